Background: an optimization exercise with open tools, aiming at small area, a short achievable clock period and few clock cycles. Do not read the settings as production practice. RTL that was checked went through simulation tests only; none was proved equivalent to the original. Order is by start time. A run may have started before the one above it ended, and the first run may already hold edits. The series may have gaps, and a smaller design here may also do less where the tests do not look. The RTL of runs 2, 3 and 6 was laid out without a check of its function. Power is estimated from default activity; no workload was simulated.

**flow/run.sh**
```bash
#!/bin/bash
# synth_recipe.tcl (not shown) runs the flow's synth.tcl, then flattens the netlist and writes it again
# the make line also repeats each setting of config.mk as NAME=value (left out here)
make -C /OpenROAD-flow-scripts/flow DESIGN_CONFIG=/design/flow/config.mk WORK_HOME=/design/flow/orfs CLKGATE_MAP_FILE= SYNTH_SCRIPT=/design/flow/synth_recipe.tcl finish
```
**flow/config.mk**
```make
export PLATFORM = sky130hd
export DESIGN_NAME = ecath_enc
export DESIGN_NICKNAME = ecath_enc
export VERILOG_FILES = /design/flow/design.v
export SDC_FILE = /design/flow/constraint.sdc
export NUM_CORES = 8
export LEC_CHECK = 0
export CAP_MARGIN = 20
export CORE_MARGIN = 2
export CORE_UTILIZATION = 30
export PLACE_DENSITY = 0.5
export SLEW_MARGIN = 20
```
**flow/constraint.sdc**
```tcl
create_clock -name core_clock -period 11.5 [get_ports {clk}]
set_input_delay 2.3000 -clock core_clock [delete_from_list [all_inputs] [get_ports {clk}]]
set_output_delay 2.3000 -clock core_clock [all_outputs]
set_load 0.01 [all_outputs]
```
**flow/design.v**
```verilog
module gf_inv (
    input  wire [7:0] a,
    output reg  [7:0] y
);
    always @(*) begin
        case (a)
            8'h00: y = 8'h00;
            8'h01: y = 8'h01;
            8'h02: y = 8'h8e;
            8'h03: y = 8'hf4;
            8'h04: y = 8'h47;
            8'h05: y = 8'ha7;
            8'h06: y = 8'h7a;
            8'h07: y = 8'hba;
            8'h08: y = 8'had;
            8'h09: y = 8'h9d;
            8'h0a: y = 8'hdd;
            8'h0b: y = 8'h98;
            8'h0c: y = 8'h3d;
            8'h0d: y = 8'haa;
            8'h0e: y = 8'h5d;
            8'h0f: y = 8'h96;
            8'h10: y = 8'hd8;
            8'h11: y = 8'h72;
            8'h12: y = 8'hc0;
            8'h13: y = 8'h58;
            8'h14: y = 8'he0;
            8'h15: y = 8'h3e;
            8'h16: y = 8'h4c;
            8'h17: y = 8'h66;
            8'h18: y = 8'h90;
            8'h19: y = 8'hde;
            8'h1a: y = 8'h55;
            8'h1b: y = 8'h80;
            8'h1c: y = 8'ha0;
            8'h1d: y = 8'h83;
            8'h1e: y = 8'h4b;
            8'h1f: y = 8'h2a;
            8'h20: y = 8'h6c;
            8'h21: y = 8'hed;
            8'h22: y = 8'h39;
            8'h23: y = 8'h51;
            8'h24: y = 8'h60;
            8'h25: y = 8'h56;
            8'h26: y = 8'h2c;
            8'h27: y = 8'h8a;
            8'h28: y = 8'h70;
            8'h29: y = 8'hd0;
            8'h2a: y = 8'h1f;
            8'h2b: y = 8'h4a;
            8'h2c: y = 8'h26;
            8'h2d: y = 8'h8b;
            8'h2e: y = 8'h33;
            8'h2f: y = 8'h6e;
            8'h30: y = 8'h48;
            8'h31: y = 8'h89;
            8'h32: y = 8'h6f;
            8'h33: y = 8'h2e;
            8'h34: y = 8'ha4;
            8'h35: y = 8'hc3;
            8'h36: y = 8'h40;
            8'h37: y = 8'h5e;
            8'h38: y = 8'h50;
            8'h39: y = 8'h22;
            8'h3a: y = 8'hcf;
            8'h3b: y = 8'ha9;
            8'h3c: y = 8'hab;
            8'h3d: y = 8'h0c;
            8'h3e: y = 8'h15;
            8'h3f: y = 8'he1;
            8'h40: y = 8'h36;
            8'h41: y = 8'h5f;
            8'h42: y = 8'hf8;
            8'h43: y = 8'hd5;
            8'h44: y = 8'h92;
            8'h45: y = 8'h4e;
            8'h46: y = 8'ha6;
            8'h47: y = 8'h04;
            8'h48: y = 8'h30;
            8'h49: y = 8'h88;
            8'h4a: y = 8'h2b;
            8'h4b: y = 8'h1e;
            8'h4c: y = 8'h16;
            8'h4d: y = 8'h67;
            8'h4e: y = 8'h45;
            8'h4f: y = 8'h93;
            8'h50: y = 8'h38;
            8'h51: y = 8'h23;
            8'h52: y = 8'h68;
            8'h53: y = 8'h8c;
            8'h54: y = 8'h81;
            8'h55: y = 8'h1a;
            8'h56: y = 8'h25;
            8'h57: y = 8'h61;
            8'h58: y = 8'h13;
            8'h59: y = 8'hc1;
            8'h5a: y = 8'hcb;
            8'h5b: y = 8'h63;
            8'h5c: y = 8'h97;
            8'h5d: y = 8'h0e;
            8'h5e: y = 8'h37;
            8'h5f: y = 8'h41;
            8'h60: y = 8'h24;
            8'h61: y = 8'h57;
            8'h62: y = 8'hca;
            8'h63: y = 8'h5b;
            8'h64: y = 8'hb9;
            8'h65: y = 8'hc4;
            8'h66: y = 8'h17;
            8'h67: y = 8'h4d;
            8'h68: y = 8'h52;
            8'h69: y = 8'h8d;
            8'h6a: y = 8'hef;
            8'h6b: y = 8'hb3;
            8'h6c: y = 8'h20;
            8'h6d: y = 8'hec;
            8'h6e: y = 8'h2f;
            8'h6f: y = 8'h32;
            8'h70: y = 8'h28;
            8'h71: y = 8'hd1;
            8'h72: y = 8'h11;
            8'h73: y = 8'hd9;
            8'h74: y = 8'he9;
            8'h75: y = 8'hfb;
            8'h76: y = 8'hda;
            8'h77: y = 8'h79;
            8'h78: y = 8'hdb;
            8'h79: y = 8'h77;
            8'h7a: y = 8'h06;
            8'h7b: y = 8'hbb;
            8'h7c: y = 8'h84;
            8'h7d: y = 8'hcd;
            8'h7e: y = 8'hfe;
            8'h7f: y = 8'hfc;
            8'h80: y = 8'h1b;
            8'h81: y = 8'h54;
            8'h82: y = 8'ha1;
            8'h83: y = 8'h1d;
            8'h84: y = 8'h7c;
            8'h85: y = 8'hcc;
            8'h86: y = 8'he4;
            8'h87: y = 8'hb0;
            8'h88: y = 8'h49;
            8'h89: y = 8'h31;
            8'h8a: y = 8'h27;
            8'h8b: y = 8'h2d;
            8'h8c: y = 8'h53;
            8'h8d: y = 8'h69;
            8'h8e: y = 8'h02;
            8'h8f: y = 8'hf5;
            8'h90: y = 8'h18;
            8'h91: y = 8'hdf;
            8'h92: y = 8'h44;
            8'h93: y = 8'h4f;
            8'h94: y = 8'h9b;
            8'h95: y = 8'hbc;
            8'h96: y = 8'h0f;
            8'h97: y = 8'h5c;
            8'h98: y = 8'h0b;
            8'h99: y = 8'hdc;
            8'h9a: y = 8'hbd;
            8'h9b: y = 8'h94;
            8'h9c: y = 8'hac;
            8'h9d: y = 8'h09;
            8'h9e: y = 8'hc7;
            8'h9f: y = 8'ha2;
            8'ha0: y = 8'h1c;
            8'ha1: y = 8'h82;
            8'ha2: y = 8'h9f;
            8'ha3: y = 8'hc6;
            8'ha4: y = 8'h34;
            8'ha5: y = 8'hc2;
            8'ha6: y = 8'h46;
            8'ha7: y = 8'h05;
            8'ha8: y = 8'hce;
            8'ha9: y = 8'h3b;
            8'haa: y = 8'h0d;
            8'hab: y = 8'h3c;
            8'hac: y = 8'h9c;
            8'had: y = 8'h08;
            8'hae: y = 8'hbe;
            8'haf: y = 8'hb7;
            8'hb0: y = 8'h87;
            8'hb1: y = 8'he5;
            8'hb2: y = 8'hee;
            8'hb3: y = 8'h6b;
            8'hb4: y = 8'heb;
            8'hb5: y = 8'hf2;
            8'hb6: y = 8'hbf;
            8'hb7: y = 8'haf;
            8'hb8: y = 8'hc5;
            8'hb9: y = 8'h64;
            8'hba: y = 8'h07;
            8'hbb: y = 8'h7b;
            8'hbc: y = 8'h95;
            8'hbd: y = 8'h9a;
            8'hbe: y = 8'hae;
            8'hbf: y = 8'hb6;
            8'hc0: y = 8'h12;
            8'hc1: y = 8'h59;
            8'hc2: y = 8'ha5;
            8'hc3: y = 8'h35;
            8'hc4: y = 8'h65;
            8'hc5: y = 8'hb8;
            8'hc6: y = 8'ha3;
            8'hc7: y = 8'h9e;
            8'hc8: y = 8'hd2;
            8'hc9: y = 8'hf7;
            8'hca: y = 8'h62;
            8'hcb: y = 8'h5a;
            8'hcc: y = 8'h85;
            8'hcd: y = 8'h7d;
            8'hce: y = 8'ha8;
            8'hcf: y = 8'h3a;
            8'hd0: y = 8'h29;
            8'hd1: y = 8'h71;
            8'hd2: y = 8'hc8;
            8'hd3: y = 8'hf6;
            8'hd4: y = 8'hf9;
            8'hd5: y = 8'h43;
            8'hd6: y = 8'hd7;
            8'hd7: y = 8'hd6;
            8'hd8: y = 8'h10;
            8'hd9: y = 8'h73;
            8'hda: y = 8'h76;
            8'hdb: y = 8'h78;
            8'hdc: y = 8'h99;
            8'hdd: y = 8'h0a;
            8'hde: y = 8'h19;
            8'hdf: y = 8'h91;
            8'he0: y = 8'h14;
            8'he1: y = 8'h3f;
            8'he2: y = 8'he6;
            8'he3: y = 8'hf0;
            8'he4: y = 8'h86;
            8'he5: y = 8'hb1;
            8'he6: y = 8'he2;
            8'he7: y = 8'hf1;
            8'he8: y = 8'hfa;
            8'he9: y = 8'h74;
            8'hea: y = 8'hf3;
            8'heb: y = 8'hb4;
            8'hec: y = 8'h6d;
            8'hed: y = 8'h21;
            8'hee: y = 8'hb2;
            8'hef: y = 8'h6a;
            8'hf0: y = 8'he3;
            8'hf1: y = 8'he7;
            8'hf2: y = 8'hb5;
            8'hf3: y = 8'hea;
            8'hf4: y = 8'h03;
            8'hf5: y = 8'h8f;
            8'hf6: y = 8'hd3;
            8'hf7: y = 8'hc9;
            8'hf8: y = 8'h42;
            8'hf9: y = 8'hd4;
            8'hfa: y = 8'he8;
            8'hfb: y = 8'h75;
            8'hfc: y = 8'h7f;
            8'hfd: y = 8'hff;
            8'hfe: y = 8'h7e;
            8'hff: y = 8'hfd;
            default: y = 8'h00;
        endcase
    end
endmodule
module gf_mul (
    input  wire [7:0] a,
    input  wire [7:0] b,
    output reg  [7:0] y
);
    integer n;
    reg [7:0] aa;
    always @(*) begin
        y  = 8'h00;
        aa = a;
        for (n = 0; n < 8; n = n + 1) begin
            if (b[n])
                y = y ^ aa;
            aa = {aa[6:0], 1'b0} ^ (aa[7] ? 8'h1d : 8'h00);
        end
    end
endmodule
module ecath_enc (
    input  wire        clk,
    input  wire        rst,
    input  wire        s_valid,
    output wire        s_ready,
    input  wire [31:0] s_data,
    input  wire [6:0]  s_k,       
    input  wire [3:0]  s_m,       
    output wire        m_valid,
    input  wire        m_ready,
    output wire [31:0] m_data,
    output wire        m_last
);
    localparam MAXM  = 8;
    localparam LANES = 4;
    localparam ST_IN  = 1'b0;
    localparam ST_OUT = 1'b1;
    reg        state;
    reg [6:0]  k_r;
    reg [3:0]  m_r;
    reg [6:0]  idx;      
    reg [2:0]  oj;       
    reg [32*MAXM-1:0] acc;   
    wire       first = (idx == 7'd0);
    wire [6:0] k_cur = first ? s_k : k_r;
    wire [3:0] m_cur = first ? s_m : m_r;
    wire [7:0] mi    = {4'd0, m_cur} + {1'b0, idx};
    wire       s_fire = s_valid && s_ready;
    wire       m_fire = m_valid && m_ready;
    assign s_ready = (state == ST_IN);
    assign m_valid = (state == ST_OUT);
    assign m_data  = acc[32*oj +: 32];
    assign m_last  = ({1'b0, oj} == m_r - 4'd1);
    wire [7:0]  den  [0:MAXM-1];
    wire [7:0]  dinv [0:MAXM-1];
    wire [7:0]  coef [0:MAXM-1];
    wire [31:0] prod [0:MAXM-1];
    genvar j, b;
    generate
        for (j = 0; j < MAXM; j = j + 1) begin : g_row
            assign den[j] = mi ^ j;
            gf_inv u_inv (.a(den[j]), .y(dinv[j]));
            gf_mul u_coef (.a(mi), .b(dinv[j]), .y(coef[j]));
            for (b = 0; b < LANES; b = b + 1) begin : g_lane
                gf_mul u_mul (.a(s_data[8*b +: 8]), .b(coef[j]), .y(prod[j][8*b +: 8]));
            end
        end
    endgenerate
    integer r;
    always @(posedge clk) begin
        if (rst) begin
            state <= ST_IN;
            idx   <= 7'd0;
            oj    <= 3'd0;
        end else begin
            case (state)
                ST_IN: begin
                    if (s_fire) begin
                        if (first) begin
                            k_r <= s_k;
                            m_r <= s_m;
                        end
                        for (r = 0; r < MAXM; r = r + 1)
                            acc[32*r +: 32] <= (first ? 32'd0 : acc[32*r +: 32]) ^ prod[r];
                        if (idx + 7'd1 == k_cur) begin
                            idx   <= 7'd0;
                            oj    <= 3'd0;
                            state <= ST_OUT;
                        end else begin
                            idx <= idx + 7'd1;
                        end
                    end
                end
                ST_OUT: begin
                    if (m_fire) begin
                        if (m_last)
                            state <= ST_IN;
                        else
                            oj <= oj + 3'd1;
                    end
                end
            endcase
        end
    end
endmodule
```
==> flow_summary.json, run 1 <==
{
  "port_buffers": 81,
  "crit_slowest_cell": "and3_1",
  "die_h_um": 484.2,
  "status": "complete, no violations",
  "postLayoutCoreUtil_pct": 38.09,
  "core_um2": 229700,
  "cp_max_fo": 22,
  "hold_path.class": "reg -> reg",
  "place_congestion": 1.187,
  "drtIter0Drc": 19680,
  "path_buf_inv": 7,
  "ys_ff_latch": 278,
  "critPathArrivalTime_ns": 11.33,
  "r2r_slack_ns": 1.21,
  "synthTopCellsByArea": "xnor2_1 21%, edfxtp_1 12%, nand2_1 7.8%, nor2_1 7.4%, xor2_1 5.0%",
  "fin_crit_sh_pct": 94.60,
  "start_util_pct": 30.12,
  "clock_latency_ns": 0.73,
  "critPathKind": "in -> reg",
  "hold_viol": 0,
  "mostFrequentLayoutCell": "xnor2_1",
  "drive_gt1_share_pct": 21.57,
  "post_drt_wl_per_cell_um": 49.97,
  "synth_top_cell_area_share_pct": 20.94,
  "die_x_um": 484.2,
  "postCtsSetupBuffers": 0,
  "grt_use_total_pct": 56.77,
  "clk_pin_slew_worst_paths_ns": 0.06,
  "dp.cells": 13730,
  "finish.net_count": 10840,
  "max_freq_ghz": 0.09192,
  "post_drt_via_cell_ratio": 7.017,
  "relSlewSlack_pct": 6.905,
  "grt_max_degree": 112,
  "dp_hpwl_um": 523900,
  "grt_pass1_vias": 87700,
  "final_cell_count_no_fill": 13920,
  "drtPass1Iterations": 10,
  "end_kind": "flop",
  "synthArstFlopShare_pct": 0,
  "overflow": 0,
  "cts_tree": "done",
  "drv_slew": 0,
  "finalCriticalPeriod_ns": 10.88,
  "vias": 97680,
  "io_pins": 82,
  "grt_setup_unrepaired": "no",
  "maxCapViolCount": 0,
  "slowest_delay_ns": 0.92,
  "cp.required_ns": 11.95,
  "crit_family": "simple AND/OR/NAND/NOR gates",
  "cts-resized-gates": 0,
  "syn_inst": 9903,
  "crit_top_cell": "buf_4",
  "die_area_um2": 234500,
  "htree_levels": 2,
  "synth-seq-area-share_pct": 11.91,
  "clock-sinks": 278,
  "cts_buffers": 47,
  "final_cell_mix": "1,587 x xnor2_1, 1,564 x buf_4, 1,436 x nand2_1",
  "ant_nets": 0,
  "yosys_warnings": 3,
  "antenna_found_initial": 125,
  "ctsLongestPathBuffers": 3,
  "setup-violations-final": 0,
  "area_growth_pct": 26.47,
  "row_count": 176,
  "synth_ff_type": "edfxtp_1",
  "worstSetupStartpointType": "primary input",
  "synth-edff-count": 267,
  "wl_um": 695600,
  "syn_avg_cell_area_um2": 6.986,
  "tightest_slew_ns": 1.391,
  "synth_top_cell_by_area": "xnor2_1",
  "syn-cell-area_um2": 69180,
  "grt_pass1_wl_um": 892800,
  "place_area_um2": 85580,
  "drc": 0,
  "worst_clock_skew_ns": 0.06094,
  "cts_hold_buffers": 0,
  "synth_cell_types": 122,
  "root_buffer": "clkbuf_16",
  "stdcell_area_um2": 87490
}
-- synth_stat cells (19+ instances only) --
cell type  instances
xnor2_1         1654
nand2_1         1441
nor2_1          1364
o21ai_0          671
a21oi_1          625
clkbuf_1         546
xor2_1           395
buf_2            275
edfxtp_1         267
a211oi_1         215
nor3_1           189
nand3_1          159
o211ai_1         140
mux2i_1          130
a22oi_1          112
o22ai_1          100
a31oi_1           88
mux4_2            84
buf_4             83
xnor3_1           80
buf_1             73
mux2_2            56
nand2b_1          56
o31ai_1           52
a221oi_1          50
nand4_1           49
a32oi_1           42
inv_1             40
buf_6             39
o221ai_1          39
a311oi_1          37
nor4_1            37
a222oi_1          36
and2_1            34
and3_1            34
or2_2             34
a211o_1           33
o21ai_1           33
ha_1              29
nor2b_1           27
o2111ai_1         27
or3_1             25
o311ai_0          19
-- final timing paths --
path	depth (start not counted)	endpoint	startpoint
max	25	acc[170]$_DFFE_PP_	s_m[2]
min	1	k_r[1]$_DFFE_PP_	k_r[1]$_DFFE_PP_
max reg2reg	27	acc[170]$_DFFE_PP_	idx[4]$_SDFFE_PP0P_
min reg2reg	1	k_r[1]$_DFFE_PP_	k_r[1]$_DFFE_PP_
-- metrics by stage --
step / TNS (ns) / worst slack (ns) / hold slack, ns
after global routing: 0 / 0.9392 / 0.6183
after floorplan: 0 / 1.564 / 0.5465
after detailed placement: 0 / 0.5748 / 0.5673
after CTS: 0 / 1.263 / 0.5796
final: 0 / 0.6207 / 0.5795
after global placement: -0.5285 / -0.3904 / 0.5482
-- state kept, by name (all words and copies together) (netlist names) --
signal	cells
k_r	7
m_r	4
acc	256
state	1
oj	3
idx	7
-- kinds of logic (layout without fill, tap and decap cells) --
family                     count (synthesis)  in the layout  share of synthesized area [%]
other                                      0            106                              0
and+or+nand+nor                         3522           3522                          21.29
muxes                                    271            271                          5.543
buffers and inverters                   1074           1960                          7.198
xor gates and xnor gates                2162           2162                          29.51
adders and majority gates                 30             30                         0.5534
AOI/OAI and AO/OA                       2566           2566                          23.99
DFF                                      278            278                          11.91
-- per-layer routing --
layer	track usage, %	part of all wire [%]
met5	0.9390	0.14
met4	47.00	11
met3	31.29	17
met2	74.20	37
met1	66.58	36
-- final cells by class --
type	count	area (um^2)
fill	24130	142200
multi-input combinational	8551	57500
timing repair buffer	1823	15940
sequential	278	8249
tap	3026	3786
clock buffer	50	1187
clock inverter	29	344.1
antenna	106	265.3
inverter	58	220.2
Testbench counts, summed over its fixed seeds: cycles 41,605.
Power of run 1 is left out: the tool's default activity adds up to more than one toggle a clock period on the data nets, which glitch-free logic cannot reach.
==> run 2, diff against run 1 <==
==> flow/design.v (replaced) <==
module gf_inv (
    input  wire [3:0]  h,
    output reg  [63:0] t
);
    always @(*) begin
        case (h)
            4'd0: t = 64'hba7aa747f48e0100;
            4'd1: t = 64'h965daa3d98dd9dad;
            4'd2: t = 64'h664c3ee058c072d8;
            4'd3: t = 64'h2a4b83a08055de90;
            4'd4: t = 64'h8a2c56605139ed6c;
            4'd5: t = 64'h6e338b264a1fd070;
            4'd6: t = 64'h5e40c3a42e6f8948;
            4'd7: t = 64'he1150caba9cf2250;
            4'd8: t = 64'h04a64e92d5f85f36;
            4'd9: t = 64'h934567161e2b8830;
            4'd10: t = 64'h61251a818c682338;
            4'd11: t = 64'h41370e9763cbc113;
            4'd12: t = 64'h4d17c4b95bca5724;
            4'd13: t = 64'h322fec20b3ef8d52;
            4'd14: t = 64'h79dafbe9d911d128;
            4'd15: t = 64'hfcfecd84bb0677db;
            default: t = 64'h0;
        endcase
    end
endmodule
module gf_mul (
    input  wire [7:0] a,
    input  wire [7:0] b,
    output reg  [7:0] y
);
    integer n;
    reg [7:0] aa;
    always @(*) begin
        y  = 8'h00;
        aa = a;
        for (n = 0; n < 8; n = n + 1) begin
            if (b[n])
                y = y ^ aa;
            aa = {aa[6:0], 1'b0} ^ (aa[7] ? 8'h1d : 8'h00);
        end
    end
endmodule
module ecath_coef0 (
    input  wire [3:0]  m,
    output reg  [55:0] c
);
    always @(*) begin
        case (m)
            4'd0: c = 56'h00000000000000;
            4'd1: c = 56'h00000000000000;
            4'd2: c = 56'h000000000000f5;
            4'd3: c = 56'h0000000000038f;
            4'd4: c = 56'h00000000d2f5a6;
            4'd5: c = 56'h000000058f6846;
            4'd6: c = 56'h00000203f58fbb;
            4'd7: c = 56'h00078df6c8527b;
            4'd8: c = 56'hc4d239f5b4a69c;
            4'd9: c = 56'h00000000000000;
            4'd10: c = 56'h00000000000000;
            4'd11: c = 56'h00000000000000;
            4'd12: c = 56'h00000000000000;
            4'd13: c = 56'h00000000000000;
            4'd14: c = 56'h00000000000000;
            4'd15: c = 56'h00000000000000;
            default: c = 56'h0;
        endcase
    end
endmodule
module ecath_enc (
    input  wire        clk,
    input  wire        rst,
    input  wire        s_valid,
    output wire        s_ready,
    input  wire [31:0] s_data,
    input  wire [6:0]  s_k,       
    input  wire [3:0]  s_m,       
    output wire        m_valid,
    input  wire        m_ready,
    output wire [31:0] m_data,
    output wire        m_last
);
    localparam MAXM = 8;
    reg        sr;        
    reg        fn;        
    reg [6:0]  rem;       
    reg [6:0]  xn;        
    reg [3:0]  mt;        
    wire       fire   = s_valid & sr;
    wire       last_t = fn ? (s_k == 7'd1) : (rem == 7'd1);
    always @(posedge clk) begin
        if (rst) begin
            fn <= 1'b1;
        end else if (fire) begin
            fn <= last_t;
            if (fn) begin
                rem <= s_k - 7'd1;
                xn  <= {3'd0, s_m} + 7'd1;
                mt  <= s_m;
            end else begin
                rem <= rem - 7'd1;
                xn  <= xn + 7'd1;
            end
        end
    end
    wire [63:0] tinv;
    gf_inv u_tab (.h(xn[6:3]), .t(tinv));
    wire [7:0] e0 [0:7];
    wire [7:0] e1 [0:7];
    wire [7:0] e2 [0:7];
    wire [7:0] e3 [0:7];
    wire [55:0] cn;        
    wire [55:0] cf;        
    function [7:0] xt;     
        input [7:0] a;
        xt = {a[6:0], 1'b0} ^ (a[7] ? 8'h1d : 8'h00);
    endfunction
    genvar u;
    generate
        for (u = 0; u < 8; u = u + 1) begin : g_perm
            assign e0[u] = tinv[8*u +: 8];
            assign e1[u] = xn[0] ? e0[u ^ 1] : e0[u];
            assign e2[u] = xn[1] ? e1[u ^ 2] : e1[u];
            assign e3[u] = xn[2] ? e2[u ^ 4] : e2[u];    
        end
        for (u = 1; u < 8; u = u + 1) begin : g_cn
            wire [7:0] y1 = e3[u];
            wire [7:0] y2 = xt(y1);
            wire [7:0] y4 = xt(y2);
            wire [7:0] jy = ((u & 1) ? y1 : 8'h00) ^ ((u & 2) ? y2 : 8'h00) ^ ((u & 4) ? y4 : 8'h00);
            assign cn[8*(u-1) +: 8] = jy ^ 8'h01;
        end
    endgenerate
    reg [31:0] d0;         
    reg [55:0] cr;         
    reg        v0;         
    reg        f0;         
    reg        l0;         
    reg        hold;       
    reg        g;          
    reg        clr;        
    wire [3:0] mf = hold ? mt : s_m;
    ecath_coef0 u_c0 (.m(mf), .c(cf));
    always @(posedge clk) begin
        if (!hold) begin
            d0 <= s_data;
        end
        cr <= (hold | fn) ? cf : cn;
    end
    reg [32*MAXM-1:0] acc;         
    wire [31:0] dg = d0 & {32{g}};
    wire [32*MAXM-1:0] accn;
    genvar j, b;
    generate
        for (j = 0; j < MAXM; j = j + 1) begin : g_row
            wire [31:0] prod;
            if (j == 0) begin : g_one
                assign prod = dg;
            end else begin : g_mul
                for (b = 0; b < 4; b = b + 1) begin : g_lane
                    gf_mul u_mul (.a(dg[8*b +: 8]), .b(cr[8*(j-1) +: 8]), .y(prod[8*b +: 8]));
                end
            end
            assign accn[32*j +: 32] = (acc[32*j +: 32] & {32{~clr}}) ^ prod;
        end
    endgenerate
    always @(posedge clk) begin
        acc <= accn;
    end
    reg        have;      
    reg [2:0]  jo;        
    reg [3:0]  mo;        
    reg [31:0] r1, r2;    
    reg        r1v, r2v, r1l, r2l;
    wire       done    = g & l0;                   
    wire       pop     = r1v & m_ready;
    wire       push_ok = ~r2v | pop;
    wire       lastrow = (jo == mo[2:0] - 3'd1);   
    wire       push    = (done | have) & push_ok;
    wire [31:0] pdata  = have ? acc[32*jo +: 32] : accn[31:0];
    wire       plast   = have ? lastrow : (mt == 4'd1);
    reg        have_n;
    reg [2:0]  jo_n;
    always @(*) begin
        have_n = have;
        jo_n   = jo;
        if (done) begin
            have_n = have | ~(push_ok & (mt == 4'd1));
            jo_n   = (~have & push_ok) ? 3'd1 : 3'd0;
        end else if (have & push_ok) begin
            have_n = ~lastrow;
            jo_n   = jo + 3'd1;
        end
    end
    wire [3:0] mo_n = done ? mt : mo;
    wire       lastrow_n = (jo_n == mo_n[2:0] - 3'd1);
    wire r1_take = ~r1v | pop;                      
    always @(posedge clk) begin
        if (rst) begin
            r1v <= 1'b0;
            r2v <= 1'b0;
        end else begin
            if (r1_take) begin
                if (r2v) begin
                    r1  <= r2;
                    r1l <= r2l;
                    r1v <= 1'b1;
                    if (push) begin
                        r2  <= pdata;
                        r2l <= plast;
                    end
                    r2v <= push;
                end else begin
                    if (push) begin
                        r1  <= pdata;
                        r1l <= plast;
                    end
                    r1v <= push;
                end
            end else if (push) begin
                r2  <= pdata;
                r2l <= plast;
                r2v <= 1'b1;
            end
        end
    end
    wire v0_n  = hold | fire;
    wire f0_n  = hold ? f0 : fn;
    wire l0_n  = hold ? l0 : last_t;
    wire r2v_nx = r1_take ? (r2v & push) : (r2v | push);
    wire hold_n = v0_n & f0_n & have_n & ~(lastrow_n & ~r2v_nx);
    always @(posedge clk) begin
        if (rst) begin
            sr   <= 1'b1;
            v0   <= 1'b0;
            hold <= 1'b0;
            g    <= 1'b0;
            clr  <= 1'b0;
            have <= 1'b0;
        end else begin
            sr   <= ~hold_n;
            v0   <= v0_n;
            f0   <= f0_n;
            l0   <= l0_n;
            hold <= hold_n;
            g    <= v0_n & ~hold_n;
            clr  <= v0_n & ~hold_n & f0_n;
            have <= have_n;
            jo   <= jo_n;
            mo   <= mo_n;
        end
    end
    assign s_ready = sr;
    assign m_valid = r1v;
    assign m_data  = r1;
    assign m_last  = r1l;
endmodule
==> flow_summary.json, run 2 <==
{
  "drv_slew": 0,
  "synthArstFlopShare_pct": 0,
  "clock-sinks": 444,
  "cts_tree": "done",
  "cp_max_fo": 16,
  "die_h_um": 398.7,
  "post_drt_wl_per_cell_um": 24.16,
  "swShare_pct": 41.86,
  "cts_buffers": 58,
  "grt_pass1_wl_um": 278900,
  "syn-cell-area_um2": 46750,
  "drtIter0Drc": 3799,
  "registers.top_by_ff_count": "acc",
  "grt_max_degree": 99,
  "final_cell_mix": "1,867 x nand2_1, 1,662 x xnor2_1, 260 x dfxtp_1",
  "synth-seq-area-share_pct": 21.67,
  "drtPass1Iterations": 6,
  "crit_slowest_cell": "clkdlybuf4s50_1",
  "grt_use_total_pct": 23.75,
  "postCtsSetupBuffers": 0,
  "row_count": 144,
  "root_buffer": "clkbuf_16",
  "postLayoutCoreUtil_pct": 33.07,
  "fin_setup_tns_ns": 0,
  "relSlewSlack_pct": 19.11,
  "grt_pass1_vias": 39420,
  "whs_endpoint": "acc[0]$_DFF_P_",
  "r2r_slack_ns": 7.48,
  "critPathKind": "in -> reg",
  "place_congestion": 0.8487,
  "start_util_pct": 30.27,
  "hold_ws_ns": 0.5069,
  "dp.cells": 7848,
  "ff2ff_path_depth": 8,
  "crit_chain": "clkdlybuf4s50_1 -> mux2_2 -> inv_1 -> ha_1 -> nand3_1 -> inv_1 -> a21oi_1 -> o21ai_0",
  "fin_crit_sh_pct": 36.46,
  "core_um2": 154400,
  "p_per_area_nw_per_um2": 192.7,
  "maxCapViolCount": 0,
  "drc": 0,
  "crit_family": "buffers and inverters",
  "cts_hold_buffers": 0,
  "ant_nets": 0,
  "ys_ff_latch": 444,
  "largest_register_ff_count": 256,
  "cts-resized-gates": 0,
  "status": "complete, no violations",
  "finalCriticalPeriod_ns": 4.193,
  "syn_inst": 6138,
  "critPathArrivalTime_ns": 4.72,
  "slowest_delay_ns": 0.54,
  "worstSetupStartpointType": "primary input",
  "ir_drop_mv": 0.1486,
  "reg2reg_from": "g$_SDFF_PP0_",
  "worst_clock_skew_ns": 0.03218,
  "drive_gt1_share_pct": 7.575,
  "comb_power_share_pct": 52.6,
  "clock_latency_ns": 0.71,
  "setup-violations-final": 0,
  "area_growth_pct": 9.245,
  "antenna_found_initial": 4,
  "port_buffers": 81,
  "vias": 41160,
  "yosys_warnings": 4,
  "synth_ff_type": "dfxtp_1",
  "yosysMostFrequentCell": "nand2_1",
  "finish.net_count": 5948,
  "tightest_slew_ns": 1.211,
  "top_regs": "acc: 256 flops, cr: 56 flops",
  "grt_setup_unrepaired": "no",
  "htree_levels": 2,
  "wl_um": 192400,
  "die_x_um": 398.7,
  "clockPowerShare_pct": 19.6,
  "hold_path.class": "reg -> reg",
  "post_drt_via_cell_ratio": 5.168,
  "mostFrequentLayoutCell": "nand2_1",
  "synth_cell_types": 74,
  "synth_top_cell_area_share_pct": 31.16,
  "synth-edff-count": 124,
  "clk_pin_slew_worst_paths_ns": 0.06,
  "dp_hpwl_um": 105100,
  "ctsLongestPathBuffers": 3,
  "path_buf_inv": 3,
  "final_cell_count_no_fill": 7963,
  "syn_avg_cell_area_um2": 7.616,
  "p_seq_share_pct": 27.8,
  "internal-power_mw": 5.720,
  "worstReg2RegEnd": "acc[236]$_DFF_P_",
  "io_pins": 82,
  "die_area_um2": 159000,
  "max_freq_ghz": 0.2385,
  "hold_start": "acc[0]$_DFF_P_",
  "crit_top_cell": "inv_1",
  "end_kind": "flop",
  "p_leak_nw": 15.95,
  "overflow": 0,
  "synth_top_cell_by_area": "xnor2_1",
  "synthTopCellsByArea": "xnor2_1 31%, nand2_1 15%, dfxtp_1 14%, edfxtp_1 8.0%, mux4_2 4.2%",
  "cp.required_ns": 12.03,
  "synth_common_cells": "1,867 x nand2_1, 1,663 x xnor2_1, 342 x clkbuf_1",
  "hold_viol": 0,
  "holdPathStages": 2,
  "p_switching_mw": 4.119
}
[run 2: cell types whose count changed in the layout (fill, tap and decap cells not counted), moves of 168 or more]
cell	delta
buf_4	-1457
nor2_1	-1206
a21oi_1	-575
nand2_1	+431
o21ai_0	-425
dfxtp_1	+252
a211oi_1	-199
nand2b_1	+187
buf_12	-169
nor3_1	-168
[run 2: worst max-delay path by stage]
stage / startpoint / end / cells after the start
after floorplan: rst / r2[0]$_DFFE_PP_ / 3
after global placement: s_m[1] / cr[28]$_DFF_P_ / 8
after detailed placement: s_m[1] / cr[28]$_DFF_P_ / 8
after CTS: s_m[1] / cr[28]$_DFF_P_ / 8
after global routing: s_m[1] / cr[28]$_DFF_P_ / 8
final: s_m[1] / cr[28]$_DFF_P_ / 8
[run 2: power groups by stage]
stage | Combinational [mW] | Sequential, mW | Clock (mW)
after floorplan | 4.13 | 2.39 | 0
after global placement | 5.03 | 2.74 | 0
after detailed placement | 5.10 | 2.74 | 0
after CTS | 5.13 | 2.72 | 1.98
after global routing | 5.54 | 2.77 | 2.03
final | 5.18 | 2.73 | 1.93
[run 2: through the flow]
| step | worst slack (ns) | total power [mW] | area (um^2) |
|---|---|---|---|
| final | 7.307 | 9.839 | 51070 |
| after global placement | 6.628 | 7.770 | 49070 |
| after global routing | 7.083 | 10.34 | 51060 |
| after floorplan | 6.094 | 6.519 | 46750 |
| after detailed placement | 6.599 | 7.840 | 49070 |
| after CTS | 7.329 | 9.824 | 51050 |
[run 2: worst register-to-register path, stage by stage (launching register included)]
cell and delay (ns):
dfxtp_2 0.50, buf_4 0.69, and2_1 0.27, buf_4 0.54, xor2_4 1.01, nand2b_1 0.34, o21ai_0 0.29, a22oi_1 0.12
xnor2_1 0.17
[run 2: logic make-up after synthesis]
logic type / after synthesis / synth area share [%]
buffers and inverters: 556 / 4.788
muxes: 217 / 7.157
DFF: 444 / 21.67
xor gates and xnor gates: 1913 / 36.52
adders and majority gates: 36 / 0.9636
and+or+nand+nor: 2492 / 22.61
AOI/OAI and AO/OA: 480 / 6.285
[run 2: final cells by class]
cell class                 instances  area, um^2
multi-input combinational       5138       34520
sequential                       444       10240
clock buffer                      80        1773
inverter                          33       123.9
tap                             2044        2557
fill                           16120      103300
antenna                            5       12.51
clock inverter                    29       200.2
timing repair buffer             190        1642
[run 2: layer usage]
metal	share of wire (%)	global-route usage [%]	vias up	routed length, um
li1	-	-	18810	-
met2	46	39.57	1882	88850
met4	4.9	10.01	2	9415
met5	0.0068	0.06053	-	13
met1	41	30.36	19940	79180
met3	7.8	3.641	519	14940
==> run 3, diff against run 2 <==
--- a/flow/config.mk
+++ b/flow/config.mk
@@ -5,6 +5,7 @@
 export SDC_FILE = /design/flow/constraint.sdc
 export NUM_CORES = 8
 export LEC_CHECK = 0
+export ABC_AREA = 1
 export CAP_MARGIN = 20
 export CORE_MARGIN = 2
 export CORE_UTILIZATION = 30
==> flow_summary.json, run 3 <==
{
  "r2r_slack_ns": 6.51,
  "drive_gt1_share_pct": 5.118,
  "final_cell_mix": "3,185 x nand2_1, 1,298 x nor2_1, 828 x inv_1",
  "clock_latency_ns": 0.70,
  "synth_ff_type": "dfxtp_1",
  "slowest_delay_ns": 0.79,
  "p_per_area_nw_per_um2": 173.7,
  "cts_buffers": 67,
  "mostFrequentLayoutCell": "nand2_1",
  "htree_levels": 3,
  "cts_tree": "done",
  "syn_avg_cell_area_um2": 5.735,
  "drtIter0Drc": 8137,
  "vias": 60400,
  "status": "complete, no violations",
  "ir_drop_mv": 0.1231,
  "antenna_found_initial": 23,
  "synth_top_cell_by_area": "nand2_1",
  "reg2reg_from": "g$_SDFF_PP0_",
  "nFillCells": 19150,
  "ant_nets": 0,
  "end_kind": "flop",
  "post_drt_wl_per_cell_um": 24.65,
  "core_um2": 174000,
  "wl_um": 280600,
  "finish.net_count": 9077,
  "yosysMostFrequentCell": "nand2_1",
  "root_buffer": "clkbuf_16",
  "fin_setup_tns_ns": 0,
  "cp_max_fo": 43,
  "maxCapViolCount": 0,
  "synth_top_cell_area_share_pct": 22.73,
  "critPathKind": "reg -> reg",
  "relSlewSlack_pct": 8.186,
  "synthTopCellsByArea": "nand2_1 23%, dfxtp_1 12%, xnor2_1 10%, nor2_1 9.3%, xor2_1 9.3%",
  "cp-startpoint": "g$_SDFF_PP0_",
  "hold_start": "sr$_SDFF_PP1_",
  "die_h_um": 422.8,
  "overflow": 0,
  "registers.top_by_ff_count": "acc",
  "ctsLongestPathBuffers": 3,
  "worst_clock_skew_ns": 0.03516,
  "io_pins": 82,
  "grt_use_total_pct": 30.38,
  "grt_pass1_wl_um": 395100,
  "port_buffers": 81,
  "finalCriticalPeriod_ns": 4.994,
  "yosys_warnings": 4,
  "post_drt_via_cell_ratio": 5.307,
  "multiInputGateArea_um2": 37060,
  "crit_slowest_cell": "nand2_2",
  "pre_cts_ws_ns": 6.485,
  "p_leak_nw": 27.79,
  "setup-violations-final": 0,
  "hold_viol": 0,
  "row_count": 153,
  "synth_common_cells": "3,186 x nand2_1, 1,300 x nor2_1, 847 x inv_1",
  "drc": 0,
  "critPathArrivalTime_ns": 5.58,
  "worstSetupStartpointType": "flop",
  "dp_hpwl_um": 172000,
  "grt_setup_unrepaired": "no",
  "fin_ws_ns": 6.506,
  "grt_max_degree": 103,
  "place_congestion": 0.9596,
  "synth-edff-count": 124,
  "grt_pass1_vias": 54760,
  "synth-seq-area-share_pct": 19.25,
  "clk_pin_slew_worst_paths_ns": 0.06,
  "syn-cell-area_um2": 52610,
  "cts-resized-gates": 0,
  "postCtsSetupBuffers": 0,
  "regArea_um2": 10150,
  "synth_cell_types": 53,
  "die_area_um2": 178700,
  "hold_path.class": "reg -> reg",
  "crit_top_cell": "nand2_1",
  "max_freq_ghz": 0.2002,
  "cts_hold_buffers": 0,
  "tightest_slew_ns": 1.363,
  "largest_register_ff_count": 256,
  "crit_chain": "buf_4 -> nand2_2 -> inv_2 -> nand2_1 -> nand2_1 -> buf_4 -> inv_2 -> nand2_1 -> nand2_1 -> nand2_1 -> xor2_1 -> nand2_1 -> nand2_1 -> nand2_1 -> inv_1 -> nor2_1",
  "cp.required_ns": 12.09,
  "top_regs": "acc: 256 flops, cr: 56 flops",
  "synthArstFlopShare_pct": 0,
  "syn_inst": 9173,
  "fin_crit_sh_pct": 43.42,
  "drv_slew": 0,
  "die_x_um": 422.8,
  "clock-sinks": 444,
  "ys_ff_latch": 444,
  "start_util_pct": 30.23,
  "area_growth_pct": 9.972,
  "drtPass1Iterations": 6
}
-- run 3: cells by family after synthesis --
group,count (synthesis),synth area share (%)
fa+ha+maj,37,0.8752
xor+xnor,1184,20.12
flops,444,19.25
mux,1,0.01903
compound gates,603,6.297
simple gates,5516,43.07
buf+inv,1388,10.36
-- run 3: final timing paths --
path,end,cells past startpoint
setup / recovery,acc[36]$_DFF_P_,16
hold / removal,fn$_SDFFE_PP1P_,2
setup reg to reg,acc[36]$_DFF_P_,16
hold reg to reg,fn$_SDFFE_PP1P_,2
-- run 3: worst max-delay path: cells and delay by family, from the launching register on --
family,cells,cell delay (ns)
AND/OR/NAND/NOR,10,2.37
XOR/XNOR,1,0.18
flip-flops,1,0.31
buffers and inverters,5,1.97
-- run 3: layout make-up --
type                    instances  area share [%]
diodes                         10         0.04325
clock buffers                  89           3.252
clock inverters                33          0.7201
inverters                     907           5.899
multi-input cells            7341           64.05
flip-flops and latches        444           17.54
well taps                    2325           5.028
repair buffers                233           3.464
-- run 3: per-layer routing --
layer | GRT usage (%) | part of all wire [%] | vias to the layer above
met1 | 38.77 | 39 | 27870
met4 | 19.70 | 7.9 | 26
li1 | - | - | 27790
met2 | 45.54 | 41 | 3703
met3 | 7.288 | 12 | 1011
met5 | 0 | 0.061 | -
-- run 3: power breakdown --
part	switching (mW)	internal [mW]
combinational	3.70	1.62
clock	0.927	1.34
sequential	0.296	2.17
total	4.93	5.12
-- run 3: through the flow --
stage / hold slack (ns) / instance area [um^2] / power, mW / utilization [%] / cells
global placement: 0.4792 / 55490 / 7.505 / 31.89 / 11250
CTS: 0.4951 / 57830 / 9.896 / 33.23 / 11370
global route: 0.5229 / 57840 / 10.62 / 33.24 / 11370
detailed placement: 0.4843 / 55530 / 7.601 / 31.91 / 11250
finish: 0.4918 / 57860 / 10.05 / 33.25 / 11380
floorplan: 0.4728 / 52610 / 5.892 / - / 9173
==> run 4, diff against run 3 <==
--- a/flow/design.v
+++ b/flow/design.v
@@ -139,16 +139,17 @@
     reg        hold;       
     reg        g;          
     reg        clr;        
+    wire       g_n;        
     wire [3:0] mf = hold ? mt : s_m;
     ecath_coef0 u_c0 (.m(mf), .c(cf));
     always @(posedge clk) begin
         if (!hold) begin
             d0 <= s_data;
         end
-        cr <= (hold | fn) ? cf : cn;
+        cr <= {56{g_n}} & ((hold | fn) ? cf : cn);
     end
     reg [32*MAXM-1:0] acc;         
-    wire [31:0] dg = d0 & {32{g}};
+    wire [31:0] dg = d0 & {32{g}};      
     wire [32*MAXM-1:0] accn;
     genvar j, b;
     generate
@@ -158,7 +159,7 @@
                 assign prod = dg;
             end else begin : g_mul
                 for (b = 0; b < 4; b = b + 1) begin : g_lane
-                    gf_mul u_mul (.a(dg[8*b +: 8]), .b(cr[8*(j-1) +: 8]), .y(prod[8*b +: 8]));
+                    gf_mul u_mul (.a(d0[8*b +: 8]), .b(cr[8*(j-1) +: 8]), .y(prod[8*b +: 8]));
                 end
             end
             assign accn[32*j +: 32] = (acc[32*j +: 32] & {32{~clr}}) ^ prod;
@@ -168,32 +169,39 @@
         acc <= accn;
     end
     reg        have;      
-    reg [2:0]  jo;        
-    reg [3:0]  mo;        
+    reg [7:0]  joh;       
+    reg [7:0]  mlh;       
     reg [31:0] r1, r2;    
     reg        r1v, r2v, r1l, r2l;
     wire       done    = g & l0;                   
     wire       pop     = r1v & m_ready;
     wire       push_ok = ~r2v | pop;
-    wire       lastrow = (jo == mo[2:0] - 3'd1);   
+    wire       lastrow = |(joh & mlh);
     wire       push    = (done | have) & push_ok;
-    wire [31:0] pdata  = have ? acc[32*jo +: 32] : accn[31:0];
+    reg [31:0] rowsel;
+    integer q;
+    always @(*) begin
+        rowsel = 32'd0;
+        for (q = 0; q < MAXM; q = q + 1)
+            rowsel = rowsel | (acc[32*q +: 32] & {32{joh[q]}});
+    end
+    wire [31:0] pdata  = have ? rowsel : accn[31:0];
     wire       plast   = have ? lastrow : (mt == 4'd1);
     reg        have_n;
-    reg [2:0]  jo_n;
+    reg [7:0]  joh_n;
     always @(*) begin
         have_n = have;
-        jo_n   = jo;
+        joh_n  = joh;
         if (done) begin
             have_n = have | ~(push_ok & (mt == 4'd1));
-            jo_n   = (~have & push_ok) ? 3'd1 : 3'd0;
+            joh_n  = (~have & push_ok) ? 8'b0000_0010 : 8'b0000_0001;
         end else if (have & push_ok) begin
             have_n = ~lastrow;
-            jo_n   = jo + 3'd1;
-        end
-    end
-    wire [3:0] mo_n = done ? mt : mo;
-    wire       lastrow_n = (jo_n == mo_n[2:0] - 3'd1);
+            joh_n  = {joh[6:0], 1'b0};
+        end
+    end
+    wire [7:0] mlh_n     = done ? (8'd1 << (mt[2:0] - 3'd1)) : mlh;    
+    wire       lastrow_n = |(joh_n & mlh_n);
     wire r1_take = ~r1v | pop;                      
     always @(posedge clk) begin
         if (rst) begin
@@ -229,6 +237,7 @@
     wire l0_n  = hold ? l0 : last_t;
     wire r2v_nx = r1_take ? (r2v & push) : (r2v | push);
     wire hold_n = v0_n & f0_n & have_n & ~(lastrow_n & ~r2v_nx);
+    assign g_n  = v0_n & ~hold_n & ~rst;
     always @(posedge clk) begin
         if (rst) begin
             sr   <= 1'b1;
@@ -243,11 +252,11 @@
             f0   <= f0_n;
             l0   <= l0_n;
             hold <= hold_n;
-            g    <= v0_n & ~hold_n;
+            g    <= g_n;
             clr  <= v0_n & ~hold_n & f0_n;
             have <= have_n;
-            jo   <= jo_n;
-            mo   <= mo_n;
+            joh  <= joh_n;
+            mlh  <= mlh_n;
         end
     end
     assign s_ready = sr;
--- a/flow/config.mk
+++ b/flow/config.mk
@@ -5,7 +5,6 @@
 export SDC_FILE = /design/flow/constraint.sdc
 export NUM_CORES = 8
 export LEC_CHECK = 0
-export ABC_AREA = 1
 export CAP_MARGIN = 20
 export CORE_MARGIN = 2
 export CORE_UTILIZATION = 30
==> flow_summary.json, run 4 <==
{
  "tightest_slew_ns": 1.273,
  "syn_inst": 6200,
  "stdcell_area_um2": 51710,
  "mostFrequentLayoutCell": "nand2_1",
  "die_x_um": 400.5,
  "antenna_found_initial": 11,
  "synth_cell_types": 83,
  "core_um2": 156200,
  "ir_drop_mv": 0.09785,
  "p_leak_nw": 16.27,
  "largest_register_ff_count": 256,
  "critPathKind": "in -> reg",
  "cp_max_fo": 49,
  "overflow": 0,
  "cts-resized-gates": 0,
  "hold_path.class": "reg -> reg",
  "final_cell_count_no_fill": 8024,
  "cts_tree": "done",
  "root_buffer": "clkbuf_16",
  "port_buffers": 81,
  "yosys_warnings": 4,
  "grt_max_degree": 113,
  "grt_use_met1_pct": 33.44,
  "grt_util_met2_pct": 38.17,
  "clock_latency_ns": 0.68,
  "dp_hpwl_um": 108900,
  "yosysMostFrequentCell": "nand2_1",
  "post_drt_via_cell_ratio": 5.371,
  "die_h_um": 400.5,
  "maxCapViolCount": 0,
  "syn_avg_cell_area_um2": 7.608,
  "final_cell_mix": "1,717 x nand2_1, 1,591 x xnor2_1, 260 x dfxtp_1",
  "grt_pass1_vias": 40310,
  "top_regs": "acc: 256 flops, cr: 56 flops",
  "max_freq_ghz": 0.2069,
  "busiest_layer": "met2",
  "cts_hold_buffers": 0,
  "start_util_pct": 30.20,
  "grt_setup_unrepaired": "no",
  "r2r_slack_ns": 7.38,
  "place_area_um2": 49520,
  "synth_top_cell_area_share_pct": 29.63,
  "synthTopCellsByArea": "xnor2_1 30%, nand2_1 14%, dfxtp_1 14%, edfxtp_1 8.5%, xor2_1 4.0%",
  "met3_usage_pct": 3.932,
  "htree_levels": 3,
  "drv_slew": 0,
  "ant_nets": 0,
  "fin_crit_sh_pct": 42.04,
  "finalCriticalPeriod_ns": 4.834,
  "grt_pass1_wl_um": 292900,
  "place_congestion": 0.8595,
  "ys_ff_latch": 454,
  "die_area_um2": 160400,
  "status": "complete, no violations",
  "ctsLongestPathBuffers": 3,
  "area_growth_pct": 9.631,
  "dp.cells": 7902,
  "clk_pin_slew_worst_paths_ns": 0.06,
  "cp-startpoint": "m_ready",
  "holdPathStages": 2,
  "worstReg2RegEnd": "cr[50]$_DFF_P_",
  "vias": 43100,
  "wl_um": 204000,
  "ff2ff_path_depth": 11,
  "drc": 0,
  "whs_endpoint": "fn$_SDFFE_PP1P_",
  "post_drt_wl_per_cell_um": 25.43,
  "synth-edff-count": 134,
  "grt_use_total_pct": 24.57,
  "end_kind": "flop",
  "synth-seq-area-share_pct": 22.11,
  "hold_start": "sr$_SDFF_PP1_",
  "fin_setup_tns_ns": 0,
  "drtPass1Iterations": 7,
  "critPathArrivalTime_ns": 5.35,
  "finish.net_count": 5984,
  "finalPower_mw": 9.981,
  "setup-violations-final": 0,
  "drtIter0Drc": 5016,
  "reg2reg_from": "xn[4]$_DFFE_PP_",
  "drive_gt1_share_pct": 8.182,
  "row_count": 145,
  "synth_common_cells": "1,717 x nand2_1, 1,596 x xnor2_1, 384 x clkbuf_1",
  "clock-sinks": 454,
  "hold_viol": 0,
  "worstSetupStartpointType": "primary input",
  "synthArstFlopShare_pct": 0,
  "postCtsSetupBuffers": 0,
  "p_per_area_nw_per_um2": 193.0,
  "worst_clock_skew_ns": 0.03378,
  "syn-cell-area_um2": 47170,
  "io_pins": 82,
  "synth_top_cell_by_area": "xnor2_1",
  "registers.top_by_ff_count": "acc",
  "relSlewSlack_pct": 14.75,
  "synth_ff_type": "dfxtp_1",
  "cts_buffers": 66,
  "cp.required_ns": 12.02
}
run 4: cell count changes in the layout (fill, tap and decap cells not counted), moves of 199 or more:
cell / previous run / this run
inv_1: 828 / 31
nor2_1: 1298 / 127
xor2_1: 556 / 210
xnor2_1: 608 / 1591
nand2b_1: 10 / 209
nand3_1: 695 / 38
nand2_1: 3185 / 1717
run 4: kinds of logic after synthesis:
family | Yosys count | synth area share (%)
and+or+nand+nor | 2280 | 20.35
adders and majority gates | 25 | 0.6631
xor gates and xnor gates | 1842 | 34.81
AOI/OAI and AO/OA | 763 | 10.86
DFF | 454 | 22.11
buffers and inverters | 609 | 5.273
muxes | 227 | 5.941
run 4: cell type report:
cell class	count	area, um^2
multi-input cells	5137	34450
inverters	38	142.6
clock buffers	100	1932
fillers	16320	104500
repair buffers	215	1829
well taps	2058	2575
diodes	2	5.005
clock inverters	20	247.7
flip-flops and latches	454	10540
run 4: power breakdown:
| part | internal (mW) | total [mW] | switching [mW] |
|---|---|---|---|
| combinational | 2.44 | 5.22 | 2.78 |
| sequential | 2.22 | 2.62 | 0.402 |
| clock | 1.26 | 2.14 | 0.886 |
run 4: worst max path at each step:
stage / slack [ns] / depth (start not counted) / to
2_1_floorplan: 4.85 / 4 / r2[0]$_DFFE_PP_
4_1_cts: 6.70 / 10 / cr[9]$_DFF_P_
6_report: 6.67 / 10 / cr[9]$_DFF_P_
5_1_grt: 6.46 / 10 / cr[23]$_DFF_P_
3_5_place_dp: 6.02 / 10 / cr[47]$_DFF_P_
3_3_place_gp: 6.02 / 10 / cr[3]$_DFF_P_
run 4: per-stage QoR:
step / hold WS (ns) / setup WS (ns) / utilization [%]
after floorplan: 0.5120 / 4.850 / -
after global placement: 0.5244 / 6.021 / 31.70
after detailed placement: 0.5216 / 6.020 / 31.70
after CTS: 0.5371 / 6.701 / 33.10
after global routing: 0.5612 / 6.457 / 33.11
final: 0.5338 / 6.666 / 33.11
run 4: per-layer routing:
| metal | vias up | wire [um] |
|---|---|---|
| li1 | 19420 | - |
| met1 | 20870 | 87020 |
| met2 | 2263 | 88850 |
| met3 | 539 | 18190 |
| met4 | 12 | 9881 |
| met5 | - | 77 |
run 4: worst max-delay path, cell delays in order:
cell	delay (ns)
clkdlybuf4s50_1	0.47
a21bo_2	0.30
nand2_1	0.31
mux2_2	0.39
a222oi_1	0.32
a21oi_1	0.13
a221o_1	0.34
a31oi_4	0.14
buf_4	0.48
nor3_1	0.14
Testbench counts for the RTL of run 4, summed over its fixed seeds: cycles 37,131.
==> run 5, diff against run 4 <==
==> flow/flow/run.sh (new file) <==
#!/bin/bash
# Standard ORFS layout (standard.sh), with port buffers of a stronger
# cell and timing repair aimed below the period the design reaches anyway.
set -euo pipefail
bash standard.sh SETUP_SLACK_MARGIN=8.0 \
  "BUFFER_PORTS_ARGS=-buffer_cell sky130_fd_sc_hd__buf_4" finish > orfs_make.log 2>&1
==> flow/standard.sh (new file) <==
#!/bin/bash
# synth_recipe.tcl (not shown) runs the flow's synth.tcl, then flattens the netlist and writes it again
# the make line also repeats each setting of config.mk as NAME=value (left out here)
make -C /OpenROAD-flow-scripts/flow DESIGN_CONFIG=/design/flow/config.mk WORK_HOME=/design/flow/orfs CLKGATE_MAP_FILE= SYNTH_SCRIPT=/design/flow/synth_recipe.tcl "${@:-finish}"
removed: flow/run.sh
==> flow_summary.json, run 5 <==
{
  "synthArstFlopShare_pct": 0,
  "syn_inst": 6200,
  "nFillCells": 16290,
  "synthTopCellsByArea": "xnor2_1 30%, nand2_1 14%, dfxtp_1 14%, edfxtp_1 8.5%, xor2_1 4.0%",
  "antenna_found_initial": 6,
  "cts_tree": "done",
  "relSlewSlack_pct": 20.53,
  "yosys_warnings": 4,
  "clock-sinks": 454,
  "grt_use_total_pct": 24.82,
  "drtPass1Iterations": 6,
  "io_pins": 82,
  "cp.required_ns": 12.08,
  "ys_ff_latch": 454,
  "post_drt_via_cell_ratio": 5.365,
  "drtIter0Drc": 4801,
  "holdPathStages": 1,
  "p_seq_share_pct": 25.9,
  "cts_buffers": 61,
  "swShare_pct": 40.87,
  "p_switching_mw": 4.110,
  "synth-seq-area-share_pct": 22.11,
  "dp_hpwl_um": 109300,
  "wl_um": 206200,
  "postLayoutCoreUtil_pct": 33.72,
  "internal-power_mw": 5.946,
  "clock_latency_ns": 0.73,
  "synth_common_cells": "1,717 x nand2_1, 1,596 x xnor2_1, 384 x clkbuf_1",
  "dp.cells": 7902,
  "registers.top_by_ff_count": "acc",
  "ff2ff_path_depth": 11,
  "synth_top_cell_by_area": "xnor2_1",
  "drc": 0,
  "tightest_slew_ns": 1.186,
  "final_cell_mix": "1,715 x nand2_1, 1,581 x xnor2_1, 259 x dfxtp_1",
  "worstSetupStartpointType": "primary input",
  "syn-cell-area_um2": 47170,
  "start_util_pct": 30.20,
  "die_h_um": 400.5,
  "synth-edff-count": 134,
  "htree_levels": 2,
  "grt_setup_unrepaired": "yes",
  "grt_pass1_vias": 41260,
  "syn_avg_cell_area_um2": 7.608,
  "comb_power_share_pct": 52.8,
  "grt_pass1_wl_um": 296000,
  "row_count": 145,
  "p_leak_nw": 16.72,
  "hold_ws_ns": 0.5415,
  "maxCapViolCount": 0,
  "port_buffers": 81,
  "area_growth_pct": 11.65,
  "post_drt_wl_per_cell_um": 25.60,
  "mostFrequentLayoutCell": "nand2_1",
  "core_um2": 156200,
  "dr_wl_met3_um": 19250,
  "cp_max_fo": 6,
  "setup-violations-final": 0,
  "clockPowerShare_pct": 21.3,
  "final_cell_count_no_fill": 8057,
  "largest_register_ff_count": 256,
  "wl_met1_um": 85090,
  "yosysMostFrequentCell": "nand2_1",
  "hold_viol": 0,
  "finish.net_count": 6015,
  "drive_gt1_share_pct": 11.16,
  "synth_cell_types": 83,
  "grt_max_degree": 131,
  "top_regs": "acc: 256 flops, cr: 56 flops",
  "die_area_um2": 160400,
  "place_congestion": 0.8718,
  "worst_clock_skew_ns": 0.02979,
  "critPathArrivalTime_ns": 4.51,
  "ir_drop_mv": 0.1453,
  "wl_met2_um": 90720,
  "hold_path.class": "reg -> reg",
  "ant_nets": 0,
  "critPathKind": "in -> reg",
  "fin_crit_sh_pct": 34.11,
  "fin_setup_tns_ns": 0,
  "synth_top_cell_area_share_pct": 29.63,
  "root_buffer": "clkbuf_16",
  "p_per_area_nw_per_um2": 190.9,
  "highest_layer": "met5",
  "cts_hold_buffers": 0,
  "synth_ff_type": "dfxtp_1",
  "overflow": 0,
  "vias": 43220,
  "clk_pin_slew_worst_paths_ns": 0.06,
  "status": "complete, no violations",
  "ctsLongestPathBuffers": 3,
  "finalCriticalPeriod_ns": 3.923,
  "max_freq_ghz": 0.2549,
  "end_kind": "flop",
  "drv_slew": 0,
  "die_x_um": 400.5
}
-- run 5: critical path, stage by stage --
cell       delay, ns
buf_8           0.10
a21bo_4         0.23
nand2_8         0.09
mux2_4          0.31
a222oi_1        0.35
a21oi_1         0.14
a221o_1         0.34
a31oi_4         0.18
buf_6           0.13
buf_12          0.13
clkbuf_16       0.16
a211oi_2        0.03
-- run 5: worst paths after layout --
check	startpoint	to	slack, ns
setup / recovery	m_ready	cr[18]$_DFF_P_	7.58
hold / removal	r2[12]$_DFFE_PP_	r1[12]$_DFFE_PP_	0.54
setup reg to reg	xn[5]$_SDFFCE_PP0P_	cr[50]$_DFF_P_	7.71
hold reg to reg	r2[12]$_DFFE_PP_	r1[12]$_DFFE_PP_	0.54
-- run 5: what timing repair did --
item                       CTS  global route
setup endpoints to repair  195           193
cloned                       8             2
setup buffers                7            19
resized for setup           78            49
pin swaps                   15             9
-- run 5: area by class of cell --
class | count | area (um^2) | area share [%]
Clock inverter | 35 | 514.2 | 0.9764
Sequential cell | 454 | 10530 | 20.00
Timing Repair Buffer | 247 | 2212 | 4.200
Tap cell | 2058 | 2575 | 4.889
Clock buffer | 81 | 1682 | 3.193
Inverter | 38 | 160.2 | 0.3041
Antenna cell | 3 | 7.507 | 0.01425
Multi-Input combinational cell | 5141 | 34990 | 66.43
-- run 5: power by group through the flow --
stage | clock network (mW) | logic, mW | registers, mW
2_1_floorplan | 0 | 4.18 | 2.43
3_3_place_gp | 0 | 5.08 | 2.62
3_5_place_dp | 0 | 5.14 | 2.62
4_1_cts | 2.17 | 5.23 | 2.59
5_1_grt | 2.23 | 5.73 | 2.65
6_report | 2.14 | 5.31 | 2.60
-- run 5: metal layers --
metal  global-route usage [%]  up-vias
met5                        0        -
met4                    11.10        6
met3                    4.175      560
met2                    39.54     2257
met1                    32.78    20930
li1                         -    19470
-- run 5: cell families after synthesis --
| family | Yosys count | share of synthesized area [%] |
|---|---|---|
| AND/OR/NAND/NOR | 2280 | 20.35 |
| XOR/XNOR | 1842 | 34.81 |
| AO/OA/AOI/OAI | 763 | 10.86 |
| buffers and inverters | 609 | 5.273 |
| flip-flops | 454 | 22.11 |
| multiplexers | 227 | 5.941 |
| adder cells (fa/ha/maj) | 25 | 0.6631 |
-- run 5: per-stage QoR --
| stage | setup slack [ns] | total power [mW] | cell area [um^2] |
|---|---|---|---|
| 6_report | 7.577 | 10.06 | 52670 |
| 5_1_grt | 7.484 | 10.60 | 52660 |
| 4_1_cts | 7.625 | 9.992 | 52200 |
| 3_5_place_dp | 6.501 | 7.757 | 49360 |
| 3_3_place_gp | 6.538 | 7.692 | 49350 |
| 2_1_floorplan | 7.070 | 6.606 | 47250 |
==> run 6, diff against run 5 <==
==> flow/design.v (replaced) <==
module gf_inv (
    input  wire [3:0]  h,
    output reg  [63:0] t
);
    always @(*) begin
        case (h)
            4'd0: t = 64'hba7aa747f48e0100;
            4'd1: t = 64'h965daa3d98dd9dad;
            4'd2: t = 64'h664c3ee058c072d8;
            4'd3: t = 64'h2a4b83a08055de90;
            4'd4: t = 64'h8a2c56605139ed6c;
            4'd5: t = 64'h6e338b264a1fd070;
            4'd6: t = 64'h5e40c3a42e6f8948;
            4'd7: t = 64'he1150caba9cf2250;
            4'd8: t = 64'h04a64e92d5f85f36;
            4'd9: t = 64'h934567161e2b8830;
            4'd10: t = 64'h61251a818c682338;
            4'd11: t = 64'h41370e9763cbc113;
            4'd12: t = 64'h4d17c4b95bca5724;
            4'd13: t = 64'h322fec20b3ef8d52;
            4'd14: t = 64'h79dafbe9d911d128;
            4'd15: t = 64'hfcfecd84bb0677db;
            default: t = 64'h0;
        endcase
    end
endmodule
module gf_mul (
    input  wire [7:0] a,
    input  wire [7:0] b,
    output reg  [7:0] y
);
    integer n;
    reg [7:0] aa;
    always @(*) begin
        y  = 8'h00;
        aa = a;
        for (n = 0; n < 8; n = n + 1) begin
            if (b[n])
                y = y ^ aa;
            aa = {aa[6:0], 1'b0} ^ (aa[7] ? 8'h1d : 8'h00);
        end
    end
endmodule
module ecath_coef0 (
    input  wire [3:0]  m,
    output reg  [55:0] c
);
    always @(*) begin
        case (m)
            4'd0: c = 56'h00000000000000;
            4'd1: c = 56'h00000000000000;
            4'd2: c = 56'h000000000000f4;
            4'd3: c = 56'h0000000000018e;
            4'd4: c = 56'h00000000ba7aa7;
            4'd5: c = 56'h000000017aba47;
            4'd6: c = 56'h0000f48ea747ba;
            4'd7: c = 56'h00018ef447a77a;
            4'd8: c = 56'h965daa3d98dd9d;
            4'd9: c = 56'h00000000000000;
            4'd10: c = 56'h00000000000000;
            4'd11: c = 56'h00000000000000;
            4'd12: c = 56'h00000000000000;
            4'd13: c = 56'h00000000000000;
            4'd14: c = 56'h00000000000000;
            4'd15: c = 56'h00000000000000;
            default: c = 56'h0;
        endcase
    end
endmodule
module ecath_enc (
    input  wire        clk,
    input  wire        rst,
    input  wire        s_valid,
    output wire        s_ready,
    input  wire [31:0] s_data,
    input  wire [6:0]  s_k,       
    input  wire [3:0]  s_m,       
    output wire        m_valid,
    input  wire        m_ready,
    output wire [31:0] m_data,
    output wire        m_last
);
    function [7:0] xt;     
        input [7:0] a;
        xt = {a[6:0], 1'b0} ^ (a[7] ? 8'h1d : 8'h00);
    endfunction
    function [7:0] cmul;   
        input [2:0] j;
        input [7:0] y;
        cmul = (j[0] ? y : 8'h00) ^ (j[1] ? xt(y) : 8'h00) ^ (j[2] ? xt(xt(y)) : 8'h00) ^ 8'h01;
    endfunction
    reg        sr;        
    reg        fn;        
    reg [6:0]  rem;       
    reg [6:0]  xn;        
    reg [3:0]  mt;        
    wire       fire   = s_valid & sr;
    wire       last_t = fn ? (s_k == 7'd1) : (rem == 7'd1);
    always @(posedge clk) begin
        if (rst) begin
            fn <= 1'b1;
        end else if (fire) begin
            fn <= last_t;
            if (fn) begin
                rem <= s_k - 7'd1;
                xn  <= {3'd0, s_m} + 7'd1;
                mt  <= s_m;
            end else begin
                rem <= rem - 7'd1;
                xn  <= xn + 7'd1;
            end
        end
    end
    wire [63:0] tinv;
    gf_inv u_tab (.h(xn[6:3]), .t(tinv));
    wire [7:0]  e0 [0:7];
    wire [7:0]  e1 [0:7];
    wire [7:0]  e2 [0:7];
    wire [7:0]  e3 [0:7];
    wire [55:0] cn;        
    wire [55:0] cf;        
    genvar u;
    generate
        for (u = 0; u < 8; u = u + 1) begin : g_perm
            assign e0[u] = tinv[8*u +: 8];
            assign e1[u] = xn[0] ? e0[u ^ 1] : e0[u];
            assign e2[u] = xn[1] ? e1[u ^ 2] : e1[u];
            assign e3[u] = xn[2] ? e2[u ^ 4] : e2[u];    
        end
        for (u = 1; u < 8; u = u + 1) begin : g_cn
            assign cn[8*(u-1) +: 8] = e3[u];
        end
    endgenerate
    ecath_coef0 u_c0 (.m(s_m), .c(cf));
    reg [31:0] d0;         
    reg [55:0] cr;         
    reg        f0;         
    reg        l0;         
    reg        hold;       
    reg        ga, gb;     
    reg        ca, cb;     
    reg        bm;         
    reg        ua, ub;     
    always @(posedge clk) begin
        if (!hold) begin
            d0 <= s_data;
            cr <= fn ? cf : cn;
        end
    end
    reg  [255:0] acc;         
    wire [255:0] accn;
    wire [7:0] pw [0:3][0:7];      
    genvar j, b, k;
    generate
        for (b = 0; b < 4; b = b + 1) begin : g_pow
            assign pw[b][0] = d0[8*b +: 8];
            for (k = 1; k < 8; k = k + 1) begin : g_k
                assign pw[b][k] = xt(pw[b][k-1]);
            end
        end
        for (j = 0; j < 8; j = j + 1) begin : g_row
            wire [31:0] prod;
            wire        clr = (j < 4) ? ca : cb;
            if (j == 0) begin : g_one
                assign prod = d0 & {32{ga}};
            end else begin : g_mul
                wire       gt = (j < 4) ? ga : gb;
                wire [7:0] c;      
                if (j < 4) begin : g_a
                    assign c = cmul(j, cr[8*(j-1) +: 8]);
                end else if (j == 4) begin : g_b0
                    assign c = bm ? 8'h01 : cmul(j, cr[8*(j-1) +: 8]);
                end else begin : g_b
                    assign c = bm ? cmul(j - 4, cr[8*(j-5) +: 8]) : cmul(j, cr[8*(j-1) +: 8]);
                end
                for (b = 0; b < 4; b = b + 1) begin : g_lane
                    wire [7:0] yn [0:3];
                    for (k = 0; k < 4; k = k + 1) begin : g_pair
                        gf_sel3 u_sel (
                            .sa (gt & c[2*k] & ~c[2*k+1]),
                            .sb (gt & ~c[2*k] & c[2*k+1]),
                            .sab(gt & c[2*k] & c[2*k+1]),
                            .a  (pw[b][2*k]),
                            .b  (pw[b][2*k+1]),
                            .ab (pw[b][2*k] ^ pw[b][2*k+1]),
                            .yn (yn[k]));
                    end
                    assign prod[8*b +: 8] = yn[0] ^ yn[1] ^ yn[2] ^ yn[3];
                end
            end
            assign accn[32*j +: 32] = (acc[32*j +: 32] & {32{~clr}}) ^ prod;
        end
    endgenerate
    always @(posedge clk) begin
        acc <= accn;
    end
    reg        have;       
    reg [7:0]  joh;        
    reg [7:0]  mlh;        
    reg        pend;       
    reg [7:0]  pfh, plh;   
    reg [31:0] r1, r2;     
    reg        r1v, r2v, r1l, r2l;
    wire       go   = ga | gb;
    wire       done = go & l0;                     
    wire       ua_n = (go & f0) ? ga : ua;         
    wire       ub_n = (go & f0) ? gb : ub;
    wire [7:0] fr   = ua_n ? 8'h01 : 8'h10;        
    wire [2:0] lrn  = (ua_n ? 3'd0 : 3'd4) + mt[2:0] - 3'd1;    
    wire [7:0] lr   = 8'd1 << lrn;                 
    wire       pop  = r1v & m_ready;
    reg [31:0] rowsel;
    integer q;
    always @(*) begin
        rowsel = 32'd0;
        for (q = 0; q < 8; q = q + 1)
            rowsel = rowsel | (acc[32*q +: 32] & {32{joh[q]}});
    end
    wire [31:0] pdata = have ? rowsel : (ua_n ? accn[31:0] : accn[159:128]);
    wire        lastrow = |(joh & mlh);
    wire        plast = have ? lastrow : (fr == lr);
    localparam NXW = 1 + 8 + 8 + 1 + 8 + 8 + 1 + 1 + 1 + 1 + 1;
    wire [NXW-1:0] nx [0:1];
    genvar pp;
    generate
        for (pp = 0; pp < 2; pp = pp + 1) begin : g_cof
            wire       popc    = (pp == 1);
            wire       push_ok = ~r2v | popc;
            wire       push    = (have | done) & push_ok;
            wire       fin     = have & push_ok & lastrow;
            wire       byp     = done & ~have & push_ok;
            reg        h_n, p_n;
            reg [7:0]  jo_n, ml_n, pf_n, pl_n;
            always @(*) begin
                h_n  = have;  jo_n = joh;  ml_n = mlh;
                p_n  = pend;  pf_n = pfh;  pl_n = plh;
                if (have & push_ok) begin
                    if (lastrow) begin
                        h_n  = pend; jo_n = pfh; ml_n = plh;
                        p_n  = 1'b0;
                    end else begin
                        jo_n = {joh[6:0], 1'b0};
                    end
                end
                if (done) begin
                    if (byp) begin
                        h_n  = (fr != lr); jo_n = {fr[6:0], 1'b0}; ml_n = lr;
                    end else if (fin & ~pend) begin
                        h_n  = 1'b1; jo_n = fr; ml_n = lr;
                    end else if (~have) begin
                        h_n  = 1'b1; jo_n = fr; ml_n = lr;
                    end else begin
                        p_n  = 1'b1; pf_n = fr; pl_n = lr;
                    end
                end
            end
            wire r1_take = ~r1v | popc;
            wire r1v_n = r1_take ? (r2v | push) : 1'b1;
            wire r2v_n = r1_take ? (r2v & push) : (r2v | push);
            wire da    = h_n & (|jo_n[3:0]);
            wire la    = |(jo_n[3:0] & (ml_n[3:0] | 4'b1000));
            wire db    = h_n & (|ml_n[7:4]);
            wire lb    = |(jo_n & ml_n);
            wire fa    = ~(p_n & pf_n[0]) & (~da | (la & ~r2v_n));
            wire fb    = ~(p_n & (|pl_n[7:4])) & (~db | (lb & ~r2v_n));
            assign nx[pp] = {h_n, jo_n, ml_n, p_n, pf_n, pl_n, r1v_n, r2v_n, push, fa, fb};
        end
    endgenerate
    wire [NXW-1:0] nxs;
    ecath_lmux #(.W(NXW)) u_lm (.s(pop), .a(nx[1]), .b(nx[0]), .y(nxs));
    wire       have_n = nxs[NXW-1];
    wire [7:0] joh_n  = nxs[NXW-2 -: 8];
    wire [7:0] mlh_n  = nxs[NXW-10 -: 8];
    wire       pend_n = nxs[NXW-18];
    wire [7:0] pfh_n  = nxs[NXW-19 -: 8];
    wire [7:0] plh_n  = nxs[NXW-27 -: 8];
    wire       r1v_n  = nxs[4];
    wire       r2v_n  = nxs[3];
    wire       push   = nxs[2];
    wire       fa     = nxs[1];
    wire       fb     = nxs[0];
    always @(posedge clk) begin
        if (rst) begin
            r1v  <= 1'b0;
            r2v  <= 1'b0;
            have <= 1'b0;
            pend <= 1'b0;
        end else begin
            r1v  <= r1v_n;
            r2v  <= r2v_n;
            have <= have_n;
            pend <= pend_n;
        end
        joh <= joh_n;
        mlh <= mlh_n;
        pfh <= pfh_n;
        plh <= plh_n;
        if (~r1v | pop) begin
            if (r2v) begin
                r1  <= r2;
                r1l <= r2l;
            end else if (push) begin
                r1  <= pdata;
                r1l <= plast;
            end
            if (r2v & push) begin
                r2  <= pdata;
                r2l <= plast;
            end
        end else if (push) begin
            r2  <= pdata;
            r2l <= plast;
        end
    end
    wire first_n = hold | (fire & fn);             
    wire big_n   = hold ? (mt > 4'd4) : (s_m > 4'd4);
    wire can     = big_n ? (fa & fb) : (fa | fb);
    wire cont_n  = ~hold & fire & ~fn;             
    wire ga_n    = first_n ? (can & (big_n | fa)) : (cont_n & ua_n);
    wire gb_n    = first_n ? (can & (big_n | ~fa)) : (cont_n & ub_n);
    wire hold_n  = first_n & ~can;
    always @(posedge clk) begin
        if (rst) begin
            sr   <= 1'b1;
            hold <= 1'b0;
            ga   <= 1'b0;
            gb   <= 1'b0;
            ca   <= 1'b0;
            cb   <= 1'b0;
        end else begin
            sr   <= ~hold_n;
            hold <= hold_n;
            ga   <= ga_n;
            gb   <= gb_n;
            ca   <= ga_n & first_n;
            cb   <= gb_n & first_n;
        end
        if (!hold) begin
            f0 <= fn;
            l0 <= last_t;
        end
        bm <= first_n ? ~big_n & ~fa : (ub_n & ~ua_n);
        ua <= ua_n;
        ub <= ub_n;
    end
    assign s_ready = sr;
    assign m_valid = r1v;
    assign m_data  = r1;
    assign m_last  = r1l;
endmodule
module gf_sel3 (
    input  wire       sa,
    input  wire       sb,
    input  wire       sab,
    input  wire [7:0] a,
    input  wire [7:0] b,
    input  wire [7:0] ab,
    output wire [7:0] yn
);
    assign yn = ~(({8{sa}} & a) | ({8{sb}} & b) | ({8{sab}} & ab));
endmodule
module ecath_lmux #(parameter W = 1) (
    input  wire         s,
    input  wire [W-1:0] a,
    input  wire [W-1:0] b,
    output wire [W-1:0] y
);
    assign y = s ? a : b;
endmodule
--- a/flow/config.mk
+++ b/flow/config.mk
@@ -8,5 +8,6 @@
 export CAP_MARGIN = 20
 export CORE_MARGIN = 2
 export CORE_UTILIZATION = 30
-export PLACE_DENSITY = 0.5
+export PLACE_DENSITY = 0.3
 export SLEW_MARGIN = 20
+export SYNTH_HIERARCHICAL = 1
==> flow_summary.json, run 6 <==
{
  "drive_gt1_share_pct": 22.98,
  "post_drt_wl_per_cell_um": 40.56,
  "synth_ff_type": "dfxtp_1",
  "ys_ff_latch": 476,
  "p_leak_nw": 18.33,
  "synth_cell_types": 93,
  "syn-cell-area_um2": 44500,
  "synthTopCellsByArea": "xnor2_1 20%, a222oi_1 20%, dfxtp_1 14%, edfxtp_1 12%, nor2b_1 4.0%",
  "wl_um": 276000,
  "hold_path.class": "reg -> reg",
  "cp_max_fo": 1,
  "p_per_area_nw_per_um2": 173.4,
  "top_regs": "acc: 256 flops, cr: 56 flops",
  "start_util_pct": 30.17,
  "ant_nets": 0,
  "syn_inst": 4646,
  "relSlewSlack_pct": 28.74,
  "final_cell_count_no_fill": 6804,
  "die_area_um2": 151400,
  "antenna_found_initial": 5,
  "synthArstFlopShare_pct": 0,
  "dp_hpwl_um": 144500,
  "die_h_um": 389.1,
  "place_congestion": 0.8228,
  "cts_tree": "done",
  "worst_clock_skew_ns": 0.04820,
  "end_kind": "output port",
  "vias": 47190,
  "grt_use_total_pct": 34.43,
  "final_cell_mix": "979 x xnor2_1, 896 x a222oi_1, 382 x buf_4",
  "die_x_um": 389.1,
  "drc": 0,
  "clock-sinks": 476,
  "finish.net_count": 4886,
  "stdcell_area_um2": 55160,
  "clock_latency_ns": 0.71,
  "crit_family": "flip-flops",
  "max_freq_ghz": 0.2630,
  "path_buf_inv": 1,
  "holdPathStages": 1,
  "pre_cts_ws_ns": 6.880,
  "hold_start": "r2[13]$_DFFE_PP_",
  "whs_endpoint": "r1[13]$_DFFE_PP_",
  "cp.required_ns": 9.20,
  "critPathKind": "reg -> out",
  "slowest_delay_ns": 0.59,
  "cts_hold_buffers": 0,
  "worstReg2RegEnd": "acc[94]$_DFF_P_",
  "crit_chain": "buf_6",
  "htree_levels": 3,
  "finalCriticalPeriod_ns": 3.803,
  "finalPower_mw": 9.564,
  "grt_pass1_wl_um": 373200,
  "crit_slowest_cell": "edfxtp_1",
  "hold_ws_ns": 0.5233,
  "grt_util_met2_pct": 51.24,
  "ir_drop_mv": 0.09611,
  "clk_pin_slew_worst_paths_ns": 0.06,
  "busiest_layer": "met2",
  "place_area_um2": 48720,
  "root_buffer": "clkbuf_16",
  "worstSetupStartpointType": "flop",
  "synth_top_cell_by_area": "xnor2_1",
  "grt_pass1_vias": 45240,
  "hold_viol": 0,
  "post_drt_via_cell_ratio": 6.935,
  "drtIter0Drc": 12570,
  "maxCapViolCount": 0,
  "grt_max_degree": 95,
  "critPathArrivalTime_ns": 1.50,
  "postLayoutCoreUtil_pct": 37.40,
  "synth-seq-area-share_pct": 25.33,
  "row_count": 141,
  "fin_setup_tns_ns": 0,
  "r2r_slack_ns": 7.84,
  "status": "complete, no violations",
  "met3_usage_pct": 7.976,
  "dp.cells": 6398,
  "cts_buffers": 69,
  "syn_avg_cell_area_um2": 9.578,
  "drv_slew": 0,
  "registers.top_by_ff_count": "acc",
  "setup-violations-final": 0,
  "grt_use_met1_pct": 46.51,
  "port_buffers": 81,
  "area_growth_pct": 23.96,
  "synth_common_cells": "1,036 x xnor2_1, 896 x a222oi_1, 302 x dfxtp_1",
  "nFillCells": 14860,
  "grt_setup_unrepaired": "yes",
  "reg2reg_from": "ga$_SDFF_PP0_",
  "synth-edff-count": 174,
  "mostFrequentLayoutCell": "xnor2_1",
  "overflow": 0,
  "yosysMostFrequentCell": "xnor2_1",
  "yosys_warnings": 9,
  "fin_ws_ns": 7.697,
  "tightest_slew_ns": 1.069,
  "fin_crit_sh_pct": 33.07,
  "core_um2": 147500,
  "largest_register_ff_count": 256,
  "synth_top_cell_area_share_pct": 20.39,
  "ff2ff_path_depth": 8,
  "drtPass1Iterations": 17,
  "io_pins": 82,
  "ctsLongestPathBuffers": 3
}
## run 6: cell types whose count changed after synthesis, moves of 67 or more
| cell | previous run | this run |
|---|---|---|
| o21ai_0 | 246 | 159 |
| nor2b_1 | 105 | 281 |
| buf_1 | 93 | 17 |
| nand2b_1 | 209 | 22 |
| nand2_1 | 1717 | 202 |
| clkbuf_2 | 0 | 226 |
| a222oi_1 | 1 | 896 |
| xor2_1 | 215 | 128 |
| clkbuf_1 | 384 | 141 |
| xnor2_1 | 1596 | 1036 |
| a221oi_1 | 68 | 1 |
## run 6: metal layers
metal / wire [um] / part of all wire [%] / vias to the layer above
met3: 31490 / 11 / 861
li1: - / - / 19060
met4: 16660 / 6.0 / 0
met1: 111300 / 40 / 23590
met2: 116500 / 42 / 3673
met5: 0 / 0 / -
## run 6: worst max path at each step
stage / start / to / cells after the start / slack (ns)
detailed placement: gb$_SDFF_PP0_ / r1[9]$_DFFE_PP_ / 13 / 6.88
global route: r1[17]$_DFFE_PP_ / m_data[17] / 1 / 7.70
CTS: r1[27]$_DFFE_PP_ / m_data[27] / 1 / 7.68
finish: r1[23]$_DFFE_PP_ / m_data[23] / 1 / 7.70
floorplan: d0[29]$_DFFE_PN_ / r1[26]$_DFFE_PP_ / 12 / 7.50
global placement: m_ready / r1[20]$_DFFE_PP_ / 6 / 6.85
## run 6: Yosys stat by module, one instance, submodules excluded, a selection
module / area, um^2 / cells inside / flops+latches / times used
ecath_enc: 32070 / 3195 / 476 / 1
ecath_coef0: 558.0 / 82 / 0 / 1
gf_inv: 1269 / 206 / 0 / 1
gf_sel3: 90.09 / 10 / 0 / 112
## run 6: final cells by class
type	count	area [um^2]	share of cell area (%)
timing repair inverter	6	42.54	0.07712
tap	1930	2415	4.378
clock buffer	91	1883	3.414
multi-input combinational	3651	33350	60.45
sequential	476	11320	20.52
clock inverter	34	370.4	0.6714
antenna	5	12.51	0.02268
timing repair buffer	542	5453	9.885
inverter	69	320.3	0.5807
## run 6: worst register-to-register path, delay by kind of cell, from the launching register on
family	cells	cell delay, ns
compound gates	1	0.22
xor+xnor	3	1.00
buf+inv	2	1.02
flops	1	0.48
simple gates	2	0.87
## run 6: logic make-up (layout without fill, tap and decap cells)
family                     count (synthesis)  after routing  synth area share, %
buffers and inverters                    535            742                5.800
muxes                                    261            261                8.008
AOI/OAI and AO/OA                       1417           1419                28.12
other                                      1             13             0.008427
adders and majority gates                 25             25               0.6973
xor gates and xnor gates                1164           1170                22.91
and+or+nand+nor                          767            768                9.127
DFF                                      476            476                25.33
## run 6: what timing repair did
item,CTS,global route
endpoints found under the setup margin,400,197
gates cloned,16,14
setup buffers,119,127
pin swaps,53,82
hold endpoints to repair,0,0
resized for setup,185,151
## run 6: report_power, final
part	switching (mW)	internal (mW)	leakage, nW	total (mW)
logic	2.71	2.02	12.9	4.73
registers	0.293	2.32	4.31	2.62
clock network	0.942	1.28	1.10	2.22
total	3.94	5.62	18.3	9.56
==> run 7, diff against run 6 <==
--- a/flow/design.v
+++ b/flow/design.v
@@ -49,13 +49,13 @@
         case (m)
             4'd0: c = 56'h00000000000000;
             4'd1: c = 56'h00000000000000;
-            4'd2: c = 56'h000000000000f4;
-            4'd3: c = 56'h0000000000018e;
-            4'd4: c = 56'h00000000ba7aa7;
-            4'd5: c = 56'h000000017aba47;
-            4'd6: c = 56'h0000f48ea747ba;
-            4'd7: c = 56'h00018ef447a77a;
-            4'd8: c = 56'h965daa3d98dd9d;
+            4'd2: c = 56'h000000000000f5;
+            4'd3: c = 56'h0000000000038f;
+            4'd4: c = 56'h00000000d2f5a6;
+            4'd5: c = 56'h000000058f6846;
+            4'd6: c = 56'h00000203f58fbb;
+            4'd7: c = 56'h00078df6c8527b;
+            4'd8: c = 56'hc4d239f5b4a69c;
             4'd9: c = 56'h00000000000000;
             4'd10: c = 56'h00000000000000;
             4'd11: c = 56'h00000000000000;
@@ -84,11 +84,6 @@
         input [7:0] a;
         xt = {a[6:0], 1'b0} ^ (a[7] ? 8'h1d : 8'h00);
     endfunction
-    function [7:0] cmul;   
-        input [2:0] j;
-        input [7:0] y;
-        cmul = (j[0] ? y : 8'h00) ^ (j[1] ? xt(y) : 8'h00) ^ (j[2] ? xt(xt(y)) : 8'h00) ^ 8'h01;
-    endfunction
     reg        sr;        
     reg        fn;        
     reg [6:0]  rem;       
@@ -117,7 +112,7 @@
     wire [7:0]  e1 [0:7];
     wire [7:0]  e2 [0:7];
     wire [7:0]  e3 [0:7];
-    wire [55:0] cn;        
+    wire [55:0] cn;
     wire [55:0] cf;        
     genvar u;
     generate
@@ -128,7 +123,11 @@
             assign e3[u] = xn[2] ? e2[u ^ 4] : e2[u];    
         end
         for (u = 1; u < 8; u = u + 1) begin : g_cn
-            assign cn[8*(u-1) +: 8] = e3[u];
+            wire [7:0] y1 = e3[u];
+            wire [7:0] y2 = xt(y1);
+            wire [7:0] y4 = xt(y2);
+            wire [7:0] jy = ((u & 1) ? y1 : 8'h00) ^ ((u & 2) ? y2 : 8'h00) ^ ((u & 4) ? y4 : 8'h00);
+            assign cn[8*(u-1) +: 8] = jy ^ 8'h01;
         end
     endgenerate
     ecath_coef0 u_c0 (.m(s_m), .c(cf));
@@ -165,13 +164,13 @@
                 assign prod = d0 & {32{ga}};
             end else begin : g_mul
                 wire       gt = (j < 4) ? ga : gb;
-                wire [7:0] c;      
+                wire [7:0] c;
                 if (j < 4) begin : g_a
-                    assign c = cmul(j, cr[8*(j-1) +: 8]);
+                    assign c = cr[8*(j-1) +: 8];
                 end else if (j == 4) begin : g_b0
-                    assign c = bm ? 8'h01 : cmul(j, cr[8*(j-1) +: 8]);
+                    assign c = bm ? 8'h01 : cr[8*(j-1) +: 8];
                 end else begin : g_b
-                    assign c = bm ? cmul(j - 4, cr[8*(j-5) +: 8]) : cmul(j, cr[8*(j-1) +: 8]);
+                    assign c = bm ? cr[8*(j-5) +: 8] : cr[8*(j-1) +: 8];
                 end
                 for (b = 0; b < 4; b = b + 1) begin : g_lane
                     wire [7:0] yn [0:3];
--- a/flow/config.mk
+++ b/flow/config.mk
@@ -8,6 +8,6 @@
 export CAP_MARGIN = 20
 export CORE_MARGIN = 2
 export CORE_UTILIZATION = 30
-export PLACE_DENSITY = 0.3
+export PLACE_DENSITY = 0.5
 export SLEW_MARGIN = 20
 export SYNTH_HIERARCHICAL = 1
==> flow_summary.json, run 7 <==
{
  "syn_inst": 4669,
  "setup-violations-final": 0,
  "crit_family": "flip-flops",
  "wl_um": 238000,
  "drtIter0Drc": 15750,
  "grt_max_degree": 106,
  "synthTopCellsByArea": "xnor2_1 20%, a222oi_1 20%, dfxtp_1 14%, edfxtp_1 12%, nor2b_1 4.1%",
  "cp.required_ns": 9.20,
  "htree_levels": 2,
  "maxCapViolCount": 0,
  "root_buffer": "clkbuf_16",
  "tightest_slew_ns": 1.006,
  "port_buffers": 81,
  "cts_hold_buffers": 0,
  "final_cell_mix": "977 x xnor2_1, 902 x a222oi_1, 393 x buf_4",
  "grt_setup_unrepaired": "yes",
  "core_um2": 147500,
  "synthXorXnorAreaFrac_pct": 22.89,
  "grt_use_total_pct": 29.07,
  "hold_path.class": "reg -> reg",
  "syn-cell-area_um2": 44540,
  "place_area_um2": 48320,
  "clock-sinks": 476,
  "ys_ff_latch": 476,
  "clock_latency_ns": 0.70,
  "row_count": 141,
  "fin_crit_sh_pct": 32.72,
  "ir_drop_mv": 0.1450,
  "drive_gt1_share_pct": 22.49,
  "yosysMostFrequentCell": "xnor2_1",
  "ant_nets": 0,
  "synthAdderAreaFrac_pct": 0.8653,
  "drc": 0,
  "top_regs": "acc: 256 flops, cr: 56 flops",
  "synthMuxAreaShare_pct": 8.268,
  "cts_buffers": 59,
  "synth_top_cell_area_share_pct": 20.45,
  "relSlewSlack_pct": 32.91,
  "drv_slew": 0,
  "synth-seq-area-share_pct": 25.31,
  "io_pins": 82,
  "vias": 47870,
  "place_congestion": 0.8832,
  "critPathKind": "reg -> out",
  "finalPower_mw": 8.884,
  "clk_pin_slew_worst_paths_ns": 0.06,
  "synthArstFlopShare_pct": 0,
  "hold_viol": 0,
  "pre_cts_ws_ns": 6.946,
  "finalCriticalPeriod_ns": 3.763,
  "mostFrequentLayoutCell": "xnor2_1",
  "die_x_um": 389.3,
  "stdcell_area_um2": 55020,
  "dp_hpwl_um": 116800,
  "synth_top_cell_by_area": "xnor2_1",
  "hold_ws_ns": 0.5247,
  "worst_clock_skew_ns": 0.05518,
  "syn_avg_cell_area_um2": 9.538,
  "overflow": 0,
  "end_kind": "output port",
  "synth-edff-count": 174,
  "antenna_found_initial": 4,
  "yosys_warnings": 9,
  "crit_chain": "buf_6",
  "fin_ws_ns": 7.737,
  "ctsLongestPathBuffers": 3,
  "finish.net_count": 4917,
  "synth_comb_area_leader": "compound AO/OA/AOI/OAI gates",
  "synth_ff_type": "dfxtp_1",
  "synth_compound_area_share_pct": 27.31,
  "grt_pass1_vias": 44570,
  "die_h_um": 389.3,
  "fin_setup_tns_ns": 0,
  "slowest_delay_ns": 0.57,
  "grt_pass1_wl_um": 326400,
  "synth_common_cells": "1,040 x xnor2_1, 902 x a222oi_1, 302 x dfxtp_1",
  "crit_slowest_cell": "edfxtp_1",
  "registers.top_by_ff_count": "acc",
  "status": "complete, no violations",
  "max_freq_ghz": 0.2657,
  "post_drt_via_cell_ratio": 7.017,
  "worstSetupStartpointType": "flop",
  "path_buf_inv": 1,
  "die_area_um2": 151600,
  "p_leak_nw": 18.51,
  "start_util_pct": 30.20,
  "cts_tree": "done",
  "synth_cell_types": 86,
  "post_drt_wl_per_cell_um": 34.88,
  "cp_max_fo": 1,
  "critPathArrivalTime_ns": 1.46,
  "p_per_area_nw_per_um2": 161.5,
  "drtPass1Iterations": 30,
  "area_growth_pct": 23.54,
  "synth-simple-area-share_pct": 9.496,
  "largest_register_ff_count": 256
}
-- run 7: layout make-up --
| cell class | count | area (um^2) |
|---|---|---|
| multi-input combinational | 3662 | 33400 |
| clock buffer | 79 | 1722 |
| sequential | 476 | 11320 |
| inverter | 101 | 424.2 |
| antenna | 2 | 5.005 |
| fill | 14670 | 92470 |
| timing repair inverter | 11 | 62.56 |
| tap | 1930 | 2415 |
| clock inverter | 32 | 381.6 |
| timing repair buffer | 529 | 5284 |
-- run 7: path summary, 6_finish.rpt --
kind | from | to | slack [ns] | cells after the start
setup / recovery | r1[4]$_DFFE_PP_ | m_data[4] | 7.74 | 1
hold / removal | ub$_DFF_P_ | ub$_DFF_P_ | 0.52 | 1
setup reg to reg | d0[13]$_DFFE_PN_ | r1[11]$_DFFE_PP_ | 7.97 | 11
hold reg to reg | ub$_DFF_P_ | ub$_DFF_P_ | 0.52 | 1
-- run 7: worst register-to-register path, delay by kind of cell (launching register included) --
kind                      cells  cell delay [ns]
AOI/OAI and AO/OA             2             0.31
buffers and inverters         1             0.44
xor gates and xnor gates      6             1.57
DFF                           1             0.34
muxes                         2             0.63
-- run 7: metal layers --
layer  share of wire [%]  global-route usage [%]
met2                  39                   41.04
met4                 7.7                   16.26
met1                  37                   37.39
met3                  16                   11.40
met5                0.11                   1.212
-- run 7: stage by stage --
stage,cells,util [%]
floorplan,4677,-
global placement,6401,32.76
detailed placement,6401,32.76
CTS,6663,35.71
global route,6822,37.30
finish,6822,37.30
-- run 7: report_power, final --
part	internal (mW)	switching (mW)	leakage (nW)	total, mW
registers	2.34	0.282	4.30	2.63
logic	1.87	2.33	13.2	4.20
clock network	1.21	0.848	1.03	2.06
-- run 7: per-module statistics from Yosys (local to each module, per instance), a selection --
module | area, um^2 | flip-flops and latches | cells inside
gf_inv | 1269 | 0 | 206
ecath_coef0 | 595.6 | 0 | 85
gf_sel3 | 90.09 | 0 | 10
ecath_enc | 32060 | 476 | 3215
-- run 7: what timing repair did --
item | 4_1_cts | 5_1_grt
gates cloned | 21 | 24
pin swaps | 46 | 105
endpoints found under the setup margin | 380 | 167
setup buffers | 130 | 133
resized for setup | 162 | 142
-- run 7: cell families after synthesis --
group / after synthesis
mux: 279
flops: 476
other cells: 1
simple gates: 803
xor+xnor: 1164
compound gates: 1365
fa+ha+maj: 31
buf+inv: 550
Testbench counts for the RTL of run 7, summed over its fixed seeds: cycles 34,416.
==> run 8, diff against run 7 <==
--- a/flow/design.v
+++ b/flow/design.v
@@ -49,13 +49,13 @@
         case (m)
             4'd0: c = 56'h00000000000000;
             4'd1: c = 56'h00000000000000;
-            4'd2: c = 56'h000000000000f5;
-            4'd3: c = 56'h0000000000038f;
-            4'd4: c = 56'h00000000d2f5a6;
-            4'd5: c = 56'h000000058f6846;
-            4'd6: c = 56'h00000203f58fbb;
-            4'd7: c = 56'h00078df6c8527b;
-            4'd8: c = 56'hc4d239f5b4a69c;
+            4'd2: c = 56'h000000000000f4;
+            4'd3: c = 56'h0000000000018e;
+            4'd4: c = 56'h00000000ba7aa7;
+            4'd5: c = 56'h000000017aba47;
+            4'd6: c = 56'h0000f48ea747ba;
+            4'd7: c = 56'h00018ef447a77a;
+            4'd8: c = 56'h965daa3d98dd9d;
             4'd9: c = 56'h00000000000000;
             4'd10: c = 56'h00000000000000;
             4'd11: c = 56'h00000000000000;
@@ -84,6 +84,11 @@
         input [7:0] a;
         xt = {a[6:0], 1'b0} ^ (a[7] ? 8'h1d : 8'h00);
     endfunction
+    function [7:0] cmul;   
+        input [2:0] j;
+        input [7:0] y;
+        cmul = (j[0] ? y : 8'h00) ^ (j[1] ? xt(y) : 8'h00) ^ (j[2] ? xt(xt(y)) : 8'h00) ^ 8'h01;
+    endfunction
     reg        sr;        
     reg        fn;        
     reg [6:0]  rem;       
@@ -112,7 +117,7 @@
     wire [7:0]  e1 [0:7];
     wire [7:0]  e2 [0:7];
     wire [7:0]  e3 [0:7];
-    wire [55:0] cn;
+    wire [55:0] cn;        
     wire [55:0] cf;        
     genvar u;
     generate
@@ -123,14 +128,11 @@
             assign e3[u] = xn[2] ? e2[u ^ 4] : e2[u];    
         end
         for (u = 1; u < 8; u = u + 1) begin : g_cn
-            wire [7:0] y1 = e3[u];
-            wire [7:0] y2 = xt(y1);
-            wire [7:0] y4 = xt(y2);
-            wire [7:0] jy = ((u & 1) ? y1 : 8'h00) ^ ((u & 2) ? y2 : 8'h00) ^ ((u & 4) ? y4 : 8'h00);
-            assign cn[8*(u-1) +: 8] = jy ^ 8'h01;
+            assign cn[8*(u-1) +: 8] = e3[u];
         end
     endgenerate
-    ecath_coef0 u_c0 (.m(s_m), .c(cf));
+    wire [3:0] mf = hold ? mt : s_m;
+    ecath_coef0 u_c0 (.m(mf), .c(cf));
     reg [31:0] d0;         
     reg [55:0] cr;         
     reg        f0;         
@@ -140,11 +142,13 @@
     reg        ca, cb;     
     reg        bm;         
     reg        ua, ub;     
+    wire [31:0] d0_d;
+    wire [55:0] cr_d;
+    ecath_lmux #(.W(32)) u_d0 (.s(hold), .a(d0), .b(s_data), .y(d0_d));
+    ecath_lmux #(.W(56)) u_cr (.s(hold | fn), .a(cf), .b(cn), .y(cr_d));
     always @(posedge clk) begin
-        if (!hold) begin
-            d0 <= s_data;
-            cr <= fn ? cf : cn;
-        end
+        d0 <= d0_d;
+        cr <= cr_d;
     end
     reg  [255:0] acc;         
     wire [255:0] accn;
@@ -164,13 +168,13 @@
                 assign prod = d0 & {32{ga}};
             end else begin : g_mul
                 wire       gt = (j < 4) ? ga : gb;
-                wire [7:0] c;
+                wire [7:0] c;      
                 if (j < 4) begin : g_a
-                    assign c = cr[8*(j-1) +: 8];
+                    assign c = cmul(j, cr[8*(j-1) +: 8]);
                 end else if (j == 4) begin : g_b0
-                    assign c = bm ? 8'h01 : cr[8*(j-1) +: 8];
+                    assign c = bm ? 8'h01 : cmul(j, cr[8*(j-1) +: 8]);
                 end else begin : g_b
-                    assign c = bm ? cr[8*(j-5) +: 8] : cr[8*(j-1) +: 8];
+                    assign c = bm ? cmul(j - 4, cr[8*(j-5) +: 8]) : cmul(j, cr[8*(j-1) +: 8]);
                 end
                 for (b = 0; b < 4; b = b + 1) begin : g_lane
                     wire [7:0] yn [0:3];
@@ -194,31 +198,33 @@
         acc <= accn;
     end
     reg        have;       
-    reg [7:0]  joh;        
-    reg [7:0]  mlh;        
+    reg [2:0]  jo;         
+    reg [2:0]  ml;         
     reg        pend;       
-    reg [7:0]  pfh, plh;   
+    reg        pfb;        
+    reg [2:0]  pl;         
     reg [31:0] r1, r2;     
     reg        r1v, r2v, r1l, r2l;
+    reg        mv;         
     wire       go   = ga | gb;
     wire       done = go & l0;                     
     wire       ua_n = (go & f0) ? ga : ua;         
     wire       ub_n = (go & f0) ? gb : ub;
-    wire [7:0] fr   = ua_n ? 8'h01 : 8'h10;        
-    wire [2:0] lrn  = (ua_n ? 3'd0 : 3'd4) + mt[2:0] - 3'd1;    
-    wire [7:0] lr   = 8'd1 << lrn;                 
+    wire [2:0] fr   = {~ua_n, 2'b00};              
+    wire [2:0] lr   = fr + mt[2:0] - 3'd1;         
     wire       pop  = r1v & m_ready;
     reg [31:0] rowsel;
     integer q;
     always @(*) begin
         rowsel = 32'd0;
         for (q = 0; q < 8; q = q + 1)
-            rowsel = rowsel | (acc[32*q +: 32] & {32{joh[q]}});
+            rowsel = rowsel | (acc[32*q +: 32] & {32{jo == q}});
     end
-    wire [31:0] pdata = have ? rowsel : (ua_n ? accn[31:0] : accn[159:128]);
-    wire        lastrow = |(joh & mlh);
+    wire [31:0] byp_b = (acc[159:128] & {32{~cb}}) ^ (d0 & {32{gb}});
+    wire [31:0] pdata = have ? rowsel : (ua_n ? accn[31:0] : byp_b);
+    wire        lastrow = (jo == ml);
     wire        plast = have ? lastrow : (fr == lr);
-    localparam NXW = 1 + 8 + 8 + 1 + 8 + 8 + 1 + 1 + 1 + 1 + 1;
+    localparam NXW = 1 + 3 + 3 + 1 + 1 + 3 + 1 + 1 + 1 + 1 + 1;
     wire [NXW-1:0] nx [0:1];
     genvar pp;
     generate
@@ -228,88 +234,86 @@
             wire       push    = (have | done) & push_ok;
             wire       fin     = have & push_ok & lastrow;
             wire       byp     = done & ~have & push_ok;
-            reg        h_n, p_n;
-            reg [7:0]  jo_n, ml_n, pf_n, pl_n;
+            reg        h_n, p_n, pb_n;
+            reg [2:0]  jo_n, ml_n, pl_n;
             always @(*) begin
-                h_n  = have;  jo_n = joh;  ml_n = mlh;
-                p_n  = pend;  pf_n = pfh;  pl_n = plh;
+                h_n  = have;  jo_n = jo;   ml_n = ml;
+                p_n  = pend;  pb_n = pfb;  pl_n = pl;
                 if (have & push_ok) begin
                     if (lastrow) begin
-                        h_n  = pend; jo_n = pfh; ml_n = plh;
+                        h_n  = pend; jo_n = {pfb, 2'b00}; ml_n = pl;
                         p_n  = 1'b0;
                     end else begin
-                        jo_n = {joh[6:0], 1'b0};
+                        jo_n = jo + 3'd1;
                     end
                 end
                 if (done) begin
                     if (byp) begin
-                        h_n  = (fr != lr); jo_n = {fr[6:0], 1'b0}; ml_n = lr;
+                        h_n  = (fr != lr); jo_n = fr + 3'd1; ml_n = lr;
                     end else if (fin & ~pend) begin
                         h_n  = 1'b1; jo_n = fr; ml_n = lr;
                     end else if (~have) begin
                         h_n  = 1'b1; jo_n = fr; ml_n = lr;
                     end else begin
-                        p_n  = 1'b1; pf_n = fr; pl_n = lr;
+                        p_n  = 1'b1; pb_n = fr[2]; pl_n = lr;
                     end
                 end
             end
             wire r1_take = ~r1v | popc;
             wire r1v_n = r1_take ? (r2v | push) : 1'b1;
             wire r2v_n = r1_take ? (r2v & push) : (r2v | push);
-            wire da    = h_n & (|jo_n[3:0]);
-            wire la    = |(jo_n[3:0] & (ml_n[3:0] | 4'b1000));
-            wire db    = h_n & (|ml_n[7:4]);
-            wire lb    = |(jo_n & ml_n);
-            wire fa    = ~(p_n & pf_n[0]) & (~da | (la & ~r2v_n));
-            wire fb    = ~(p_n & (|pl_n[7:4])) & (~db | (lb & ~r2v_n));
-            assign nx[pp] = {h_n, jo_n, ml_n, p_n, pf_n, pl_n, r1v_n, r2v_n, push, fa, fb};
+            wire da    = h_n & ~jo_n[2];
+            wire la    = ~jo_n[2] & ((jo_n == 3'd3) | (jo_n == ml_n));
+            wire db    = h_n & ml_n[2];
+            wire lb    = (jo_n == ml_n);
+            wire fa    = ~(p_n & ~pb_n) & (~da | (la & ~r2v_n));
+            wire fb    = ~(p_n & pl_n[2]) & (~db | (lb & ~r2v_n));
+            assign nx[pp] = {h_n, jo_n, ml_n, p_n, pb_n, pl_n, r1v_n, r2v_n, push, fa, fb};
         end
     endgenerate
     wire [NXW-1:0] nxs;
     ecath_lmux #(.W(NXW)) u_lm (.s(pop), .a(nx[1]), .b(nx[0]), .y(nxs));
     wire       have_n = nxs[NXW-1];
-    wire [7:0] joh_n  = nxs[NXW-2 -: 8];
-    wire [7:0] mlh_n  = nxs[NXW-10 -: 8];
-    wire       pend_n = nxs[NXW-18];
-    wire [7:0] pfh_n  = nxs[NXW-19 -: 8];
-    wire [7:0] plh_n  = nxs[NXW-27 -: 8];
+    wire [2:0] jo_n   = nxs[NXW-2 -: 3];
+    wire [2:0] ml_n   = nxs[NXW-5 -: 3];
+    wire       pend_n = nxs[NXW-8];
+    wire       pfb_n  = nxs[NXW-9];
+    wire [2:0] pl_n   = nxs[NXW-10 -: 3];
     wire       r1v_n  = nxs[4];
     wire       r2v_n  = nxs[3];
     wire       push   = nxs[2];
     wire       fa     = nxs[1];
     wire       fb     = nxs[0];
+    wire       mv_n;
+    ecath_lmux #(.W(1)) u_mv (.s(pop), .a(nx[1][4]), .b(nx[0][4]), .y(mv_n));
     always @(posedge clk) begin
         if (rst) begin
             r1v  <= 1'b0;
+            mv   <= 1'b0;
             r2v  <= 1'b0;
             have <= 1'b0;
             pend <= 1'b0;
         end else begin
             r1v  <= r1v_n;
+            mv   <= mv_n;
             r2v  <= r2v_n;
             have <= have_n;
             pend <= pend_n;
         end
-        joh <= joh_n;
-        mlh <= mlh_n;
-        pfh <= pfh_n;
-        plh <= plh_n;
-        if (~r1v | pop) begin
-            if (r2v) begin
-                r1  <= r2;
-                r1l <= r2l;
-            end else if (push) begin
-                r1  <= pdata;
-                r1l <= plast;
-            end
-            if (r2v & push) begin
-                r2  <= pdata;
-                r2l <= plast;
-            end
-        end else if (push) begin
-            r2  <= pdata;
-            r2l <= plast;
-        end
+        jo  <= jo_n;
+        ml  <= ml_n;
+        pfb <= pfb_n;
+        pl  <= pl_n;
+    end
+    wire [32:0] r1_d, r2_d;
+    wire        r1e = ~r1v | m_ready;
+    wire        r2e;
+    ecath_lmux #(.W(1))  u_r2e (.s(m_ready), .a(r1v & r2v), .b(r1v & ~r2v), .y(r2e));
+    ecath_lmux #(.W(33)) u_r1 (.s(r1e), .a(r2v ? {r2l, r2} : {plast, pdata}), .b({r1l, r1}), .y(r1_d));
+    ecath_lmux #(.W(33)) u_r2 (.s(r2e), .a({plast, pdata}), .b({r2l, r2}), .y(r2_d));
+    always @(posedge clk) begin
+        {r1l, r1} <= r1_d;
+        {r2l, r2} <= r2_d;
     end
     wire first_n = hold | (fire & fn);             
     wire big_n   = hold ? (mt > 4'd4) : (s_m > 4'd4);
@@ -343,7 +347,7 @@
         ub <= ub_n;
     end
     assign s_ready = sr;
-    assign m_valid = r1v;
+    assign m_valid = mv;
     assign m_data  = r1;
     assign m_last  = r1l;
 endmodule
==> flow_summary.json, run 8 <==
{
  "setup-violations-final": 0,
  "htree_levels": 2,
  "cp-startpoint": "r1[1]$_DFF_P_",
  "top_regs": "acc: 256 flops, cr: 56 flops",
  "ctsLongestPathBuffers": 3,
  "cp.required_ns": 9.20,
  "root_buffer": "clkbuf_16",
  "grt_setup_unrepaired": "yes",
  "clock-sinks": 455,
  "grt_use_total_pct": 27.62,
  "holdPathStages": 1,
  "p_leak_nw": 17.08,
  "ff2ff_path_depth": 9,
  "critPathArrivalTime_ns": 1.28,
  "final_cell_mix": "1,031 x xnor2_1, 898 x a222oi_1, 388 x dfxtp_1",
  "relSlewSlack_pct": 25.75,
  "io_pins": 82,
  "critPathKind": "reg -> out",
  "vias": 45490,
  "cp_max_fo": 2,
  "status": "complete, no violations",
  "syn_avg_cell_area_um2": 9.418,
  "tightest_slew_ns": 1.114,
  "fin_crit_sh_pct": 31.16,
  "crit_chain": "buf_6",
  "overflow": 0,
  "clock_latency_ns": 0.70,
  "die_x_um": 390.1,
  "maxCapViolCount": 0,
  "drtIter0Drc": 14560,
  "busiest_layer": "met2",
  "crit_slowest_cell": "dfxtp_4",
  "area_growth_pct": 12.66,
  "start_util_pct": 30.25,
  "syn-cell-area_um2": 44720,
  "hold_viol": 0,
  "cts_buffers": 58,
  "die_area_um2": 152200,
  "crit_end": "m_data[1]",
  "dp_hpwl_um": 115700,
  "ir_drop_mv": 0.1528,
  "finish.net_count": 4712,
  "crit_family": "flip-flops",
  "slowest_delay_ns": 0.46,
  "path_buf_inv": 1,
  "max_freq_ghz": 0.2791,
  "post_drt_wl_per_cell_um": 33.81,
  "clk_pin_slew_worst_paths_ns": 0.06,
  "cts_hold_buffers": 0,
  "die_h_um": 390.1,
  "ant_nets": 0,
  "post_drt_via_cell_ratio": 6.885,
  "antenna_found_initial": 8,
  "drtPass1Iterations": 23,
  "critical_path_depth": 1,
  "drc": 0,
  "finalCriticalPeriod_ns": 3.583,
  "fin_ws_ns": 7.917,
  "p_switching_mw": 3.825,
  "grt_pass1_wl_um": 314400,
  "internal-power_mw": 5.554,
  "syn_inst": 4749,
  "r2r_slack_ns": 8.01,
  "core_um2": 147800,
  "worstSetupStartpointType": "flop",
  "met3_usage_pct": 11.46,
  "drive_gt1_share_pct": 20.85,
  "port_buffers": 81,
  "registers.top_by_ff_count": "acc",
  "cts_tree": "done",
  "grt_pass1_vias": 43360,
  "wl_um": 223400,
  "comb_power_share_pct": 50.9,
  "hold_path.class": "reg -> reg",
  "row_count": 141,
  "grt_util_met2_pct": 38.44,
  "grt_max_degree": 76,
  "pre_cts_ws_ns": 7.305,
  "end_kind": "output port",
  "grt_use_met1_pct": 35.40,
  "worst_clock_skew_ns": 0.02539,
  "clockPowerShare_pct": 21.2,
  "mostFrequentLayoutCell": "xnor2_1",
  "fin_setup_tns_ns": 0,
  "reg2reg_from": "d0[31]$_DFF_P_",
  "drv_slew": 0,
  "largest_register_ff_count": 256,
  "p_per_area_nw_per_um2": 186.1,
  "swShare_pct": 40.78,
  "nFillCells": 15110,
  "hold_ws_ns": 0.4794,
  "place_congestion": 0.9023,
  "p_seq_share_pct": 27.9,
  "worstReg2RegEnd": "acc[218]$_DFF_P_",
  "yosys_warnings": 9
}
-- run 8: cell types whose count changed in the layout (fill, tap and decap cells not counted), sizes merged, moves of 26 or more --
cell    previous run  this run
mux2             101       307
xnor2           1045      1072
and2              36        10
edfxtp           174        20
dfxtp            302       435
nand4             40         4
a22oi            134        41
o21ai            151       116
buf              503       287
a21oi             46       106
mux2i            120        58
-- run 8: what timing repair did --
action / in CTS / in global routing
setup buffers: 14 / 16
pin swaps: 3 / 4
gates cloned: 3 / 2
resized for setup: 96 / 62
setup endpoints to repair: 311 / 229
-- run 8: metal layers --
metal	wire length (um)	vias to the layer above
met3	36050	983
met5	10	-
met4	16290	2
met2	87700	4112
li1	-	18510
met1	83340	21880
-- run 8: per-stage QoR --
step | cells | cell area [um^2] | util [%] | total power [mW]
6_report | 6607 | 50390 | 34.08 | 9.379
5_1_grt | 6606 | 50390 | 34.08 | 9.773
4_1_cts | 6588 | 49900 | 33.75 | 9.208
3_5_place_dp | 6468 | 47190 | 31.92 | 7.082
3_3_place_gp | 6468 | 47150 | 31.89 | 7.036
2_1_floorplan | 4756 | 44990 | - | 5.834
-- run 8: power by group through the flow --
stage / registers (mW) / clock network [mW] / logic [mW]
2_1_floorplan: 2.47 / 0 / 3.36
3_3_place_gp: 2.61 / 0 / 4.43
3_5_place_dp: 2.61 / 0 / 4.47
4_1_cts: 2.60 / 2.03 / 4.58
5_1_grt: 2.68 / 2.08 / 5.01
6_report: 2.62 / 1.99 / 4.77
-- run 8: final cells by class --
cell class | instances | area, um^2 | area share (%)
Antenna cell | 1 | 2.502 | 0.004966
Sequential cell | 455 | 9418 | 18.69
Timing Repair Buffer | 289 | 2379 | 4.720
Clock buffer | 87 | 1765 | 3.504
Multi-Input combinational cell | 3738 | 33780 | 67.03
Timing Repair inverter | 2 | 12.51 | 0.02483
Tap cell | 1930 | 2415 | 4.792
Inverter | 89 | 362.8 | 0.7201
Clock inverter | 16 | 257.7 | 0.5115
-- run 8: worst min path at each step --
stage,from,endpoint
CTS,d0[21]$_DFF_P_,d0[21]$_DFF_P_
finish,d0[21]$_DFF_P_,d0[21]$_DFF_P_
global route,r1[27]$_DFF_P_,r1[27]$_DFF_P_
global placement,r2[30]$_DFF_P_,r2[30]$_DFF_P_
floorplan,fn$_SDFFE_PP1P_,f0$_DFFE_PN_
detailed placement,r2[12]$_DFF_P_,r2[12]$_DFF_P_
Testbench counts for the RTL of run 8, summed over its fixed seeds: cycles 34,416.
==> run 9, diff against run 8 <==
--- a/flow/design.v
+++ b/flow/design.v
@@ -145,7 +145,7 @@
     wire [31:0] d0_d;
     wire [55:0] cr_d;
     ecath_lmux #(.W(32)) u_d0 (.s(hold), .a(d0), .b(s_data), .y(d0_d));
-    ecath_lmux #(.W(56)) u_cr (.s(hold | fn), .a(cf), .b(cn), .y(cr_d));
+    assign cr_d = (hold | fn) ? cf : cn;
     always @(posedge clk) begin
         d0 <= d0_d;
         cr <= cr_d;
@@ -305,15 +305,15 @@
         pfb <= pfb_n;
         pl  <= pl_n;
     end
-    wire [32:0] r1_d, r2_d;
+    wire [32:0] r1_d;
     wire        r1e = ~r1v | m_ready;
     wire        r2e;
     ecath_lmux #(.W(1))  u_r2e (.s(m_ready), .a(r1v & r2v), .b(r1v & ~r2v), .y(r2e));
     ecath_lmux #(.W(33)) u_r1 (.s(r1e), .a(r2v ? {r2l, r2} : {plast, pdata}), .b({r1l, r1}), .y(r1_d));
-    ecath_lmux #(.W(33)) u_r2 (.s(r2e), .a({plast, pdata}), .b({r2l, r2}), .y(r2_d));
     always @(posedge clk) begin
         {r1l, r1} <= r1_d;
-        {r2l, r2} <= r2_d;
+        if (r2e)
+            {r2l, r2} <= {plast, pdata};
     end
     wire first_n = hold | (fire & fn);             
     wire big_n   = hold ? (mt > 4'd4) : (s_m > 4'd4);
==> flow_summary.json, run 9 <==
{
  "status": "complete, no violations",
  "clock-sinks": 455,
  "ctsLongestPathBuffers": 3,
  "drv_slew": 0,
  "mostFrequentLayoutCell": "xnor2_1",
  "worstSetupStartpointType": "flop",
  "row_count": 140,
  "maxCapViolCount": 0,
  "registers.top_by_ff_count": "acc",
  "stdcell_area_um2": 49910,
  "place_area_um2": 46830,
  "start_util_pct": 30.26,
  "port_buffers": 81,
  "root_buffer": "clkbuf_16",
  "largest_register_ff_count": 256,
  "finalCriticalPeriod_ns": 3.566,
  "hold_viol": 0,
  "grt_pass1_wl_um": 312700,
  "clock_latency_ns": 0.71,
  "place_congestion": 0.8827,
  "vias": 45470,
  "die_area_um2": 150100,
  "cp_max_fo": 41,
  "die_x_um": 387.4,
  "dp_hpwl_um": 112800,
  "wl_um": 221700,
  "p_per_area_nw_per_um2": 183.1,
  "htree_levels": 2,
  "cts_buffers": 57,
  "core_um2": 145700,
  "syn-cell-area_um2": 44090,
  "worst_clock_skew_ns": 0.04339,
  "yosys_warnings": 9,
  "drtPass1Iterations": 29,
  "fin_setup_tns_ns": 0,
  "grt_pass1_vias": 42990,
  "ir_drop_mv": 0.1054,
  "final_cell_count_no_fill": 6587,
  "syn_avg_cell_area_um2": 9.320,
  "antenna_found_initial": 5,
  "clk_pin_slew_worst_paths_ns": 0.06,
  "die_h_um": 387.4,
  "fin_ws_ns": 7.934,
  "dp.cells": 6428,
  "top_regs": "acc: 256 flops, cr: 56 flops",
  "hold_path.class": "reg -> reg",
  "nFillCells": 14990,
  "drive_gt1_share_pct": 18.88,
  "final_cell_mix": "1,030 x xnor2_1, 896 x a222oi_1, 357 x dfxtp_1",
  "overflow": 0,
  "finalPower_mw": 9.142,
  "post_drt_wl_per_cell_um": 33.65,
  "cp.required_ns": 12.09,
  "grt_max_degree": 113,
  "drc": 0,
  "critPathKind": "reg -> reg",
  "postLayoutCoreUtil_pct": 34.25,
  "grt_setup_unrepaired": "yes",
  "ant_nets": 0,
  "fin_crit_sh_pct": 31.01,
  "max_freq_ghz": 0.2804,
  "io_pins": 82,
  "post_drt_via_cell_ratio": 6.902,
  "grt_use_total_pct": 27.71,
  "tightest_slew_ns": 1.288,
  "area_growth_pct": 13.20,
  "drtIter0Drc": 15230,
  "end_kind": "flop",
  "p_leak_nw": 16.49,
  "cts_tree": "done",
  "finish.net_count": 4698,
  "critPathArrivalTime_ns": 4.16,
  "syn_inst": 4731,
  "pre_cts_ws_ns": 7.558,
  "setup-violations-final": 0,
  "hold_ws_ns": 0.4750,
  "relSlewSlack_pct": 14.04
}
## run 9: where the power goes
part	switching, mW	internal, mW
registers	0.319	2.22
clock network	0.829	1.08
logic	2.62	2.08
total	3.77	5.37
## run 9: area by class of cell
class / instances / area, um^2 / area share, %
Antenna cell: 3 / 7.507 / 0.01504
Sequential cell: 455 / 9716 / 19.46
Timing Repair Buffer: 293 / 2369 / 4.745
Inverter: 75 / 304.0 / 0.6091
Tap cell: 1917 / 2399 / 4.805
Clock inverter: 34 / 370.4 / 0.7420
Multi-Input combinational cell: 3733 / 33180 / 66.48
Timing Repair inverter: 4 / 30.03 / 0.06016
Clock buffer: 73 / 1536 / 3.078
## run 9: worst paths after layout
path,startpoint,end,slack [ns],cells after the start
max,ga$_SDFF_PP0_,acc[51]$_DFF_P_,7.93,8
min,d0[31]$_DFF_P_,d0[31]$_DFF_P_,0.47,1
max reg2reg,ga$_SDFF_PP0_,acc[51]$_DFF_P_,7.93,8
min reg2reg,d0[31]$_DFF_P_,d0[31]$_DFF_P_,0.47,1
## run 9: what timing repair did
action / CTS / global route
gates resized for setup: 66 / 48
setup buffers: 14 / 23
hold buffers: 0 / 0
gates cloned: 6 / 5
hold endpoints to repair: 0 / 0
pin swaps: 2 / 12
endpoints found under the setup margin: 245 / 200
## run 9: metal layers
metal | routed length (um) | vias to the layer above | global-route usage [%] | share of wire (%)
met5 | 71 | - | 0.4466 | 0.032
met4 | 14570 | 6 | 14.21 | 6.6
met3 | 36030 | 1052 | 11.58 | 16
met2 | 86880 | 4218 | 38.35 | 39
met1 | 84120 | 21710 | 36.30 | 38
li1 | - | 18480 | - | -
## run 9: critical path, stage by stage (launching register included)
cell	delay (ns)
dfxtp_2	0.31
buf_4	0.49
nand2_1	0.13
nor2_2	0.98
buf_4	0.53
a222oi_1	0.21
xnor2_1	0.44
xnor2_1	0.18
xnor2_1	0.14
Testbench counts for the RTL of run 9, summed over its fixed seeds: cycles 34,416.

==> afterwards: timing with drivers on the ports <==
The results above use ideal ports. As a check the final layouts listed here were re-extracted and re-timed, cells and wires unchanged.
Step 1, drivers: a clkbuf_16 drives clk and a buf_2 each remaining input, both assumed.
Step 2 also shifts input and output timing later by t, the mid clock arrival at the registers, as if the neighbouring blocks saw the same clock.
Slacks: ideal ports / drivers / drivers and shift; pairs: ideal ports / drivers.
| run | shift t [ns] | setup slack, ns | worst setup path after step 2 | slew at the worst register clock pin (ns) |
|---|---|---|---|---|
| run 1 | 0.798 | 0.621 / 0.693 / -0.105 | input to register | 0.09 / 0.09 |
| run 2 | 0.771 | 7.307 / 7.349 / 6.578 | input to register | 0.07 / 0.07 |
| run 3 | 0.765 | 6.506 / 6.506 / 6.448 | input to register | 0.07 / 0.07 |
| run 4 | 0.735 | 6.666 / 6.718 / 5.983 | input to register | 0.06 / 0.06 |
| run 5 | 0.801 | 7.577 / 7.628 / 6.826 | input to register | 0.07 / 0.07 |
| run 6 | 0.766 | 7.697 / 7.615 / 7.360 | input to register | 0.07 / 0.07 |
| run 7 | 0.762 | 7.737 / 7.646 / 7.438 | input to register | 0.07 / 0.07 |
| run 8 | 0.772 | 7.917 / 7.831 / 7.520 | input to register | 0.07 / 0.07 |
| run 9 | 0.770 | 7.934 / 7.934 / 7.568 | input to register | 0.07 / 0.07 |
With both steps, setup timing fails in run 1, where it was met with ideal ports. For run 5, which loses most, drivers alone change the setup slack by +0.051 ns; drivers and shift together by -0.751 ns.
